This is an optimization exercise on Yosys and OpenROAD, whose aim is small area, a short achievable clock period and few clock cycles per item, not a production implementation. Where RTL was checked, it was by simulation tests only, not by an equivalence proof against the original. The runs stand in the order in which they began. Some may have run side by side, so a run need not build on the results above it, and the first need not be the original design. Some runs may be left out. An edit can pass the tests and still lose a function that they never use. Only the layout flow was run in runs 1 to 5; the RTL was not checked for function there.

[run.sh]
#!/bin/bash
# synth_recipe.tcl (not shown) runs the flow's synth.tcl, then flattens the netlist and writes it again
# the make line also repeats each setting of config.mk as NAME=value (left out here)
make -C /OpenROAD-flow-scripts/flow DESIGN_CONFIG=/design/flow/config.mk WORK_HOME=/design/flow/orfs CLKGATE_MAP_FILE= SYNTH_SCRIPT=/design/flow/synth_recipe.tcl finish
[design.v]
module cvu (
    input  wire        clk,
    input  wire        rst,
    input  wire        in_valid,
    output wire        in_ready,
    input  wire        in_first,
    input  wire        in_last,
    input  wire [3:0]  in_bytes,
    input  wire [63:0] in_data,
    input  wire [2:0]  cfg_preset,
    input  wire        cfg_chain,
    input  wire [6:0]  cfg_width,
    input  wire [63:0] cfg_poly,
    input  wire [63:0] cfg_init,
    input  wire [63:0] cfg_xorout,
    input  wire        cfg_refin,
    input  wire        cfg_refout,
    output reg         out_valid,
    output reg  [63:0] out_crc,
    output reg  [63:0] out_reg
);
    integer i0, j0, t0;
    reg acc0;
    integer i1, j1, t1;
    reg acc1;
    integer i2, j2, t2;
    reg acc2;
    integer i3, j3, t3;
    reg acc3;
    integer i4, j4, t4;
    reg acc4;
    integer i5, j5, t5;
    reg acc5;
    integer i6, j6, t6;
    reg acc6;
    integer i7, j7, t7;
    reg acc7;
    integer i8, j8, t8;
    reg acc8;
    reg        ready_r;
    reg  [1:0] st;           
    reg        valid_r, first_r, last_r, expf_r;
    reg  [3:0] nb_r;
    reg [63:0] d_r;
    assign in_ready = ready_r;
    wire accept  = in_valid & ready_r;
    wire expl_in = (cfg_preset == 3'd0) | (cfg_preset == 3'd7);
    wire run     = (st == 2'd0);
    wire s1      = (st == 2'd1);
    wire s2      = (st == 2'd2);
    wire go      = valid_r & run;
    reg  [2:0] pre_r;
    reg        chain_r, refin_r, refout_r, p0_r;
    reg  [6:0] w_r;
    reg [63:0] poly_r, init_r, xor_r, mu_r;
    reg [63:0] A;             
    wire expl = (pre_r == 3'd0) | (pre_r == 3'd7);
    reg [63:0] p_eff, mu_eff, init_eff, xor_eff;
    reg  [5:0] k_eff;         
    reg        refin_eff, refout_eff;
    wire [5:0] k_w = 6'd0 - w_r[5:0];
    always @* begin
        p_eff = poly_r; mu_eff = mu_r; init_eff = init_r; xor_eff = xor_r;
        k_eff = k_w; refin_eff = refin_r; refout_eff = refout_r;
        case (pre_r)
            3'd1: begin
                p_eff = 64'h1edc6f4100000000; mu_eff = 64'h1f91caf6386f2c24;
                init_eff = chain_r ? {init_r[31:0], 32'd0} : 64'hffffffff00000000;
                xor_eff = 64'hffffffff; k_eff = 6'd32; refin_eff = 1'b1; refout_eff = 1'b1;
            end
            3'd2: begin
                p_eff = 64'h42f0e1eba9ea3693; mu_eff = 64'h578d29d06cc4f872;
                init_eff = chain_r ? init_r : 64'd0;
                xor_eff = 64'd0; k_eff = 6'd0; refin_eff = 1'b0; refout_eff = 1'b0;
            end
            3'd3: begin
                p_eff = 64'h42f0e1eba9ea3693; mu_eff = 64'h578d29d06cc4f872;
                init_eff = chain_r ? init_r : {64{1'b1}};
                xor_eff = {64{1'b1}}; k_eff = 6'd0; refin_eff = 1'b1; refout_eff = 1'b1;
            end
            3'd4: begin
                p_eff = 64'h04c11db700000000; mu_eff = 64'h04d101df481b4e5a;
                init_eff = chain_r ? {init_r[31:0], 32'd0} : 64'hffffffff00000000;
                xor_eff = 64'hffffffff; k_eff = 6'd32; refin_eff = 1'b1; refout_eff = 1'b1;
            end
            3'd5: begin
                p_eff = 64'h1021000000000000; mu_eff = 64'h11303471a041b342;
                init_eff = chain_r ? {init_r[15:0], 48'd0} : 64'hffff000000000000;
                xor_eff = 64'd0; k_eff = 6'd48; refin_eff = 1'b0; refout_eff = 1'b0;
            end
            3'd6: begin
                p_eff = 64'h0700000000000000; mu_eff = 64'h07156a166329dd12;
                init_eff = chain_r ? {init_r[7:0], 56'd0} : 64'd0;
                xor_eff = 64'd0; k_eff = 6'd56; refin_eff = 1'b0; refout_eff = 1'b0;
            end
            default: ;
        endcase
    end
    wire [63:0] sh_in  = s1 ? poly_r : init_r;
    wire [63:0] sh_out = sh_in << k_w;
    reg [63:0] U;
    reg [31:0] V;
    always @* begin
        U[0] = 1'b1;
        for (i1 = 1; i1 < 64; i1 = i1 + 1)
            U[i1] = sh_out[64-i1];
        V = 32'd0;
        V[0] = 1'b1;
        V[1] = U[1];
        for (t1 = 2; t1 < 32; t1 = t1 + 1) begin
            acc1 = 1'b0;
            for (j1 = 0; j1 < 16; j1 = j1 + 1)
                if (2 * j1 <= t1 && j1 < ((t1 < 4) ? 2 : (t1 < 8) ? 4 : (t1 < 16) ? 8 : 16))
                    acc1 = acc1 ^ (V[j1] & U[t1-2*j1]);
            V[t1] = acc1;
        end
    end
    reg [63:0] V_sq;
    always @* begin
        V_sq = 64'd0;
        for (j2 = 0; j2 < 32; j2 = j2 + 1)
            V_sq[2*j2] = V[j2];
    end
    reg [63:0] wmask;
    always @* begin
        for (i3 = 0; i3 < 64; i3 = i3 + 1)
            wmask[i3] = (i3 < w_r);
    end
    wire       lastp = last_r & run;
    wire [3:0] nfull = (nb_r[3] | (nb_r == 4'd0)) ? 4'd8 : nb_r;
    wire [3:0] nout  = 4'd8 - nfull;
    wire [2:0] jb    = lastp ? nout[2:0] : 3'd0;            
    wire [63:0] A_cur   = (first_r & run) ? init_eff : A;
    wire [63:0] A_rot   = (A_cur >> (8 * jb)) | (A_cur << (64 - 8 * jb));
    wire [63:0] lowmask = {64{1'b1}} >> (8 * jb);
    reg  [63:0] D_full;
    always @* begin
        for (i4 = 0; i4 < 64; i4 = i4 + 1)
            D_full[i4] = refin_eff ? d_r[63-i4] : d_r[8*(7 - i4/8) + (i4%8)];
    end
    wire [63:0] D_al = run ? (D_full >> (8 * jb)) : 64'd0;
    wire [63:0] S = (A_rot & lowmask) ^ D_al;
    reg [63:0] Hq, R;
    always @* begin
        for (t5 = 0; t5 < 64; t5 = t5 + 1) begin
            acc5 = 1'b0;
            for (i5 = 0; i5 < 64; i5 = i5 + 1)
                if (t5 + 64 - i5 >= 0 && t5 + 64 - i5 < 64)
                    acc5 = acc5 ^ (S[i5] & mu_eff[t5+64-i5]);
            Hq[t5] = acc5;
        end
    end
    wire [63:0] q = S ^ Hq;
    always @* begin
        for (t6 = 0; t6 < 64; t6 = t6 + 1) begin
            acc6 = 1'b0;
            for (i6 = 0; i6 <= t6; i6 = i6 + 1)
                acc6 = acc6 ^ (q[i6] & p_eff[t6-i6]);
            R[t6] = acc6;
        end
    end
    wire [63:0] Fin = R ^ (A_rot & ~lowmask);
    wire [63:0] Fin_sh = Fin >> k_eff;
    reg  [63:0] Fin_rev;
    always @* begin
        for (i7 = 0; i7 < 64; i7 = i7 + 1)
            Fin_rev[i7] = Fin[63-i7];
    end
    reg [63:0] mu_new, pal_back;
    always @* begin
        mu_new = 64'd0;
        for (i8 = 1; i8 < 64; i8 = i8 + 1)
            mu_new[i8] = R[64-i8];
        pal_back[0] = p0_r;
        for (i8 = 1; i8 < 64; i8 = i8 + 1)
            pal_back[i8] = poly_r[64-i8];
    end
    always @(posedge clk) begin
        if (rst) begin
            st      <= 2'd0;
            ready_r <= 1'b1;
            valid_r <= 1'b0;
            expf_r  <= 1'b1;
        end else begin
            case (st)
                2'd0: if (accept & in_first & expl_in) begin st <= 2'd1; ready_r <= 1'b0; end
                2'd1: st <= 2'd2;
                default: begin st <= 2'd0; ready_r <= 1'b1; end
            endcase
            if (ready_r)
                valid_r <= in_valid;
            if (accept)
                expf_r <= in_last;
        end
        out_valid <= ~rst & go & last_r;
        if (ready_r) begin
            d_r     <= in_data;
            first_r <= in_first;
            last_r  <= in_last;
            nb_r    <= in_bytes;
        end
        if (ready_r & expf_r) begin
            pre_r    <= cfg_preset;
            chain_r  <= cfg_chain;
            w_r      <= cfg_width;
            refin_r  <= cfg_refin;
            refout_r <= cfg_refout;
            poly_r   <= cfg_poly;
            init_r   <= cfg_init;
            xor_r    <= cfg_xorout;
        end else if (s1) begin
            poly_r <= U;
            p0_r   <= sh_out[0];
            xor_r  <= xor_r & wmask;
            mu_r   <= 64'd0;
        end else if (s2) begin
            poly_r <= pal_back;
            init_r <= sh_out;
            mu_r   <= mu_new;
        end
        if (s1)
            A <= V_sq;
        else if (go)
            A <= R;
        if (go & last_r) begin
            out_reg <= Fin_sh;
            out_crc <= (refout_eff ? Fin_rev : Fin_sh) ^ xor_eff;
        end
    end
endmodule
[config.mk]
export PLATFORM = sky130hd
export DESIGN_NAME = cvu
export DESIGN_NICKNAME = cvu
export VERILOG_FILES = /design/flow/design.v
export SDC_FILE = /design/flow/constraint.sdc
export NUM_CORES = 4
export LEC_CHECK = 0
export CAP_MARGIN = 20
export CORE_MARGIN = 2
export CORE_UTILIZATION = 20
export PLACE_DENSITY = 0.3
export SETUP_SLACK_MARGIN = 1.0
export SLEW_MARGIN = 20
[constraint.sdc]
create_clock -name core_clock -period 44.0 [get_ports {clk}]
set_input_delay 8.8000 -clock core_clock [delete_from_list [all_inputs] [get_ports {clk}]]
set_output_delay 8.8000 -clock core_clock [all_outputs]
set_load 0.01 [all_outputs]
==> impl_metrics.toml, run 1 <==
[outcome]
status = "timing/DRC/antenna clean"

[routing]
dr.pass1.iters = 6
final_antenna_net_count = 0
drt_wl_total_um = 894000
drc = 0
drt_iter0_markers = 16405
routed_via_density = 5.30
wl_per_cell_um = 40.4
vias = 117315

[setup_path]
path_max_fanout = 30
path_class = "flop to flop"
required_ns = 44.42
cpMostUsedCell = "xnor3_1"
arrival_ns = 15.19
end_kind = "flop"
r2r-start = "nb_r[3]$_DFFE_PP_"
max_stage_delay_ns = 0.97
cp-startpoint = "nb_r[3]$_DFFE_PP_"
crit_path_top_delay_cell = "xnor3_2"
crit_path_start_kind = "flop"

[global_route]
grt_usage = 0.301
met2_usage = 0.462
grt_first_pass_wirelength_um = 1160000
grtUsageMet3 = 0.0572
met1_usage = 0.403
grt_pass1_vias = 111261
busiest_layer = "met2"
antenna_found_initial = 102
grt_overflow_total = 0
grt_max_degree = 174

[timing]
relSlewSlack = 0.117
post-route-period-util = 0.336
tns_ns = 0
fin_ws_ns = 29.23
slew_viol_final = 0
hold_viol = 0
finClkSkew_ns = 0.0721
min_period_ns = 14.77
worstMarginPinSlew_ns = 1.32
rsz0062_at_grt = "false"
max_freq_ghz = 0.0677
setup_viol = 0

[synth]
synth_compound_area_frac = 0.134
syn_inst = 14709
netlist_area_mm2 = 0.112
async_reset_ff_frac = 0
synthSimpleGateAreaFrac = 0.228
synth_xor_area_frac = 0.386
synth_top_area_share = 0.193
yosysWarnings = 1
ys_seq_area_frac = 0.140
yosysTopAreaCell = "xnor2_1"
synth_seq_cells = 537
synth_fa_ha_area_frac = 0.00178
syn_area_per_cell_um2 = 7.64
synth-edff-count = 498
synth_top_flop_cell = "edfxtp_1"
syn_nets = 15003
synthTopCellsByArea = "xnor2_1, nor2_1, xnor3_1, edfxtp_1, nand2_1"
yosys.cell_types.count = 132
synth_commonest_cells = "nor2_1, xnor2_1, nand2_1"
synth_comb_area_leader = "XOR/XNOR gates"
synth_most_common_cell = "nor2_1"
synthMuxAreaShare = 0.0473

[place]
dpl_cell_area_mm2 = 0.126
pre_cts_ws_ns = 29.69
io_buffers = 407
gp_congestion = 0.976
dpl.hpwl_um = 629000

[worst_hold_path]
hold_path.class = "flop to flop"
hp-start = "A[3]$_SDFFE_PP0P_"

[clocking]
cts_tree = "done"
cts_root_buf = "clkbuf_16"
clkSinkCount = 537
cts-hold-fix-buffers = 0
clock_latency_ns = 0.74
cts_max_path_buffers = 3
h-tree-depth = 3
cts_buffers = 69
cts_setup_buffers = 0
clk_pin_slew_ns = 0.06
post_cts_resized = 0

[layout]
drive_gt1_frac = 0.0991
fill_cells = 62252
syn_to_final_growth_pct = 14.5
design_area_mm2 = 0.129
nets = 14883

[floorplanning]
dieArea_mm2 = 0.568
initial_core_util = 0.201
die_height_um = 753
die_w_um = 753
pin_count = 408
core-area_mm2 = 0.560
row_count = 275

[flow_run]
cap_violations = 0
## final timing paths
path	end	slack, ns	cells past startpoint
setup / recovery	out_crc[13]$_DFFE_PP_	29.23	34
hold / removal	A[3]$_SDFFE_PP0P_	0.50	2
setup reg to reg	out_crc[13]$_DFFE_PP_	29.23	34
hold reg to reg	A[3]$_SDFFE_PP0P_	0.50	2
## critical path, delay by kind of cell (launching register included)
family,cells,cell delay (ns)
AO/OA/AOI/OAI,5,3.31
XOR/XNOR,11,5.03
adder cells (fa/ha/maj),1,0.28
AND/OR/NAND/NOR,7,1.56
buffers and inverters,8,3.06
flip-flops,1,0.45
multiplexers,2,0.64
## metal layers
layer  vias up  part of all wire
met5         -           0.00031
met4        42             0.061
met3      1658             0.082
met2      6844              0.43
met1     59942              0.43
li1      48829                 -
## through the flow
step | hold WS [ns] | utilization | cells
6_report | 0.501 | 0.230 | 22148
5_1_grt | 0.532 | 0.230 | 22120
4_1_cts | 0.500 | 0.229 | 22114
3_5_place_dp | 0.491 | 0.226 | 21996
3_3_place_gp | 0.493 | 0.225 | 21992
2_1_floorplan | 0.436 | - | 14709
## cells by family (layout without fill, tap and decap cells)
logic type,after synthesis,in the layout
AOI/OAI and AO/OA,2293,2293
xor gates and xnor gates,3774,3774
adders and majority gates,16,16
buffers and inverters,1420,1347
DFF,537,537
muxes,358,358
other,0,33
and+or+nand+nor,6311,6311
## placed cells by master (no fill, tap or decap), types with 31 or more instances in the layout
cell type	synthesis	layout
xnor3_1	682	650
a32o_1	38	38
dfxtp_1	39	38
nor2_1	4150	4130
xor3_1	41	39
nand3_1	156	154
nor2b_1	50	48
a221o_1	39	39
o21ai_0	576	551
nand2b_1	54	53
a221oi_1	31	31
or3_1	49	46
clkdlybuf4s50_1	0	407
o21ai_1	83	60
a21o_1	42	41
a31oi_1	99	93
diode_2	0	33
or2_2	31	34
mux4_2	131	131
o211ai_1	102	102
mux2i_1	156	156
and2_1	70	61
a211oi_1	142	137
nand3b_1	56	56
xnor2_1	2477	2459
a21oi_1	525	490
o21ai_4	0	35
nor3_1	184	179
a22oi_1	53	47
o31ai_1	69	65
inv_1	92	88
edfxtp_1	498	498
mux2_2	67	67
nand2_1	1339	1311
xor2_1	550	534
o22ai_1	55	55
o21a_1	63	54
buf_4	130	707
clkbuf_16	0	69
## final cells by class
type,instances,area (um^2),share of cell area
Inverter,103,403,0.00313
Multi-Input combinational cell,12752,91300,0.710
Clock inverter,32,325,0.00253
Clock buffer,86,1790,0.0139
Sequential cell,537,15700,0.122
Antenna cell,33,82.6,0.000642
Tap cell,7479,9360,0.0727
Timing Repair Buffer,1126,9640,0.0749
Power of run 1 is not shown: default switching activity piles up to over one toggle a cycle in this logic, so the estimate is an artifact.
## Run 2: large edit since run 1, in outline
design.v: 230 -> 7482 lines; modules unchanged: 0
  cvu: edited, 230 -> 7482 lines, shown in part
==> module cvu, changes in run 2, first 60 of 7494 lines <==
@@ -19,49 +19,45 @@
     output reg  [63:0] out_crc,
     output reg  [63:0] out_reg
 );
-    integer i0, j0, t0;
-    reg acc0;
-    integer i1, j1, t1;
+    integer i1, j1, t1, j2, i3, i4, i7, i8;
     reg acc1;
-    integer i2, j2, t2;
-    reg acc2;
-    integer i3, j3, t3;
-    reg acc3;
-    integer i4, j4, t4;
-    reg acc4;
-    integer i5, j5, t5;
-    reg acc5;
-    integer i6, j6, t6;
-    reg acc6;
-    integer i7, j7, t7;
-    reg acc7;
-    integer i8, j8, t8;
-    reg acc8;
-    reg        ready_r;
-    reg  [1:0] st;           
-    reg        valid_r, first_r, last_r, expf_r;
-    reg  [3:0] nb_r;
+    reg        ready_r;      
+    reg        s1, s2;       
+    reg        valid_r, first_r, last_r, expf_r, pend;
+    reg  [7:0] jsel;         
     reg [63:0] d_r;
     assign in_ready = ready_r;
     wire accept  = in_valid & ready_r;
     wire expl_in = (cfg_preset == 3'd0) | (cfg_preset == 3'd7);
-    wire run     = (st == 2'd0);
-    wire s1      = (st == 2'd1);
-    wire s2      = (st == 2'd2);
+    wire run     = ~(s1 | s2);
     wire go      = valid_r & run;
+    reg  [7:0] jsel_in;
+    always @* begin
+        jsel_in = 8'd1;
+        if (in_last)
+            case (in_bytes)
+                4'd1: jsel_in = 8'b1000_0000;
+                4'd2: jsel_in = 8'b0100_0000;
+                4'd3: jsel_in = 8'b0010_0000;
+                4'd4: jsel_in = 8'b0001_0000;
+                4'd5: jsel_in = 8'b0000_1000;
+                4'd6: jsel_in = 8'b0000_0100;
+                4'd7: jsel_in = 8'b0000_0010;
+                default: ;
+            endcase
+    end
     reg  [2:0] pre_r;
     reg        chain_r, refin_r, refout_r, p0_r;
-    reg  [6:0] w_r;
+    reg  [5:0] k_r;           
     reg [63:0] poly_r, init_r, xor_r, mu_r;
==> run 2 against run 1 <==
Against the previous run: cell count shrank 11%; synthesized cell count shrank 14%; clock skew increased by 0.011 ns; synthesized area decreased by 8.5%; critical path depth down 8; non-clock buffer count fell by 23; clock-buffer cell count grew 18; cell area decreased by 6.9%; wire length down 13%; first-iteration DRC count is 12% lower; critical path type unchanged.
==> impl_metrics.toml, run 2 <==
[routing]
wl_per_cell_um = 39.2
dr.pass1.iters = 9
drt_wl_total_um = 777000
drt_iter0_markers = 14375
final_antenna_net_count = 0
vias = 105474
drc = 0
routed_via_density = 5.33

[outcome]
status = "timing/DRC/antenna clean"

[synth]
syn_nets = 12999
synth_seq_cells = 612
yosys.cell_types.count = 137
async_reset_ff_frac = 0
synthTopCellsByArea = "xnor2_1, edfxtp_1, xnor3_1, nor2_1, xor2_1"
netlist_area_mm2 = 0.103
synth_commonest_cells = "nor2_1, xnor2_1, nand2_1"
syn_area_per_cell_um2 = 8.09
syn_inst = 12714
yosysTopAreaCell = "xnor2_1"
yosysWarnings = 1
synth_top_flop_cell = "edfxtp_1"
synth_most_common_cell = "nor2_1"
ys_seq_area_frac = 0.159
synth_top_area_share = 0.174
synth-edff-count = 406

[clocking]
cts_max_path_buffers = 3
cts_buffers = 75
h-tree-depth = 3
clkSinkCount = 612
cts-hold-fix-buffers = 0
clock_latency_ns = 0.74
post_cts_resized = 0
clk_pin_slew_ns = 0.07
cts_tree = "done"
cts_root_buf = "clkbuf_16"
cts_setup_buffers = 0

[timing]
relSlewSlack = 0.0555
post-route-period-util = 0.325
worstMarginPinSlew_ns = 1.42
hold_viol = 0
tns_ns = 0
max_freq_ghz = 0.0700
setup_viol = 0
rsz0062_at_grt = "false"
slew_viol_final = 0
finClkSkew_ns = 0.0834
min_period_ns = 14.29

[floorplanning]
pin_count = 408
die_height_um = 721
core-area_mm2 = 0.512
die_w_um = 721
row_count = 263
initial_core_util = 0.201
dieArea_mm2 = 0.520

[place]
dpl.hpwl_um = 601000
io_buffers = 406
gp_congestion = 0.978

[global_route]
grt_overflow_total = 0
grt_usage = 0.286
grt_pass1_vias = 97597
grt_first_pass_wirelength_um = 1010000
grt_max_degree = 227
antenna_found_initial = 110

[setup_path]
r2r_cells = 26
required_ns = 44.48
path_max_fanout = 53
end_kind = "flop"
crit_path_start_kind = "flop"
arrival_ns = 14.77
path_class = "flop to flop"

[layout]
fill_cells = 56315
drive_gt1_frac = 0.110
regArea_mm2 = 0.0163
final_cell_mix = "nor2_1, xnor2_1, nand2_1"
nets = 13242
multi_input_area_mm2 = 0.0827
syn_to_final_growth_pct = 16.5
final_common_cell = "nor2_1"

[worst_hold_path]
hold_path.class = "flop to flop"
hold_path_depth = 1

[flow_run]
cap_violations = 0
## run 2: cells by family after synthesis
logic type	after synthesis	share of synthesized area
simple gates	4939	0.215
mux	400	0.0535
fa+ha+maj	7	0.000852
compound gates	2438	0.164
xor+xnor	3275	0.362
flops	612	0.159
buf+inv	1043	0.0466
## run 2: cell type report
class                      count  area share
tap                         6757      0.0706
clock inverter                33     0.00263
timing repair buffer        1103      0.0784
sequential                   612       0.136
multi-input combinational  11059       0.690
clock buffer                 104      0.0180
antenna                       27    0.000564
inverter                     106     0.00344
## run 2: critical path, cell delays in order (launching register included)
cell and delay (ns):
edfxtp_1 0.36, buf_4 0.33, buf_4 0.40, buf_4 0.41
nor2_1 0.97, a211oi_2 0.40, a21oi_2 0.67, a22o_1 0.48
o31a_1 0.86, nand2_2 0.83, or4_1 0.71, and3_1 0.19
xor2_1 0.19, xnor3_1 0.27, xnor3_1 0.64, xor3_2 0.54
xnor2_2 0.68, xnor3_1 0.55, xnor3_1 0.78, nor2_1 0.16
xnor2_2 0.47, xnor3_1 0.68, xnor3_1 0.54, xnor3_1 0.52
xor2_1 0.73, xnor2_1 0.19, mux2_2 0.30
## run 2: metal layers
metal | track usage | vias to the layer above | share of wire
met5 | 0 | - | 0.000041
li1 | - | 44849 | -
met3 | 0.0412 | 905 | 0.069
met2 | 0.439 | 5261 | 0.43
met4 | 0.105 | 6 | 0.045
met1 | 0.405 | 54453 | 0.45
## run 2: worst paths after layout
check	from	end	slack [ns]
max reg2reg	pre_r[1]$_DFFE_PP_	A[51]$_DFFE_PP_	29.71
min reg2reg	res_xor[63]$_DFF_P_	out_crc[63]$_DFF_P_	0.42
min	res_xor[63]$_DFF_P_	out_crc[63]$_DFF_P_	0.42
max	pre_r[1]$_DFFE_PP_	A[51]$_DFFE_PP_	29.71
## run 2: stage by stage
stage	setup WS [ns]	hold slack [ns]	instances	instance area, um^2	utilization
3_5_place_dp	29.82	0.421	19634	117000	0.229
5_1_grt	29.69	0.425	19778	120000	0.234
6_report	29.71	0.421	19801	120000	0.234
3_3_place_gp	29.72	0.419	19633	117000	0.229
4_1_cts	29.81	0.419	19771	120000	0.234
2_1_floorplan	34.46	0.414	12714	103000	-
Power of run 2 is left out for the same reason.
==> run 3: changes to the inputs <==
--- a/design.v
+++ b/design.v
@@ -46,52 +46,53 @@
                 default: ;
             endcase
     end
-    reg  [2:0] pre_r;
-    reg        chain_r, refin_r, refout_r, p0_r;
+    reg        refin_r, refout_r, p0_r;
     reg  [5:0] k_r;           
     reg [63:0] poly_r, init_r, xor_r, mu_r;
     reg [63:0] A;             
-    reg [63:0] p_eff, mu_eff, init_eff, xor_eff;
-    reg  [5:0] k_eff;         
-    reg        refin_eff, refout_eff;
-    wire [5:0] k_in = 6'd0 - cfg_width[5:0];
+    reg [63:0] n_poly, n_mu, n_init, n_xor;
+    reg  [5:0] n_k;
+    reg        n_refin, n_refout;
     always @* begin
-        p_eff = poly_r; mu_eff = mu_r; init_eff = init_r; xor_eff = xor_r;
-        k_eff = k_r; refin_eff = refin_r; refout_eff = refout_r;
-        case (pre_r)
-            3'd1: begin
-                p_eff = 64'h1edc6f4100000000; mu_eff = 64'h1f91caf6386f2c24;
-                init_eff = chain_r ? {init_r[31:0], 32'd0} : 64'hffffffff00000000;
-                xor_eff = 64'hffffffff; k_eff = 6'd32; refin_eff = 1'b1; refout_eff = 1'b1;
+        n_poly = cfg_poly; n_mu = 64'd0; n_init = cfg_init; n_xor = cfg_xorout;
+        n_k = 6'd0 - cfg_width[5:0]; n_refin = cfg_refin; n_refout = cfg_refout;
+        case (cfg_preset)
+            3'd1: begin  
+                n_poly = 64'h1edc6f4100000000; n_mu = 64'h1f91caf6386f2c24;
+                n_init = cfg_chain ? {cfg_init[31:0], 32'd0} : 64'hffffffff00000000;
+                n_xor = 64'hffffffff; n_k = 6'd32; n_refin = 1'b1; n_refout = 1'b1;
             end
-            3'd2: begin
-                p_eff = 64'h42f0e1eba9ea3693; mu_eff = 64'h578d29d06cc4f872;
-                init_eff = chain_r ? init_r : 64'd0;
-                xor_eff = 64'd0; k_eff = 6'd0; refin_eff = 1'b0; refout_eff = 1'b0;
+            3'd2: begin  
+                n_poly = 64'h42f0e1eba9ea3693; n_mu = 64'h578d29d06cc4f872;
+                n_init = cfg_chain ? cfg_init : 64'd0;
+                n_xor = 64'd0; n_k = 6'd0; n_refin = 1'b0; n_refout = 1'b0;
             end
-            3'd3: begin
-                p_eff = 64'h42f0e1eba9ea3693; mu_eff = 64'h578d29d06cc4f872;
-                init_eff = chain_r ? init_r : {64{1'b1}};
-                xor_eff = {64{1'b1}}; k_eff = 6'd0; refin_eff = 1'b1; refout_eff = 1'b1;
+            3'd3: begin  
+                n_poly = 64'h42f0e1eba9ea3693; n_mu = 64'h578d29d06cc4f872;
+                n_init = cfg_chain ? cfg_init : {64{1'b1}};
+                n_xor = {64{1'b1}}; n_k = 6'd0; n_refin = 1'b1; n_refout = 1'b1;
             end
-            3'd4: begin
-                p_eff = 64'h04c11db700000000; mu_eff = 64'h04d101df481b4e5a;
-                init_eff = chain_r ? {init_r[31:0], 32'd0} : 64'hffffffff00000000;
-                xor_eff = 64'hffffffff; k_eff = 6'd32; refin_eff = 1'b1; refout_eff = 1'b1;
+            3'd4: begin  
+                n_poly = 64'h04c11db700000000; n_mu = 64'h04d101df481b4e5a;
+                n_init = cfg_chain ? {cfg_init[31:0], 32'd0} : 64'hffffffff00000000;
+                n_xor = 64'hffffffff; n_k = 6'd32; n_refin = 1'b1; n_refout = 1'b1;
             end
-            3'd5: begin
-                p_eff = 64'h1021000000000000; mu_eff = 64'h11303471a041b342;
-                init_eff = chain_r ? {init_r[15:0], 48'd0} : 64'hffff000000000000;
-                xor_eff = 64'd0; k_eff = 6'd48; refin_eff = 1'b0; refout_eff = 1'b0;
+            3'd5: begin  
+                n_poly = 64'h1021000000000000; n_mu = 64'h11303471a041b342;
+                n_init = cfg_chain ? {cfg_init[15:0], 48'd0} : 64'hffff000000000000;
+                n_xor = 64'd0; n_k = 6'd48; n_refin = 1'b0; n_refout = 1'b0;
             end
-            3'd6: begin
-                p_eff = 64'h0700000000000000; mu_eff = 64'h07156a166329dd12;
-                init_eff = chain_r ? {init_r[7:0], 56'd0} : 64'd0;
-                xor_eff = 64'd0; k_eff = 6'd56; refin_eff = 1'b0; refout_eff = 1'b0;
+            3'd6: begin  
+                n_poly = 64'h0700000000000000; n_mu = 64'h07156a166329dd12;
+                n_init = cfg_chain ? {cfg_init[7:0], 56'd0} : 64'd0;
+                n_xor = 64'd0; n_k = 6'd56; n_refin = 1'b0; n_refout = 1'b0;
             end
             default: ;
         endcase
     end
+    wire [63:0] p_eff = poly_r, mu_eff = mu_r, init_eff = init_r, xor_eff = xor_r;
+    wire  [5:0] k_eff = k_r;
+    wire        refin_eff = refin_r, refout_eff = refout_r;
     wire [63:0] sh_in  = s1 ? poly_r : A;
     wire [63:0] sh_out = sh_in << k_r;
     reg [63:0] U;
@@ -7450,14 +7451,13 @@
             jsel    <= jsel_in;
         end
         if (run & expf_r) begin
-            pre_r    <= cfg_preset;
-            chain_r  <= cfg_chain;
-            k_r      <= k_in;
-            refin_r  <= cfg_refin;
-            refout_r <= cfg_refout;
-            poly_r   <= cfg_poly;
-            init_r   <= cfg_init;
-            xor_r    <= cfg_xorout;
+            k_r      <= n_k;
+            refin_r  <= n_refin;
+            refout_r <= n_refout;
+            poly_r   <= n_poly;
+            init_r   <= n_init;
+            xor_r    <= n_xor;
+            mu_r     <= n_mu;
         end else if (s1) begin
             poly_r <= U;
             p0_r   <= sh_out[0];
--- a/config.mk
+++ b/config.mk
@@ -7,7 +7,6 @@
 export LEC_CHECK = 0
 export CAP_MARGIN = 20
 export CORE_MARGIN = 2
-export CORE_UTILIZATION = 20
-export PLACE_DENSITY = 0.3
-export SETUP_SLACK_MARGIN = 1.0
+export CORE_UTILIZATION = 50
+export PLACE_DENSITY = 0.65
 export SLEW_MARGIN = 20
==> run 3 against run 2 <==
Against the previous run: sequential share of layout area is 2.8 points higher; clock skew is 0.014 ns lower; critical path depth is 1 lower; synthesized area is 14% lower; critical path type unchanged; largest cell class unchanged; highest routed layer unchanged.
==> impl_metrics.toml, run 3 <==
[worst_hold_path]
hp-start = "refout_r$_DFFE_PP_"
hold_path.class = "flop to flop"
hold_path_depth = 0
hold_path_end = "res_refout$_DFF_P_"

[place]
dpl.hpwl_um = 378000
io_buffers = 406
pre_cts_ws_ns = 31.56
gp_congestion = 1.16

[clocking]
cts_tree = "done"
cts-hold-fix-buffers = 0
cts_root_buf = "clkbuf_16"
clock_latency_ns = 0.74
clkSinkCount = 608
cts_buffers = 68
h-tree-depth = 3
cts_setup_buffers = 0
clk_pin_slew_ns = 0.06
post_cts_resized = 0
cts_max_path_buffers = 3

[routing]
drt_iter0_markers = 18378
drc = 0
routed_via_density = 6.83
vias = 89842
final_antenna_net_count = 0
drt_wl_total_um = 504000
dr.pass1.iters = 16
wl_per_cell_um = 38.3

[floorplanning]
die_height_um = 425
dieArea_mm2 = 0.180
core-area_mm2 = 0.176
row_count = 154
pin_count = 408
initial_core_util = 0.503
die_w_um = 425

[timing]
fin_ws_ns = 30.89
relSlewSlack = 0.0743
setup_viol = 0
tns_ns = 0
slew_viol_final = 0
hold_viol = 0
worstMarginPinSlew_ns = 1.38
max_freq_ghz = 0.0763
finClkSkew_ns = 0.0695
rsz0062_at_grt = "false"
post-route-period-util = 0.298
min_period_ns = 13.11

[global_route]
grt_first_pass_wirelength_um = 674000
grt_pass1_vias = 81586
grt_max_degree = 95
grt_usage = 0.538
met1_usage = 0.654
antenna_found_initial = 46
grtUsageMet3 = 0.243
met2_usage = 0.728
grt_overflow_total = 0
busiest_layer = "met2"

[synth]
synth_commonest_cells = "xnor2_1, nand2_1, nor2_1"
syn_area_per_cell_um2 = 8.41
synth_most_common_cell = "xnor2_1"
ys_seq_area_frac = 0.183
async_reset_ff_frac = 0
netlist_area_mm2 = 0.0884
synth_top_area_share = 0.229
yosysWarnings = 1
yosys.cell_types.count = 97
synth_seq_cells = 608
synth_top_flop_cell = "edfxtp_1"
syn_nets = 10795
synthTopCellsByArea = "xnor2_1, edfxtp_1, xnor3_1, nand2_1, xor2_1"
syn_inst = 10510
yosysTopAreaCell = "xnor2_1"
synth-edff-count = 402

[setup_path]
cp-startpoint = "refin_r$_DFFE_PP_"
max_stage_delay_ns = 1.07
arrival_ns = 13.60
r2r_cells = 25
r2r_slack_ns = 30.89
crit_path_start_kind = "flop"
path_max_fanout = 65
rr_endpoint = "A[30]$_DFFE_PP_"
crit_path_top_delay_cell = "xnor3_1"
cpMostUsedCell = "xnor3_1"
r2r-start = "refin_r$_DFFE_PP_"
path_class = "flop to flop"
required_ns = 44.49
end_kind = "flop"

[layout]
final_common_cell = "xnor2_1"
nets = 11019
regArea_mm2 = 0.0162
multi_input_area_mm2 = 0.0694
syn_to_final_growth_pct = 11.4
drive_gt1_frac = 0.108
fill_cells = 16003
final_cell_mix = "xnor2_1, nand2_1, nor2_1"

[flow_run]
cap_violations = 0

[outcome]
status = "timing/DRC/antenna clean"
## run 3: cell types whose count changed after synthesis, sizes merged, moves of 142 or more
cell | previous run | this run
a21oi | 554 | 358
nand2 | 1389 | 1776
nand3 | 206 | 64
nor2 | 2261 | 1399
o21ai | 467 | 297
o22ai | 180 | 325
xnor2 | 2097 | 2395
xnor3 | 507 | 351
## run 3: worst max-delay path by stage
stage | to | slack, ns | depth (start not counted)
2_1_floorplan | poly_r[30]$_DFFE_PP_ | 33.36 | 9
3_3_place_gp | poly_r[45]$_DFFE_PP_ | 31.62 | 10
3_5_place_dp | poly_r[45]$_DFFE_PP_ | 31.56 | 10
4_1_cts | A[30]$_DFFE_PP_ | 31.91 | 25
5_1_grt | A[30]$_DFFE_PP_ | 31.49 | 25
6_report | A[30]$_DFFE_PP_ | 30.89 | 25
## run 3: critical path: cells and delay by family, from the launching register on
family,cells,cell delay (ns)
and+or+nand+nor,2,0.23
AOI/OAI and AO/OA,2,1.14
DFF,1,0.96
buffers and inverters,4,1.99
muxes,2,0.74
xor gates and xnor gates,15,7.65
## run 3: logic make-up (layout without fill, tap and decap cells)
logic type               count (synthesis)  after routing  share of synthesized area
AND/OR/NAND/NOR                       3584           3584                      0.164
XOR/XNOR                              3526           3526                      0.423
AO/OA/AOI/OAI                         1425           1425                      0.102
buffers and inverters                  762           1042                     0.0374
flip-flops                             608            608                      0.183
multiplexers                           598            598                     0.0894
adder cells (fa/ha/maj)                  7              7                   0.000990
other                                    0             33                          0
## run 3: routing by layer
| metal | part of all wire | wire [um] |
|---|---|---|
| met5 | 0.00045 | 225 |
| met4 | 0.11 | 53000 |
| met3 | 0.17 | 87200 |
| met2 | 0.38 | 193000 |
| met1 | 0.34 | 171000 |
## run 3: final cells by class
type	instances	share of cell area
multi-input cells	9140	0.704
flip-flops and latches	608	0.164
repair buffers	860	0.0761
well taps	2340	0.0297
clock buffers	91	0.0190
clock inverters	35	0.00383
inverters	56	0.00218
diodes	33	0.000838
## run 3: through the flow
stage	cell area [um^2]	util	hold WS [ns]	instances
floorplan	88400	-	0.323	10510
global placement	96100	0.546	0.323	13002
detailed placement	96100	0.546	0.329	13002
CTS	98400	0.559	0.341	13128
global route	98500	0.560	0.340	13133
finish	98600	0.560	0.340	13163
Power of run 3 is left out for the same reason.
--- run 4: outline of the changes from run 3 ---
design.v: 7482 -> 6758 lines; modules unchanged: 0
  cvu: edited, 7482 -> 6758 lines, shown in part
==> module cvu as of run 4, first 55 of 6758 lines <==
module cvu (
    input  wire        clk,
    input  wire        rst,
    input  wire        in_valid,
    output wire        in_ready,
    input  wire        in_first,
    input  wire        in_last,
    input  wire [3:0]  in_bytes,
    input  wire [63:0] in_data,
    input  wire [2:0]  cfg_preset,
    input  wire        cfg_chain,
    input  wire [6:0]  cfg_width,
    input  wire [63:0] cfg_poly,
    input  wire [63:0] cfg_init,
    input  wire [63:0] cfg_xorout,
    input  wire        cfg_refin,
    input  wire        cfg_refout,
    output reg         out_valid,
    output reg  [63:0] out_crc,
    output reg  [63:0] out_reg
);
    integer i1, j1, t1, j2, i3, i4, i7, i8;
    reg acc1;
    reg        ready_r;      
    reg        s1, s2;       
    reg        valid_r, first_r, last_r, expf_r, pend;
    reg  [7:0] jsel;         
    reg [63:0] d_r;
    assign in_ready = ready_r;
    wire accept  = in_valid & ready_r;
    wire expl_in = (cfg_preset == 3'd0) | (cfg_preset == 3'd7);
    wire run     = ~(s1 | s2);
    wire go      = valid_r & run;
    reg  [7:0] jsel_in;
    always @* begin
        jsel_in = 8'd1;
        if (in_last)
            case (in_bytes)
                4'd1: jsel_in = 8'b1000_0000;
                4'd2: jsel_in = 8'b0100_0000;
                4'd3: jsel_in = 8'b0010_0000;
                4'd4: jsel_in = 8'b0001_0000;
                4'd5: jsel_in = 8'b0000_1000;
                4'd6: jsel_in = 8'b0000_0100;
                4'd7: jsel_in = 8'b0000_0010;
                default: ;
            endcase
    end
    reg        refin_r, refout_r, p0_r;
    reg  [5:0] k_r;           
    reg [63:0] poly_r, init_r, xor_r, mu_r;
    reg [63:0] A;             
    reg [63:0] n_poly, n_mu, n_init, n_xor;
    reg  [5:0] n_k;
    reg        n_refin, n_refout;
==> run 4 against run 3 <==
Against the previous run: still clean; global-route usage is 4.1 points lower; flip-flop and latch count stayed put; cell count is 3.2% higher; synthesized cell count is 6.0% higher; cell area is 0.98% lower; critical path depth is 16 lower; clock-buffer cell count is 13 lower; worst hold slack better by 0.018 ns; fmax is 7.6% higher; non-clock buffer count is 39 lower; first-iteration DRC count is 5.9% lower; highest routed layer unchanged.
==> impl_metrics.toml, run 4 <==
[floorplanning]
die_w_um = 425
row_count = 154
pin_count = 408
initial_core_util = 0.503
dieArea_mm2 = 0.181
core-area_mm2 = 0.176
die_height_um = 425

[flow_run]
cap_violations = 0

[clocking]
cts_tree = "done"
h-tree-depth = 2
post_cts_resized = 0
clk_pin_slew_ns = 0.07
clkSinkCount = 608
cts_setup_buffers = 0
cts-hold-fix-buffers = 0
cts_buffers = 59
cts_root_buf = "clkbuf_16"
cts_max_path_buffers = 3
clock_latency_ns = 0.72

[layout]
nets = 11432
regArea_mm2 = 0.0162
drive_gt1_frac = 0.0891
final_common_cell = "nand2_1"
multi_input_area_mm2 = 0.0689
syn_to_final_growth_pct = 10.1
final_cell_mix = "nand2_1, xnor2_1, nor2_1"
fin_util = 0.554
fill_cells = 16436

[setup_path]
arrival_ns = 12.56
rr_endpoint = "A[27]$_DFFE_PP_"
end_kind = "flop"
crit_path_start_kind = "input port"
r2r_slack_ns = 32.73
path_class = "input port to flop"
r2r-start = "s2$_SDFF_PP0_"
required_ns = 44.38
r2r_cells = 24
path_max_fanout = 46

[synth]
synth_top_area_share = 0.223
synth-edff-count = 402
async_reset_ff_frac = 0
synth_most_common_cell = "nand2_1"
yosysTopAreaCell = "xnor2_1"
syn_inst = 11136
synth_top_flop_cell = "edfxtp_1"
synth_commonest_cells = "nand2_1, xnor2_1, nor2_1"
yosys.cell_types.count = 91
ys_seq_area_frac = 0.183
netlist_area_mm2 = 0.0886
yosysWarnings = 1
synthTopCellsByArea = "xnor2_1, edfxtp_1, nand2_1, xnor3_1, xor2_1"
syn_nets = 11421
synth_seq_cells = 608
syn_area_per_cell_um2 = 7.96

[place]
gp_congestion = 1.08
dpl.hpwl_um = 323000
io_buffers = 406
pre_cts_ws_ns = 31.54

[global_route]
grt_overflow_total = 0
grt_first_pass_wirelength_um = 643000
antenna_found_initial = 51
grt_max_degree = 93
grt_pass1_vias = 84160
grt_usage = 0.496

[routing]
drt_iter0_markers = 17301
dr.pass1.iters = 10
drc = 0
routed_via_density = 6.67
vias = 90645
final_antenna_net_count = 0
drt_wl_total_um = 467000
wl_per_cell_um = 34.4

[worst_hold_path]
hold_path_end = "res_xor[0]$_DFF_P_"
hold_path_depth = 0
hold_path.class = "flop to flop"
hp-start = "xor_r[0]$_DFFE_PP_"

[timing]
relSlewSlack = 0.0942
slew_viol_final = 0
finClkSkew_ns = 0.0738
rsz0062_at_grt = "false"
max_freq_ghz = 0.0821
tns_ns = 0
setup_viol = 0
worstMarginPinSlew_ns = 1.36
fin_ws_ns = 31.82
post-route-period-util = 0.277
min_period_ns = 12.18
hold_viol = 0

[outcome]
status = "timing/DRC/antenna clean"
[run 4: kinds of logic (layout without fill, tap and decap cells)]
kind of cell    after synthesis  count (layout)  share of synthesized area
simple gates               4298            4298                      0.192
xor+xnor                   3406            3406                      0.405
compound gates             1369            1369                     0.0964
buf+inv                     929             990                     0.0453
flops                       608             608                      0.183
mux                         519             519                     0.0775
fa+ha+maj                     7               7                   0.000988
other cells                   0              46                          0
[run 4: final cells by class]
class                      instances  area share
antenna                           46     0.00118
clock buffer                      78      0.0176
clock inverter                    33     0.00320
inverter                          58     0.00226
multi-input combinational       9599       0.706
sequential                       608       0.166
tap                             2340      0.0300
timing repair buffer             821      0.0733
[run 4: through the flow]
stage               hold slack, ns  instances  area [um^2]
global route                 0.375      13542        97500
floorplan                    0.323      11136        88600
CTS                          0.355      13534        97400
finish                       0.358      13583        97600
global placement             0.337      13423        95400
detailed placement           0.334      13423        95400
[run 4: critical path, cell delays in order]
cell	delay (ns)
buf_2	0.09
buf_4	0.30
and2_1	0.46
a21oi_1	0.70
nor2_4	0.02
buf_4	0.31
buf_4	0.36
a221oi_1	1.17
o21ai_0	0.25
[run 4: layer usage]
metal  global-route usage  vias to the layer above  part of all wire
li1                     -                    36735                 -
met1                0.628                    43061              0.35
met2                0.688                     8630              0.40
met3                0.179                     2199              0.16
met4                0.372                       20             0.093
met5                    0                        -           0.00043
[run 4: worst max-delay path by stage]
stage | start | depth (start not counted) | endpoint
after global placement | cfg_preset[2] | 9 | poly_r[19]$_DFFE_PP_
after CTS | cfg_preset[2] | 9 | poly_r[19]$_DFFE_PP_
after global routing | cfg_preset[2] | 9 | poly_r[17]$_DFFE_PP_
final | cfg_preset[0] | 9 | poly_r[17]$_DFFE_PP_
after floorplan | cfg_preset[2] | 9 | init_r[61]$_DFFE_PP_
after detailed placement | cfg_preset[2] | 9 | poly_r[19]$_DFFE_PP_
Power of run 4 is left out for the same reason.
==> run 5: changes to the inputs <==
--- a/design.v
+++ b/design.v
@@ -19,13 +19,14 @@
     output reg  [63:0] out_crc,
     output reg  [63:0] out_reg
 );
-    integer i1, j1, t1, j2, i3, i4, i7, i8;
+    integer i1, j1, t1, j2, i3, i4, i7, i8, i9;
     reg acc1;
     reg        ready_r;      
     reg        s1, s2;       
     reg        valid_r, first_r, last_r, expf_r, pend;
     reg  [7:0] jsel;         
-    reg [63:0] d_r;
+    reg  [7:0] jsel_keep;    
+    reg [63:0] d_r;          
     assign in_ready = ready_r;
     wire accept  = in_valid & ready_r;
     wire expl_in = (cfg_preset == 3'd0) | (cfg_preset == 3'd7);
@@ -46,53 +47,45 @@
                 default: ;
             endcase
     end
+    reg  [6:1] pre;           
+    reg        expl, pre23;
     reg        refin_r, refout_r, p0_r;
+    reg  [7:0] isel;          
     reg  [5:0] k_r;           
     reg [63:0] poly_r, init_r, xor_r, mu_r;
     reg [63:0] A;             
-    reg [63:0] n_poly, n_mu, n_init, n_xor;
-    reg  [5:0] n_k;
-    reg        n_refin, n_refout;
+    wire [7:0] isel_in;
+    assign isel_in[0] = ~in_first;                                         
+    assign isel_in[1] = in_first & (expl_in | cfg_chain & ((cfg_preset == 3'd2) | (cfg_preset == 3'd3)));
+    assign isel_in[2] = in_first & cfg_chain & ((cfg_preset == 3'd1) | (cfg_preset == 3'd4));
+    assign isel_in[3] = in_first & cfg_chain & (cfg_preset == 3'd5);
+    assign isel_in[4] = in_first & cfg_chain & (cfg_preset == 3'd6);
+    assign isel_in[5] = in_first & ~cfg_chain & ((cfg_preset == 3'd1) | (cfg_preset == 3'd4));
+    assign isel_in[6] = in_first & ~cfg_chain & (cfg_preset == 3'd3);
+    assign isel_in[7] = in_first & ~cfg_chain & (cfg_preset == 3'd5);
+    wire refin_in = in_first ? (expl_in ? cfg_refin :
+                                (cfg_preset == 3'd1) | (cfg_preset == 3'd3) | (cfg_preset == 3'd4))
+                             : refin_r;
+    reg  [63:0] d_in;
     always @* begin
-        n_poly = cfg_poly; n_mu = 64'd0; n_init = cfg_init; n_xor = cfg_xorout;
-        n_k = 6'd0 - cfg_width[5:0]; n_refin = cfg_refin; n_refout = cfg_refout;
-        case (cfg_preset)
-            3'd1: begin  
-                n_poly = 64'h1edc6f4100000000; n_mu = 64'h1f91caf6386f2c24;
-                n_init = cfg_chain ? {cfg_init[31:0], 32'd0} : 64'hffffffff00000000;
-                n_xor = 64'hffffffff; n_k = 6'd32; n_refin = 1'b1; n_refout = 1'b1;
-            end
-            3'd2: begin  
-                n_poly = 64'h42f0e1eba9ea3693; n_mu = 64'h578d29d06cc4f872;
-                n_init = cfg_chain ? cfg_init : 64'd0;
-                n_xor = 64'd0; n_k = 6'd0; n_refin = 1'b0; n_refout = 1'b0;
-            end
-            3'd3: begin  
-                n_poly = 64'h42f0e1eba9ea3693; n_mu = 64'h578d29d06cc4f872;
-                n_init = cfg_chain ? cfg_init : {64{1'b1}};
-                n_xor = {64{1'b1}}; n_k = 6'd0; n_refin = 1'b1; n_refout = 1'b1;
-            end
-            3'd4: begin  
-                n_poly = 64'h04c11db700000000; n_mu = 64'h04d101df481b4e5a;
-                n_init = cfg_chain ? {cfg_init[31:0], 32'd0} : 64'hffffffff00000000;
-                n_xor = 64'hffffffff; n_k = 6'd32; n_refin = 1'b1; n_refout = 1'b1;
-            end
-            3'd5: begin  
-                n_poly = 64'h1021000000000000; n_mu = 64'h11303471a041b342;
-                n_init = cfg_chain ? {cfg_init[15:0], 48'd0} : 64'hffff000000000000;
-                n_xor = 64'd0; n_k = 6'd48; n_refin = 1'b0; n_refout = 1'b0;
-            end
-            3'd6: begin  
-                n_poly = 64'h0700000000000000; n_mu = 64'h07156a166329dd12;
-                n_init = cfg_chain ? {cfg_init[7:0], 56'd0} : 64'd0;
-                n_xor = 64'd0; n_k = 6'd56; n_refin = 1'b0; n_refout = 1'b0;
-            end
-            default: ;
-        endcase
+        for (i4 = 0; i4 < 64; i4 = i4 + 1)
+            d_in[i4] = refin_in ? in_data[63-i4] : in_data[8*(7 - i4/8) + (i4%8)];
+    end
+    reg [63:0] p_eff, mu_eff, xor_eff;
+    reg  [5:0] k_eff;
+    reg        refout_eff;
+    always @* begin
+        p_eff  = expl ? poly_r : 64'd0;
+        mu_eff = expl ? mu_r : 64'd0;
+        if (pre[1]) begin p_eff = p_eff | 64'h1edc6f4100000000; mu_eff = mu_eff | 64'h1f91caf6386f2c24; end
+        if (pre23)  begin p_eff = p_eff | 64'h42f0e1eba9ea3693; mu_eff = mu_eff | 64'h578d29d06cc4f872; end
+        if (pre[4]) begin p_eff = p_eff | 64'h04c11db700000000; mu_eff = mu_eff | 64'h04d101df481b4e5a; end
+        if (pre[5]) begin p_eff = p_eff | 64'h1021000000000000; mu_eff = mu_eff | 64'h11303471a041b342; end
+        if (pre[6]) begin p_eff = p_eff | 64'h0700000000000000; mu_eff = mu_eff | 64'h07156a166329dd12; end
+        xor_eff    = expl ? xor_r : (pre[1] | pre[4]) ? 64'hffffffff : pre[3] ? {64{1'b1}} : 64'd0;
+        k_eff      = expl ? k_r : (pre[1] | pre[4]) ? 6'd32 : pre[5] ? 6'd48 : pre[6] ? 6'd56 : 6'd0;
+        refout_eff = expl ? refout_r : (pre[1] | pre[3] | pre[4]);
     end
-    wire [63:0] p_eff = poly_r, mu_eff = mu_r, init_eff = init_r, xor_eff = xor_r;
-    wire  [5:0] k_eff = k_r;
-    wire        refin_eff = refin_r, refout_eff = refout_r;
     wire [63:0] sh_in  = s1 ? poly_r : A;
     wire [63:0] sh_out = sh_in << k_r;
     reg [63:0] U;
@@ -123,26 +116,24 @@
         for (i3 = 0; i3 < 64; i3 = i3 + 1)
             wmask[i3] = ({1'b0, k_r} + i3[6:0] < 7'd64);
     end
-    wire [7:0] js = s2 ? 8'd1 : jsel;
-    wire [63:0] A_cur = first_r ? init_eff : A;
-    reg  [63:0] D_full;
-    always @* begin
-        for (i4 = 0; i4 < 64; i4 = i4 + 1)
-            D_full[i4] = refin_eff ? d_r[63-i4] : d_r[8*(7 - i4/8) + (i4%8)];
-    end
-    reg  [63:0] A_rot, D_al, lowmask;
+    wire [63:0] A_cur = ({64{isel[0]}} & A)
+                      | ({64{isel[1]}} & init_r)
+                      | ({64{isel[2]}} & {init_r[31:0], 32'd0})
+                      | ({64{isel[3]}} & {init_r[15:0], 48'd0})
+                      | ({64{isel[4]}} & {init_r[7:0], 56'd0})
+                      | ({64{isel[5]}} & 64'hffffffff00000000)
+                      | ({64{isel[6]}} & {64{1'b1}})
+                      | ({64{isel[7]}} & 64'hffff000000000000);
+    wire [63:0] X     = A_cur ^ d_r;
+    reg  [63:0] S, Xup;
     always @* begin
-        A_rot = 64'd0; D_al = 64'd0; lowmask = 64'd0;
+        S = 64'd0; Xup = 64'd0;
         for (i7 = 0; i7 < 8; i7 = i7 + 1)
-            if (js[i7]) begin
-                A_rot   = A_rot | (A_cur >> (8 * i7)) | (A_cur << (64 - 8 * i7));
-                D_al    = D_al | (D_full >> (8 * i7));
-                lowmask = lowmask | ({64{1'b1}} >> (8 * i7));
+            if (jsel[i7]) begin
+                S   = S   | (X >> (8 * i7));
+                Xup = Xup | (A_cur << (64 - 8 * i7));
             end
-        if (s2)
-            D_al = 64'd0;
     end
-    wire [63:0] S = (A_rot & lowmask) ^ D_al;
     wire [63:0] Hq, R;
     wire h_0 = S[63] & mu_eff[63];
     wire h_1 = S[63] & mu_eff[62];
@@ -6682,7 +6673,7 @@
     assign R[61] = l_3266;
     assign R[62] = l_3267;
     assign R[63] = l_3236;
-    wire [63:0] Fin = R ^ (A_rot & ~lowmask);
+    wire [63:0] Fin = R ^ Xup;
     reg [63:0] mu_new, pal_back;
     always @* begin
         mu_new = 64'd0;
@@ -6698,8 +6689,8 @@
     wire [63:0] A_sh = A >> res_k;
     reg  [63:0] A_rev;
     always @* begin
-        for (i8 = 0; i8 < 64; i8 = i8 + 1)
-            A_rev[i8] = A[63-i8];
+        for (i9 = 0; i9 < 64; i9 = i9 + 1)
+            A_rev[i9] = A[63-i9];
     end
     always @(posedge clk) begin
         if (rst) begin
@@ -6721,25 +6712,40 @@
         end
         out_valid <= ~rst & pend;
         if (run) begin
-            d_r     <= in_data;
+            d_r     <= d_in;
             first_r <= in_first;
+            isel    <= isel_in;
             last_r  <= in_last;
-            jsel    <= jsel_in;
         end
+        if (run)
+            jsel <= jsel_in;
+        else if (s1)
+            jsel <= 8'd1;
+        else
+            jsel <= jsel_keep;
+        if (s1)
+            jsel_keep <= jsel;
         if (run & expf_r) begin
-            k_r      <= n_k;
-            refin_r  <= n_refin;
-            refout_r <= n_refout;
-            poly_r   <= n_poly;
-            init_r   <= n_init;
-            xor_r    <= n_xor;
-            mu_r     <= n_mu;
+            pre[1]   <= cfg_preset == 3'd1;
+            pre[2]   <= cfg_preset == 3'd2;
+            pre[3]   <= cfg_preset == 3'd3;
+            pre[4]   <= cfg_preset == 3'd4;
+            pre[5]   <= cfg_preset == 3'd5;
+            pre[6]   <= cfg_preset == 3'd6;
+            expl     <= expl_in;
+            pre23    <= (cfg_preset == 3'd2) | (cfg_preset == 3'd3);
+            k_r      <= 6'd0 - cfg_width[5:0];
+            refin_r  <= refin_in;
+            refout_r <= cfg_refout;
+            poly_r   <= cfg_poly;
+            init_r   <= cfg_init;
+            xor_r    <= cfg_xorout;
         end else if (s1) begin
             poly_r <= U;
             p0_r   <= sh_out[0];
             xor_r  <= xor_r & wmask;
             mu_r   <= 64'd0;
-            init_r <= V_sq;
+            init_r <= V_sq ^ d_r;
         end else if (s2) begin
             poly_r <= pal_back;
             init_r <= sh_out;
--- a/config.mk
+++ b/config.mk
@@ -7,6 +7,6 @@
 export LEC_CHECK = 0
 export CAP_MARGIN = 20
 export CORE_MARGIN = 2
-export CORE_UTILIZATION = 50
-export PLACE_DENSITY = 0.65
-export SLEW_MARGIN = 20
+export CORE_UTILIZATION = 40
+export PLACE_DENSITY = 0.5
+export SLEW_MARGIN = 50
==> run 5 against run 4 <==
Against the previous run: synthesized cell count is 0.65% lower; core utilization decreased by 9.2 points; register-to-register slack improved by 0.69 ns; cell area up 6.2%; first-iteration DRC count grew 2.6%; sequential share of layout area is 0.40 points lower; still clean; global-route usage fell by 1.7 points; flip-flop and latch count increased by 22; wire length grew 22%; worst hold slack improved by 0.060 ns; clock skew down 0.031 ns; synthesized area up 1.6%; critical endpoint is now d_r[3]$_DFFE_PP_.
==> impl_metrics.toml, run 5 <==
[layout]
regArea_mm2 = 0.0168
fill_cells = 22196
multi_input_area_mm2 = 0.0715
nets = 11580
final_common_cell = "nor2_1"
final_cell_mix = "nor2_1, xnor2_1, nand2_1"
drive_gt1_frac = 0.122
syn_to_final_growth_pct = 15.1

[synth]
synth_xor_area_frac = 0.394
syn_inst = 11064
synth_seq_cells = 630
yosys.cell_types.count = 101
yosysWarnings = 1
synthSimpleGateAreaFrac = 0.194
netlist_area_mm2 = 0.0901
synth-edff-count = 416
yosysTopAreaCell = "xnor2_1"
synthMuxAreaShare = 0.0666
synth_top_area_share = 0.227
synth_compound_area_frac = 0.117
synth_top_flop_cell = "edfxtp_1"
synth_fa_ha_area_frac = 0.000973
ys_seq_area_frac = 0.186
synthTopCellsByArea = "xnor2_1, edfxtp_1, nor2_1, xnor3_1, xor2_1"
synth_comb_area_leader = "XOR/XNOR gates"
syn_nets = 11349
synth_most_common_cell = "nor2_1"
syn_area_per_cell_um2 = 8.14
async_reset_ff_frac = 0
synth_commonest_cells = "nor2_1, xnor2_1, nand2_1"

[setup_path]
arrival_ns = 11.15
required_ns = 44.46
path_max_fanout = 33
crit_path_start_kind = "input port"
end_kind = "flop"
path_class = "input port to flop"

[global_route]
antenna_found_initial = 75
grt_max_degree = 100
grt_pass1_vias = 84693
grt_usage = 0.479
grt_overflow_total = 0
grt_first_pass_wirelength_um = 758000

[timing]
hold_viol = 0
post-route-period-util = 0.243
slew_viol_final = 0
worstMarginPinSlew_ns = 0.915
min_period_ns = 10.69
relSlewSlack = 0.372
finClkSkew_ns = 0.0429
max_freq_ghz = 0.0935
rsz0062_at_grt = "false"
tns_ns = 0
setup_viol = 0

[floorplanning]
dieArea_mm2 = 0.229
core-area_mm2 = 0.224
initial_core_util = 0.402
row_count = 174
die_w_um = 478
pin_count = 408
die_height_um = 478

[clocking]
cts_setup_buffers = 0
clk_pin_slew_ns = 0.06
cts_max_path_buffers = 3
clkSinkCount = 630
post_cts_resized = 0
h-tree-depth = 3
cts_buffers = 74
cts_tree = "done"
cts-hold-fix-buffers = 0
clock_latency_ns = 0.73
cts_root_buf = "clkbuf_16"

[routing]
drt_wl_total_um = 571000
final_antenna_net_count = 0
met3WireLength_um = 87900
drt_iter0_markers = 17759
wl_met2_um = 222000
wl_per_cell_um = 39.6
dr.pass1.iters = 12
routed_via_density = 6.51
drt-met1-wl_um = 220000
highest_layer = "met5"
drc = 0
vias = 93675

[place]
dpl.hpwl_um = 427000
gp_congestion = 1.08
io_buffers = 406

[flow_run]
cap_violations = 0

[outcome]
status = "timing/DRC/antenna clean"

[worst_hold_path]
hold_path.class = "flop to flop"
-- run 5: changes by cell type in the layout (fill, tap and decap cells not counted), sizes merged, moves of 124 or more --
cell,change
nand3,+185
buf,+148
xor2,-204
a21oi,+124
o22ai,-261
nand2,-1802
nor2,+1362
-- run 5: area by class of cell --
type | instances | share of cell area
inverter | 65 | 0.00247
clock buffer | 100 | 0.0211
sequential | 630 | 0.162
timing repair buffer | 977 | 0.0833
multi-input combinational | 9547 | 0.690
clock inverter | 34 | 0.00343
tap | 2992 | 0.0361
antenna | 52 | 0.00126
-- run 5: critical path, stage by stage --
cell	delay (ns)
clkdlybuf4s50_1	0.62
nor3b_1	0.14
a31oi_1	0.15
o21ai_0	0.16
mux2i_4	0.34
buf_4	0.48
mux2_2	0.40
-- run 5: final timing paths --
| path | start | to | slack, ns | cells past startpoint |
|---|---|---|---|---|
| worst min register to register | res_xor[10]$_DFF_P_ | out_crc[10]$_DFF_P_ | 0.42 | 1 |
| worst max register to register | isel[0]$_DFFE_PP_ | A[46]$_DFFE_PP_ | 33.42 | 25 |
| worst max-delay path | cfg_preset[0] | d_r[3]$_DFFE_PP_ | 33.31 | 7 |
| worst min-delay path | res_xor[10]$_DFF_P_ | out_crc[10]$_DFF_P_ | 0.42 | 1 |
-- run 5: cells by family after synthesis --
kind of cell             after synthesis
AO/OA/AOI/OAI                       1602
XOR/XNOR                            3309
adder cells (fa/ha/maj)                7
buffers and inverters                887
flip-flops                           630
multiplexers                         435
AND/OR/NAND/NOR                     4194
-- run 5: per-layer routing --
layer | GRT usage | vias to the layer above
met4 | 0.268 | 54
li1 | - | 37838
met2 | 0.652 | 7910
met1 | 0.636 | 46201
met3 | 0.193 | 1672
met5 | 0 | -
-- run 5: metrics by stage --
stage / hold WS, ns / area [um^2] / worst slack [ns] / util / cells
floorplan: 0.406 / 90100 / 33.20 / - / 11064
global placement: 0.419 / 98700 / 32.03 / 0.440 / 14126
detailed placement: 0.421 / 101000 / 32.62 / 0.449 / 14196
CTS: 0.419 / 103000 / 33.35 / 0.460 / 14330
global route: 0.434 / 104000 / 33.16 / 0.462 / 14352
finish: 0.419 / 104000 / 33.31 / 0.462 / 14397
Power of run 5 is left out for the same reason.
==> run 6: changes to the inputs <==
--- a/design.v
+++ b/design.v
@@ -23,7 +23,7 @@
     reg acc1;
     reg        ready_r;      
     reg        s1, s2;       
-    reg        valid_r, first_r, last_r, expf_r, pend;
+    reg        valid_r, last_r, expf_r, pend;
     reg  [7:0] jsel;         
     reg  [7:0] jsel_keep;    
     reg [63:0] d_r;          
@@ -63,13 +63,12 @@
     assign isel_in[5] = in_first & ~cfg_chain & ((cfg_preset == 3'd1) | (cfg_preset == 3'd4));
     assign isel_in[6] = in_first & ~cfg_chain & (cfg_preset == 3'd3);
     assign isel_in[7] = in_first & ~cfg_chain & (cfg_preset == 3'd5);
-    wire refin_in = in_first ? (expl_in ? cfg_refin :
-                                (cfg_preset == 3'd1) | (cfg_preset == 3'd3) | (cfg_preset == 3'd4))
-                             : refin_r;
-    reg  [63:0] d_in;
+    wire refin_in = expl_in ? cfg_refin :
+                    (cfg_preset == 3'd1) | (cfg_preset == 3'd3) | (cfg_preset == 3'd4);
+    reg  [63:0] D;
     always @* begin
         for (i4 = 0; i4 < 64; i4 = i4 + 1)
-            d_in[i4] = refin_in ? in_data[63-i4] : in_data[8*(7 - i4/8) + (i4%8)];
+            D[i4] = refin_r ? d_r[63-i4] : d_r[8*(7 - i4/8) + (i4%8)];
     end
     reg [63:0] p_eff, mu_eff, xor_eff;
     reg  [5:0] k_eff;
@@ -124,7 +123,7 @@
                       | ({64{isel[5]}} & 64'hffffffff00000000)
                       | ({64{isel[6]}} & {64{1'b1}})
                       | ({64{isel[7]}} & 64'hffff000000000000);
-    wire [63:0] X     = A_cur ^ d_r;
+    wire [63:0] X     = A_cur ^ D;
     reg  [63:0] S, Xup;
     always @* begin
         S = 64'd0; Xup = 64'd0;
@@ -6712,8 +6711,7 @@
         end
         out_valid <= ~rst & pend;
         if (run) begin
-            d_r     <= d_in;
-            first_r <= in_first;
+            d_r     <= in_data;
             isel    <= isel_in;
             last_r  <= in_last;
         end
@@ -6745,7 +6743,7 @@
             p0_r   <= sh_out[0];
             xor_r  <= xor_r & wmask;
             mu_r   <= 64'd0;
-            init_r <= V_sq ^ d_r;
+            init_r <= V_sq ^ D;
         end else if (s2) begin
             poly_r <= pal_back;
             init_r <= sh_out;
==> run 6 against run 5 <==
Against the previous run: still clean; clock skew up 0.017 ns; core utilization up 0.24 points; cell count up 0.31%; first-iteration DRC count up 1.2%; highest routed layer unchanged.
==> impl_metrics.toml, run 6 <==
[outcome]
status = "timing/DRC/antenna clean"

[worst_hold_path]
hp-start = "jsel[4]$_DFF_P_"
hold_path_depth = 0
hold_path.class = "flop to flop"
hold_path_end = "jsel_keep[4]$_DFFE_PP_"

[synth]
synthTopCellsByArea = "xnor2_1, edfxtp_1, xnor3_1, nor2_1, dfxtp_1"
synth_top_area_share = 0.215
syn_inst = 11061
netlist_area_mm2 = 0.0905
async_reset_ff_frac = 0
yosysTopAreaCell = "xnor2_1"
synth-edff-count = 416
synth_commonest_cells = "nor2_1, xnor2_1, nand2_1"
syn_area_per_cell_um2 = 8.18
yosys.cell_types.count = 83
yosysWarnings = 1
synth_most_common_cell = "nor2_1"
ys_seq_area_frac = 0.185
synth_seq_cells = 630
syn_nets = 11346
synth_top_flop_cell = "edfxtp_1"

[place]
gp_congestion = 1.07
dpl.hpwl_um = 436000
io_buffers = 406
pre_cts_ws_ns = 33.08

[layout]
final_cell_mix = "nor2_1, xnor2_1, nand2_1"
multi_input_area_mm2 = 0.0724
drive_gt1_frac = 0.123
syn_to_final_growth_pct = 15.4
regArea_mm2 = 0.0168
fill_cells = 21975
nets = 11630
final_common_cell = "nor2_1"

[clocking]
cts_tree = "done"
clock_latency_ns = 0.72
post_cts_resized = 0
h-tree-depth = 3
clkSinkCount = 630
cts_max_path_buffers = 3
cts_buffers = 70
cts_setup_buffers = 0
clk_pin_slew_ns = 0.07
cts-hold-fix-buffers = 0
cts_root_buf = "clkbuf_16"

[timing]
hold_viol = 0
min_period_ns = 10.65
rsz0062_at_grt = "false"
fin_ws_ns = 33.35
hold_slack_ns = 0.429
setup_viol = 0
relSlewSlack = 0.395
worstMarginPinSlew_ns = 0.900
finClkSkew_ns = 0.0596
post-route-period-util = 0.242
slew_viol_final = 0
tns_ns = 0
max_freq_ghz = 0.0939

[setup_path]
required_ns = 44.48
r2r-start = "isel[0]$_DFFE_PP_"
r2r_slack_ns = 33.35
path_max_fanout = 41
path_class = "flop to flop"
crit_path_top_delay_cell = "xor3_1"
max_stage_delay_ns = 0.85
end_kind = "flop"
rr_endpoint = "A[47]$_DFFE_PP_"
cpMostUsedCell = "xnor3_1"
crit_chain = "buf_4 > buf_4 > a221o_1 > xor2_1 > o221ai_1 > buf_4 > o41ai_1 > xnor3_1 > xnor3_1 > xnor3_1 > xnor3_1 > xor3_1 > xnor2_4 > buf_4 > nor2_1 > xnor2_1 > xnor2_1 > xnor2_2 > xnor3_1 > xnor2_1 > xor3_1 > xor2_1 > mux2_2"
r2r_cells = 23
cp_top_family = "XOR/XNOR gates"
critPathBufInv = 4
arrival_ns = 11.12
crit_path_start_kind = "flop"

[routing]
routed_via_density = 6.57
dr.pass1.iters = 11
wl_per_cell_um = 40.5
final_antenna_net_count = 0
drc = 0
drt_wl_total_um = 585000
vias = 94936
drt_iter0_markers = 17966

[floorplanning]
core-area_mm2 = 0.225
row_count = 174
initial_core_util = 0.403
pin_count = 408
dieArea_mm2 = 0.230
die_w_um = 480
die_height_um = 480

[global_route]
grt_pass1_vias = 85538
grt_max_degree = 144
grt_usage = 0.488
antenna_found_initial = 81
grt_overflow_total = 0
grt_first_pass_wirelength_um = 770000

[flow_run]
cap_violations = 0
==> run 6: cell count changes after synthesis, sizes merged, moves of 52 or more <==
cell	delta
nand2	+91
mux2i	+84
xnor2	-96
nor2	+90
o21ai	+137
a21oi	-181
xnor3	+66
nor3	+52
nand3	-179
==> run 6: through the flow <==
| stage | cell area [um^2] | util | std cells |
|---|---|---|---|
| finish | 105000 | 0.465 | 14441 |
| global route | 104000 | 0.464 | 14406 |
| CTS | 104000 | 0.462 | 14379 |
| detailed placement | 102000 | 0.452 | 14252 |
| global placement | 100000 | 0.445 | 14218 |
| floorplan | 90500 | - | 11061 |
==> run 6: area by class of cell <==
type | count | share of cell area
diodes | 49 | 0.00117
clock buffers | 96 | 0.0189
clock inverters | 31 | 0.00250
inverters | 54 | 0.00212
multi-input cells | 9562 | 0.693
flip-flops and latches | 630 | 0.161
well taps | 2992 | 0.0358
repair buffers | 1027 | 0.0859
==> run 6: cell families after synthesis <==
kind of cell	count (synthesis)	share of synthesized area
AO/OA/AOI/OAI	1677	0.123
XOR/XNOR	3257	0.397
adder cells (fa/ha/maj)	7	0.000967
buffers and inverters	869	0.0390
flip-flops	630	0.185
multiplexers	474	0.0701
AND/OR/NAND/NOR	4147	0.185
==> run 6: worst reg2reg max path: stages, from the launching register on <==
cell      delay (ns)
edfxtp_1        0.33
buf_4           0.42
buf_4           0.62
a221o_1         0.49
xor2_1          0.64
o221ai_1        0.22
buf_4           0.25
o41ai_1         0.57
xnor3_1         0.53
xnor3_1         0.46
xnor3_1         0.63
xnor3_1         0.51
xor3_1          0.67
xnor2_4         0.16
buf_4           0.34
nor2_1          0.11
xnor2_1         0.20
xnor2_1         0.13
xnor2_2         0.60
xnor3_1         0.64
xnor2_1         0.52
xor3_1          0.85
xor2_1          0.28
mux2_2          0.29
==> run 6: worst max-delay path by stage <==
stage,cells past startpoint,slack (ns),endpoint,start
final,23,33.35,A[47]$_DFFE_PP_,isel[0]$_DFFE_PP_
after global routing,24,33.42,A[47]$_DFFE_PP_,isel[1]$_DFFE_PP_
after CTS,23,33.07,A[47]$_DFFE_PP_,refin_r$_DFFE_PP_
after detailed placement,23,33.08,A[47]$_DFFE_PP_,refin_r$_DFFE_PP_
after global placement,23,32.50,A[47]$_DFFE_PP_,refin_r$_DFFE_PP_
after floorplan,5,34.30,ready_r$_SDFF_PP1_,cfg_preset[0]
==> run 6: layer usage <==
metal / vias up / routed length (um) / global-route usage
li1: 37980 / - / -
met1: 46846 / 223000 / 0.639
met2: 8312 / 227000 / 0.661
met3: 1766 / 92100 / 0.210
met4: 32 / 42900 / 0.284
met5: - / 217 / 0.00124
Testbench counts for the RTL of run 6, summed over its fixed seeds: cycles 16,701, bytes 125,702.
Power of run 6 is left out for the same reason.
==> run 7: changes to the inputs <==
==> flow/run.sh (new file) <==
#!/bin/bash
# The standard layout (standard.sh: ORFS synthesis, floorplan, placement,
# CTS, routing) at the design's clock and constraints, with two changes:
#  - the buffers that buffer_ports puts on every input and output port are
#    buf_2 cells instead of the tool's default choice;
#  - ORFS's repair_timing steps (after CTS and after global routing) aim for
#    34.2 ns of setup slack instead of 0, so that they also shorten paths that
#    already meet the 44 ns clock.
# The make output goes to standard.log; ORFS keeps each step's log under orfs/logs.
set -euo pipefail
export BUFFER_PORTS_ARGS="-buffer_cell sky130_fd_sc_hd__buf_2"
export SETUP_SLACK_MARGIN=34.2
bash standard.sh > standard.log 2>&1
==> standard.sh (new file) <==
#!/bin/bash
# synth_recipe.tcl (not shown) runs the flow's synth.tcl, then flattens the netlist and writes it again
# the make line also repeats each setting of config.mk as NAME=value (left out here)
make -C /OpenROAD-flow-scripts/flow DESIGN_CONFIG=/design/flow/config.mk WORK_HOME=/design/flow/orfs CLKGATE_MAP_FILE= SYNTH_SCRIPT=/design/flow/synth_recipe.tcl "${@:-finish}"
removed: run.sh
==> run 7 against run 6 <==
Against the previous run: cell area decreased by 0.98%; critical endpoint is now out_reg[0]; flip-flop and latch count unchanged; highest routed layer unchanged; synthesized area unchanged; die area unchanged; non-clock buffer count decreased by 7; first-iteration DRC count decreased by 3.4%; critical path depth decreased by 22; global-route usage increased by 0.20 points; via count increased by 0.40%; cell count about the same; worst setup slack improved by 0.64 ns; clock-buffer cell count decreased by 5; critical path type is now flop to primary output.
==> impl_metrics.toml, run 7 <==
[clocking]
clock_latency_ns = 0.74
h-tree-depth = 3
cts_max_path_buffers = 3
clkSinkCount = 630
cts-hold-fix-buffers = 0
cts_buffers = 72
clk_pin_slew_ns = 0.06
cts_tree = "done"
cts_root_buf = "clkbuf_16"

[floorplanning]
die_w_um = 480
die_height_um = 480
dieArea_mm2 = 0.230
pin_count = 408
row_count = 174
initial_core_util = 0.403
core-area_mm2 = 0.225

[layout]
final_cell_mix = "nor2_1, xnor2_1, nand2_1"
drive_gt1_frac = 0.168
fill_cells = 22383
regArea_mm2 = 0.0169
multi_input_area_mm2 = 0.0725
nets = 11625
syn_to_final_growth_pct = 14.3
final_common_cell = "nor2_1"

[synth]
synth_top_area_share = 0.215
yosysTopAreaCell = "xnor2_1"
ys_seq_area_frac = 0.185
netlist_area_mm2 = 0.0905
synthTopCellsByArea = "xnor2_1, edfxtp_1, xnor3_1, nor2_1, dfxtp_1"
yosys.cell_types.count = 83
synth_seq_cells = 630
syn_inst = 11061
yosysWarnings = 1
synth-edff-count = 416
synth_commonest_cells = "nor2_1, xnor2_1, nand2_1"
syn_nets = 11346
synth_top_flop_cell = "edfxtp_1"
syn_area_per_cell_um2 = 8.18
async_reset_ff_frac = 0
synth_most_common_cell = "nor2_1"

[setup_path]
crit_path_top_delay_cell = "dfxtp_4"
required_ns = 35.20
path_max_fanout = 1
crit_path_start_kind = "flop"
end_kind = "primary output"
r2r-start = "refin_r$_DFFE_PP_"
critPathBufInv = 1
max_stage_delay_ns = 0.36
arrival_ns = 1.21
path_class = "flop to primary output"
cp-startpoint = "out_reg[0]$_DFF_P_"
cp_top_family = "flip-flops"
crit_chain = "buf_6"

[timing]
min_period_ns = 10.01
setup_viol = 0
hold_viol = 0
post-route-period-util = 0.227
max_freq_ghz = 0.0999
rsz0062_at_grt = "true"
slew_viol_final = 0
fin_ws_ns = 33.99
tns_ns = 0
relSlewSlack = 0.411
worstMarginPinSlew_ns = 0.884
finClkSkew_ns = 0.0568

[flow_run]
cap_violations = 0

[global_route]
grt_first_pass_wirelength_um = 775000
grt_usage = 0.490
grt_overflow_total = 0
grt_max_degree = 117
grt_pass1_vias = 86022
antenna_found_initial = 83

[routing]
wl_per_cell_um = 40.7
final_antenna_net_count = 0
dr.pass1.iters = 11
routed_via_density = 6.61
drt_iter0_markers = 17348
vias = 95318
drt_wl_total_um = 587000
drc = 0

[place]
gp_congestion = 1.07
pre_cts_ws_ns = 33.40
dpl.hpwl_um = 435000
io_buffers = 406

[worst_hold_path]
hold_path.class = "flop to flop"
hp-start = "res_xor[44]$_DFF_P_"

[outcome]
status = "timing/DRC/antenna clean"
-- run 7: metal layers --
layer,GRT usage,vias to the layer above,routed length [um],part of all wire
li1,-,37959,-,-
met3,0.204,1875,92200,0.16
met2,0.670,8302,229000,0.39
met1,0.645,47138,223000,0.38
met5,0,-,328,0.00056
met4,0.276,44,42600,0.073
-- run 7: final timing paths --
| kind | cells after the start | end | slack (ns) |
|---|---|---|---|
| setup reg to reg | 23 | A[47]$_DFFE_PP_ | 34.00 |
| hold / removal | 1 | out_crc[44]$_DFF_P_ | 0.40 |
| hold reg to reg | 1 | out_crc[44]$_DFF_P_ | 0.40 |
| setup / recovery | 1 | out_reg[0] | 33.99 |
-- run 7: area by class of cell --
class,instances,share of cell area
repair buffers,1020,0.0727
well taps,2992,0.0362
clock buffers,91,0.0193
inverters,54,0.00209
multi-input cells,9562,0.701
clock inverters,41,0.00444
flip-flops and latches,630,0.164
diodes,37,0.000895
-- run 7: stage by stage --
stage                util  instance area (um^2)  std cells  hold WS, ns
global route        0.460                103000      14401        0.411
CTS                 0.457                103000      14375        0.409
finish              0.460                103000      14427        0.404
detailed placement  0.442                 99500      14242        0.421
floorplan               -                 90500      11061        0.406
global placement    0.436                 98000      14212        0.421
-- run 7: cells by family after synthesis --
logic type | after synthesis | synth area share
AO/OA/AOI/OAI | 1677 | 0.123
adder cells (fa/ha/maj) | 7 | 0.000967
multiplexers | 474 | 0.0701
XOR/XNOR | 3257 | 0.397
buffers and inverters | 869 | 0.0390
AND/OR/NAND/NOR | 4147 | 0.185
flip-flops | 630 | 0.185
-- run 7: what timing repair did --
action | CTS | global route
setup buffers | 1 | 5
cloned | 0 | 0
setup endpoints to repair | 194 | 157
gates resized for setup | 222 | 33
pin swaps | 1 | 0
hold endpoints to repair | 0 | 0
Power of run 7 is left out for the same reason.
==> run 8: changes to the inputs <==
--- a/design.v
+++ b/design.v
@@ -50,26 +50,31 @@
     reg  [6:1] pre;           
     reg        expl, pre23;
     reg        refin_r, refout_r, p0_r;
-    reg  [7:0] isel;          
     reg  [5:0] k_r;           
     reg [63:0] poly_r, init_r, xor_r, mu_r;
     reg [63:0] A;             
-    wire [7:0] isel_in;
-    assign isel_in[0] = ~in_first;                                         
-    assign isel_in[1] = in_first & (expl_in | cfg_chain & ((cfg_preset == 3'd2) | (cfg_preset == 3'd3)));
-    assign isel_in[2] = in_first & cfg_chain & ((cfg_preset == 3'd1) | (cfg_preset == 3'd4));
-    assign isel_in[3] = in_first & cfg_chain & (cfg_preset == 3'd5);
-    assign isel_in[4] = in_first & cfg_chain & (cfg_preset == 3'd6);
-    assign isel_in[5] = in_first & ~cfg_chain & ((cfg_preset == 3'd1) | (cfg_preset == 3'd4));
-    assign isel_in[6] = in_first & ~cfg_chain & (cfg_preset == 3'd3);
-    assign isel_in[7] = in_first & ~cfg_chain & (cfg_preset == 3'd5);
+    reg [63:0] F;             
+    reg [63:0] init_in;
+    always @* begin
+        init_in = 64'd0;
+        case (cfg_preset)
+            3'd1, 3'd4: init_in = cfg_chain ? {cfg_init[31:0], 32'd0} : 64'hffffffff00000000;
+            3'd2:       init_in = cfg_chain ? cfg_init : 64'd0;
+            3'd3:       init_in = cfg_chain ? cfg_init : {64{1'b1}};
+            3'd5:       init_in = cfg_chain ? {cfg_init[15:0], 48'd0} : 64'hffff000000000000;
+            3'd6:       init_in = cfg_chain ? {cfg_init[7:0], 56'd0} : 64'd0;
+            default:    ;
+        endcase
+    end
     wire refin_in = expl_in ? cfg_refin :
                     (cfg_preset == 3'd1) | (cfg_preset == 3'd3) | (cfg_preset == 3'd4);
-    reg  [63:0] D;
+    wire        refin_b = in_first ? refin_in : refin_r;
+    reg  [63:0] d_in;
     always @* begin
         for (i4 = 0; i4 < 64; i4 = i4 + 1)
-            D[i4] = refin_r ? d_r[63-i4] : d_r[8*(7 - i4/8) + (i4%8)];
+            d_in[i4] = refin_b ? in_data[63-i4] : in_data[8*(7 - i4/8) + (i4%8)];
     end
+    wire [63:0] D = d_r;
     reg [63:0] p_eff, mu_eff, xor_eff;
     reg  [5:0] k_eff;
     reg        refout_eff;
@@ -85,7 +90,7 @@
         k_eff      = expl ? k_r : (pre[1] | pre[4]) ? 6'd32 : pre[5] ? 6'd48 : pre[6] ? 6'd56 : 6'd0;
         refout_eff = expl ? refout_r : (pre[1] | pre[3] | pre[4]);
     end
-    wire [63:0] sh_in  = s1 ? poly_r : A;
+    wire [63:0] sh_in  = s1 ? poly_r : init_r;
     wire [63:0] sh_out = sh_in << k_r;
     reg [63:0] U;
     reg [31:0] V;
@@ -115,22 +120,14 @@
         for (i3 = 0; i3 < 64; i3 = i3 + 1)
             wmask[i3] = ({1'b0, k_r} + i3[6:0] < 7'd64);
     end
-    wire [63:0] A_cur = ({64{isel[0]}} & A)
-                      | ({64{isel[1]}} & init_r)
-                      | ({64{isel[2]}} & {init_r[31:0], 32'd0})
-                      | ({64{isel[3]}} & {init_r[15:0], 48'd0})
-                      | ({64{isel[4]}} & {init_r[7:0], 56'd0})
-                      | ({64{isel[5]}} & 64'hffffffff00000000)
-                      | ({64{isel[6]}} & {64{1'b1}})
-                      | ({64{isel[7]}} & 64'hffff000000000000);
-    wire [63:0] X     = A_cur ^ D;
+    wire [63:0] X = A ^ D;
     reg  [63:0] S, Xup;
     always @* begin
         S = 64'd0; Xup = 64'd0;
         for (i7 = 0; i7 < 8; i7 = i7 + 1)
             if (jsel[i7]) begin
                 S   = S   | (X >> (8 * i7));
-                Xup = Xup | (A_cur << (64 - 8 * i7));
+                Xup = Xup | (A << (64 - 8 * i7));
             end
     end
     wire [63:0] Hq, R;
@@ -6685,11 +6682,11 @@
     reg  [5:0] res_k;
     reg        res_refout;
     reg [63:0] res_xor;
-    wire [63:0] A_sh = A >> res_k;
-    reg  [63:0] A_rev;
+    wire [63:0] F_sh = F >> res_k;
+    reg  [63:0] F_rev;
     always @* begin
         for (i9 = 0; i9 < 64; i9 = i9 + 1)
-            A_rev[i9] = A[63-i9];
+            F_rev[i9] = F[63-i9];
     end
     always @(posedge clk) begin
         if (rst) begin
@@ -6711,8 +6708,7 @@
         end
         out_valid <= ~rst & pend;
         if (run) begin
-            d_r     <= in_data;
-            isel    <= isel_in;
+            d_r     <= d_in;
             last_r  <= in_last;
         end
         if (run)
@@ -6743,20 +6739,23 @@
             p0_r   <= sh_out[0];
             xor_r  <= xor_r & wmask;
             mu_r   <= 64'd0;
-            init_r <= V_sq ^ D;
         end else if (s2) begin
             poly_r <= pal_back;
-            init_r <= sh_out;
             mu_r   <= mu_new;
         end
-        if (s1)
-            A <= init_r;
+        if (accept & in_first)
+            A <= init_in;
+        else if (s1)
+            A <= V_sq ^ D;
+        else if (s2)
+            A <= sh_out;
         else if (go)
             A <= Fin;
+        F <= Fin;
         res_k      <= k_eff;
         res_refout <= refout_eff;
         res_xor    <= xor_eff;
-        out_reg <= A_sh;
-        out_crc <= (res_refout ? A_rev : A_sh) ^ res_xor;
+        out_reg <= F_sh;
+        out_crc <= (res_refout ? F_rev : F_sh) ^ res_xor;
     end
 endmodule
==> run 8 against run 7 <==
Against the previous run: first-iteration DRC count down 6.9%; still clean on timing, DRC and antenna; sequential share of layout area up 0.70 points; via count down 3.4%; flip-flop and latch count up 56.
==> impl_metrics.toml, run 8 <==
[synth]
yosys.cell_types.count = 104
syn_area_per_cell_um2 = 8.36
synth-edff-count = 408
syn_nets = 11354
netlist_area_mm2 = 0.0925
synth_top_flop_cell = "edfxtp_1"
syn_inst = 11069
synth_most_common_cell = "nor2_1"
async_reset_ff_frac = 0
synth_commonest_cells = "nor2_1, xnor2_1, nand2_1"
synth_top_area_share = 0.211
ys_seq_area_frac = 0.193
synth_seq_cells = 686
yosysTopAreaCell = "xnor2_1"
yosysWarnings = 1
synthTopCellsByArea = "xnor2_1, edfxtp_1, xnor3_1, nor2_1, dfxtp_1"

[timing]
rsz0062_at_grt = "true"
finClkSkew_ns = 0.0544
min_period_ns = 10.01
hold_viol = 0
max_freq_ghz = 0.0999
worstMarginPinSlew_ns = 0.851
tns_ns = 0
setup_viol = 0
post-route-period-util = 0.227
relSlewSlack = 0.433
slew_viol_final = 0

[place]
dpl.hpwl_um = 414000
io_buffers = 406
place_inst = 14111
dpl_cell_area_mm2 = 0.100
gp_congestion = 1.05

[layout]
final_cell_mix = "nor2_1, xnor2_1, nand2_1"
nets = 11525
multi_input_area_mm2 = 0.0733
syn_to_final_growth_pct = 14.1
drive_gt1_frac = 0.184
stdcell_count = 14348
fill_cells = 22712
regArea_mm2 = 0.0180
final_common_cell = "nor2_1"
design_area_mm2 = 0.106

[worst_hold_path]
hp-start = "res_xor[26]$_DFF_P_"
hold_path_end = "out_crc[26]$_DFF_P_"
hold_path_depth = 1
hold_path.class = "flop to flop"

[setup_path]
max_stage_delay_ns = 0.83
crit_path_start_kind = "flop"
rr_endpoint = "A[34]$_DFFE_PP_"
crit_path_top_delay_cell = "or4_1"
required_ns = 44.54
r2r_slack_ns = 33.99
end_kind = "flop"
r2r-start = "pre[4]$_DFFE_PP_"
r2r_cells = 21
path_max_fanout = 42
crit_chain = "buf_4 > or4_1 > nor2_4 > buf_4 > a21oi_1 > xnor2_1 > xnor3_1 > xnor3_1 > xnor2_1 > xnor3_1 > xnor2_2 > buf_4 > nor2_1 > xnor2_1 > xnor2_1 > xnor2_1 > xnor3_1 > xnor3_1 > xor2_2 > nand2_1 > o211ai_1"
path_class = "flop to flop"
arrival_ns = 10.55

[global_route]
grt_first_pass_wirelength_um = 751000
grt_pass1_vias = 85970
grt_max_degree = 134
grt_overflow_total = 0
grt_usage = 0.459
antenna_found_initial = 52

[clocking]
cts_tree = "done"
clock_latency_ns = 0.73
clkSinkCount = 686
cts_max_path_buffers = 3
cts_buffers = 74
clk_pin_slew_ns = 0.07
cts-hold-fix-buffers = 0
cts_root_buf = "clkbuf_16"
h-tree-depth = 3

[routing]
wl_per_cell_um = 39.0
drt_wl_total_um = 559000
dr.pass1.iters = 10
drt_iter0_markers = 16147
final_antenna_net_count = 0
drc = 0
routed_via_density = 6.42
vias = 92094

[outcome]
status = "timing/DRC/antenna clean"

[floorplanning]
initial_core_util = 0.402
core-area_mm2 = 0.230
die_height_um = 485
pin_count = 408
die_w_um = 485
row_count = 176
dieArea_mm2 = 0.235

[flow_run]
cap_violations = 0
[run 8: cell types whose count changed in the layout (fill, tap and decap cells not counted), moves of 51 or more]
cell and delta:
a21oi_1 +243, a221o_1 -51, buf_4 -100, dfxtp_1 +59, mux2_2 +74, nand2_1 -274
nand3_1 +114, nor3_1 -70, o21ai_0 -158
[run 8: routing by layer]
layer / global-route usage / vias to the layer above / part of all wire
met5: 0 / - / 0.00038
met4: 0.323 / 34 / 0.088
met3: 0.117 / 1717 / 0.12
met2: 0.662 / 7203 / 0.41
met1: 0.597 / 45430 / 0.38
li1: - / 37710 / -
[run 8: how the worst max path moves through the flow]
stage	start	end	cells past startpoint
global route	cfg_preset[0]	A[40]$_DFFE_PP_	9
finish	pre[4]$_DFFE_PP_	A[34]$_DFFE_PP_	21
detailed placement	cfg_preset[0]	A[32]$_DFFE_PP_	10
CTS	out_reg[29]$_DFF_P_	out_reg[29]	1
floorplan	cfg_preset[0]	A[40]$_DFFE_PP_	11
global placement	cfg_preset[0]	A[32]$_DFFE_PP_	10
[run 8: through the flow]
step | setup slack, ns | util | hold slack (ns)
5_1_grt | 33.98 | 0.459 | 0.443
3_3_place_gp | 32.39 | 0.429 | 0.418
4_1_cts | 33.98 | 0.454 | 0.424
2_1_floorplan | 33.40 | - | 0.403
6_report | 33.99 | 0.459 | 0.421
3_5_place_dp | 32.53 | 0.437 | 0.422
[run 8: cell type report]
cell class	instances	share of cell area
diodes	20	0.000474
clock buffers	98	0.0196
clock inverters	40	0.00497
inverters	58	0.00225
multi-input cells	9443	0.695
flip-flops and latches	686	0.171
well taps	3026	0.0359
repair buffers	977	0.0711
[run 8: timing repair]
item / CTS / global route
gates resized for setup: 250 / 101
pin swaps: 20 / 11
setup buffers: 34 / 17
endpoints found under the setup margin: 280 / 191
cloned: 6 / 4
[run 8: cells by family (layout without fill, tap and decap cells)]
group / after synthesis / count (layout) / share of synthesized area
other: 0 / 20 / 0
XOR/XNOR: 3289 / 3289 / 0.390
AND/OR/NAND/NOR: 3892 / 3898 / 0.171
buffers and inverters: 946 / 1173 / 0.0453
multiplexers: 509 / 509 / 0.0771
flip-flops: 686 / 686 / 0.193
AO/OA/AOI/OAI: 1740 / 1740 / 0.124
adder cells (fa/ha/maj): 7 / 7 / 0.000947
[run 8: critical path, delay by kind of cell (launching register included)]
kind / cells / cell delay, ns
buf+inv: 3 / 1.50
simple gates: 4 / 1.32
xor+xnor: 12 / 6.08
flops: 1 / 0.54
compound gates: 2 / 0.26
Testbench counts for the RTL of run 8, summed over its fixed seeds: cycles 16,701, bytes 125,702.
Power of run 8 is left out for the same reason.
==> run 9: changes to the inputs <==
--- a/design.v
+++ b/design.v
@@ -51,12 +51,12 @@
     reg        expl, pre23;
     reg        refin_r, refout_r, p0_r;
     reg  [5:0] k_r;           
-    reg [63:0] poly_r, init_r, xor_r, mu_r;
+    reg [63:0] poly_r, xor_r, mu_r;
     reg [63:0] A;             
     reg [63:0] F;             
     reg [63:0] init_in;
     always @* begin
-        init_in = 64'd0;
+        init_in = cfg_init;
         case (cfg_preset)
             3'd1, 3'd4: init_in = cfg_chain ? {cfg_init[31:0], 32'd0} : 64'hffffffff00000000;
             3'd2:       init_in = cfg_chain ? cfg_init : 64'd0;
@@ -90,7 +90,7 @@
         k_eff      = expl ? k_r : (pre[1] | pre[4]) ? 6'd32 : pre[5] ? 6'd48 : pre[6] ? 6'd56 : 6'd0;
         refout_eff = expl ? refout_r : (pre[1] | pre[3] | pre[4]);
     end
-    wire [63:0] sh_in  = s1 ? poly_r : init_r;
+    wire [63:0] sh_in  = s1 ? poly_r : F;
     wire [63:0] sh_out = sh_in << k_r;
     reg [63:0] U;
     reg [31:0] V;
@@ -6732,7 +6732,6 @@
             refin_r  <= refin_in;
             refout_r <= cfg_refout;
             poly_r   <= cfg_poly;
-            init_r   <= cfg_init;
             xor_r    <= cfg_xorout;
         end else if (s1) begin
             poly_r <= U;
@@ -6746,12 +6745,15 @@
         if (accept & in_first)
             A <= init_in;
         else if (s1)
-            A <= V_sq ^ D;
+            A <= V_sq ^ D;     
         else if (s2)
             A <= sh_out;
         else if (go)
             A <= Fin;
-        F <= Fin;
+        if (s1)
+            F <= A;            
+        else
+            F <= Fin;
         res_k      <= k_eff;
         res_refout <= refout_eff;
         res_xor    <= xor_eff;
--- a/config.mk
+++ b/config.mk
@@ -9,4 +9,4 @@
 export CORE_MARGIN = 2
 export CORE_UTILIZATION = 40
 export PLACE_DENSITY = 0.5
-export SLEW_MARGIN = 50
+export SLEW_MARGIN = 20
==> run 9 against run 8 <==
Against the previous run: worst setup slack lost 0.18 ns; core utilization shrank 0.55 points; flip-flop and latch count shrank 64; register-to-register slack lost 0.18 ns; via count grew 2.9%; synthesized area shrank 2.5%; critical path depth grew 3; worst hold slack lost 0.0015 ns; synthesized cell count grew 2.1%; fmax shrank 1.7%.
==> impl_metrics.toml, run 9 <==
[setup_path]
required_ns = 44.42
path_max_fanout = 43
end_kind = "flop"
r2r_slack_ns = 33.81
path_class = "flop to flop"
arrival_ns = 10.61
crit_path_start_kind = "flop"

[routing]
drt_wl_total_um = 572000
drt_iter0_markers = 16047
wl_per_cell_um = 39.4
final_antenna_net_count = 0
drc = 0
vias = 94721
dr.pass1.iters = 10
routed_via_density = 6.53

[timing]
worstMarginPinSlew_ns = 1.26
rsz0062_at_grt = "true"
min_period_ns = 10.19
fin_ws_ns = 33.81
setup_viol = 0
relSlewSlack = 0.136
hold_viol = 0
tns_ns = 0
max_freq_ghz = 0.0982
finClkSkew_ns = 0.0420
slew_viol_final = 0
hold_slack_ns = 0.420
post-route-period-util = 0.231

[place]
io_buffers = 406
dpl.hpwl_um = 409000
pre_cts_ws_ns = 32.03
place_inst = 14298
gp_congestion = 1.05

[global_route]
grt_usage = 0.476
antenna_found_initial = 54
grt_first_pass_wirelength_um = 760000
grt_max_degree = 115
grt_pass1_vias = 87537
grt_overflow_total = 0

[layout]
nets = 11728
drive_gt1_frac = 0.157
stdcell_count = 14507
syn_to_final_growth_pct = 12.9
final_cell_mix = "nor2_1, xnor2_1, nand2_1"
final_common_cell = "nor2_1"
fill_cells = 22437

[clocking]
clk_pin_slew_ns = 0.07
cts_tree = "done"
clock_latency_ns = 0.71
cts_max_path_buffers = 3
h-tree-depth = 3
cts_root_buf = "clkbuf_16"
cts_buffers = 66
clkSinkCount = 622

[synth]
syn_inst = 11296
synth_comb_area_leader = "XOR/XNOR gates"
synthSimpleGateAreaFrac = 0.177
synth_top_area_share = 0.233
syn_area_per_cell_um2 = 7.98
synthMuxAreaShare = 0.0720
yosys.cell_types.count = 106
yosysWarnings = 1
synth_seq_cells = 622
syn_nets = 11581
ys_seq_area_frac = 0.176
synth_compound_area_frac = 0.137
synth-edff-count = 344
synth_fa_ha_area_frac = 0.000971
synth_top_flop_cell = "edfxtp_1"
netlist_area_mm2 = 0.0902
synth_most_common_cell = "nor2_1"
synthTopCellsByArea = "xnor2_1, edfxtp_1, nor2_1, xnor3_1, dfxtp_1"
synth_xor_area_frac = 0.392
async_reset_ff_frac = 0
yosysTopAreaCell = "xnor2_1"
synth_commonest_cells = "nor2_1, xnor2_1, nand2_1"

[outcome]
status = "timing/DRC/antenna clean"

[floorplanning]
die_height_um = 479
die_w_um = 479
pin_count = 408
core-area_mm2 = 0.224
row_count = 174
dieArea_mm2 = 0.229
initial_core_util = 0.402

[flow_run]
cap_violations = 0

[worst_hold_path]
hold_path.class = "flop to flop"
run 9: changes by cell type after synthesis, sizes merged, moves of 88 or more:
| cell | delta |
|---|---|
| nor2 | -108 |
| xor2 | +101 |
| xnor2 | +171 |
| xnor3 | -124 |
| nand2 | +128 |
| clkbuf | +88 |
run 9: area by class of cell:
cell class / count / area, um^2 / area share
Clock inverter: 27 / 359 / 0.00353
Tap cell: 2992 / 3740 / 0.0368
Sequential cell: 622 / 16100 / 0.158
Clock buffer: 94 / 1890 / 0.0186
Timing Repair inverter: 1 / 7.51 / 0.0000738
Antenna cell: 19 / 47.5 / 0.000467
Inverter: 59 / 256 / 0.00252
Timing Repair Buffer: 976 / 7700 / 0.0757
Multi-Input combinational cell: 9717 / 71700 / 0.704
run 9: final timing paths:
check                             end           startpoint  cells after the start
setup / recovery      A[24]$_DFFE_PP_      pre23$_DFFE_PP_                     24
hold / removal    out_crc[61]$_DFF_P_  res_xor[61]$_DFF_P_                      1
setup reg to reg      A[24]$_DFFE_PP_      pre23$_DFFE_PP_                     24
hold reg to reg   out_crc[61]$_DFF_P_  res_xor[61]$_DFF_P_                      1
run 9: metrics by stage:
| stage | util | cell area (um^2) |
|---|---|---|
| finish | 0.453 | 102000 |
| global route | 0.453 | 102000 |
| detailed placement | 0.431 | 96800 |
| CTS | 0.449 | 101000 |
| floorplan | - | 90400 |
| global placement | 0.431 | 96800 |
run 9: kinds of logic after synthesis:
logic type	after synthesis
and+or+nand+nor	3927
xor gates and xnor gates	3423
AOI/OAI and AO/OA	1867
buffers and inverters	963
DFF	622
muxes	487
adders and majority gates	7
run 9: routing by layer:
| metal | part of all wire | track usage | up-vias |
|---|---|---|---|
| met5 | 0.00041 | 0 | - |
| li1 | - | - | 38277 |
| met3 | 0.14 | 0.159 | 1842 |
| met2 | 0.40 | 0.669 | 7920 |
| met4 | 0.078 | 0.301 | 32 |
| met1 | 0.38 | 0.622 | 46650 |
run 9: repair_timing:
item | in CTS | in global routing
pin swaps | 7 | 16
hold endpoints to repair | 0 | 0
setup buffers | 23 | 21
endpoints found under the setup margin | 324 | 253
hold buffers | 0 | 0
cloned | 15 | 9
gates resized for setup | 302 | 118
run 9: critical path, cell delays in order, from the launching register on:
cell      delay [ns]
edfxtp_1        0.34
buf_4           0.47
buf_4           0.73
or2_1           0.19
buf_4           0.29
a211oi_4        0.07
buf_4           0.31
a21oi_1         0.22
xor2_1          0.80
xnor3_1         0.55
xnor3_1         0.39
xnor3_1         0.37
xnor3_1         0.29
buf_4           0.65
nor2_1          0.11
xor2_1          0.20
xnor2_1         0.15
xnor2_1         0.83
xnor2_1         0.56
xnor2_1         0.29
xnor2_1         0.20
xnor2_2         0.57
xnor2_1         0.21
a222oi_1        0.68
mux2i_1         0.17
Testbench counts for the RTL of run 9, summed over its fixed seeds: cycles 16,701, bytes 125,702.
Power of run 9 is left out for the same reason.
==> run 10: too many edits to list; what changed since run 9 <==
design.v: 6763 -> 6383 lines; modules unchanged: 0
  cvu: edited, 6763 -> 6383 lines, shown in part
==> module cvu as of run 10, first 55 of 6383 lines <==
module cvu (
    input  wire        clk,
    input  wire        rst,
    input  wire        in_valid,
    output wire        in_ready,
    input  wire        in_first,
    input  wire        in_last,
    input  wire [3:0]  in_bytes,
    input  wire [63:0] in_data,
    input  wire [2:0]  cfg_preset,
    input  wire        cfg_chain,
    input  wire [6:0]  cfg_width,
    input  wire [63:0] cfg_poly,
    input  wire [63:0] cfg_init,
    input  wire [63:0] cfg_xorout,
    input  wire        cfg_refin,
    input  wire        cfg_refout,
    output reg         out_valid,
    output reg  [63:0] out_crc,
    output reg  [63:0] out_reg
);
    integer i1, j1, t1, j2, i3, i4, i7, i8, i9;
    reg acc1;
    reg        ready_r;      
    reg        s1, s2;       
    reg        valid_r, last_r, expf_r, pend;
    reg  [7:0] jsel;         
    reg  [7:0] jsel_keep;    
    reg [63:0] d_r;          
    assign in_ready = ready_r;
    wire accept  = in_valid & ready_r;
    wire expl_in = (cfg_preset == 3'd0) | (cfg_preset == 3'd7);
    wire run     = ~(s1 | s2);
    wire go      = valid_r & run;
    reg  [7:0] jsel_in;
    always @* begin
        jsel_in = 8'd1;
        if (in_last)
            case (in_bytes)
                4'd1: jsel_in = 8'b1000_0000;
                4'd2: jsel_in = 8'b0100_0000;
                4'd3: jsel_in = 8'b0010_0000;
                4'd4: jsel_in = 8'b0001_0000;
                4'd5: jsel_in = 8'b0000_1000;
                4'd6: jsel_in = 8'b0000_0100;
                4'd7: jsel_in = 8'b0000_0010;
                default: ;
            endcase
    end
    reg  [6:1] pre;           
    reg        expl, pre23;
    reg        refin_r, refout_r, p0_r;
    reg  [5:0] k_r;           
    reg [63:0] poly_r, xor_r, mu_r;
    reg [63:0] A;             
==> run 10 against run 9 <==
Against the previous run: still clean; clock skew about the same; register-to-register slack improved by 0.02 ns; via count decreased by 4.8%; cell area decreased by 2.2%; worst hold slack got worse by 0.014 ns; fmax increased by 0.21%; clock-buffer cell count decreased by 9; largest cell class unchanged.
==> impl_metrics.toml, run 10 <==
[outcome]
status = "timing/DRC/antenna clean"

[floorplanning]
die_w_um = 470
die_height_um = 470
pin_count = 408
dieArea_mm2 = 0.221
initial_core_util = 0.401
core-area_mm2 = 0.217
row_count = 171

[timing]
max_freq_ghz = 0.0984
rsz0062_at_grt = "true"
hold_viol = 0
worstMarginPinSlew_ns = 1.34
setup_viol = 0
slew_viol_final = 0
tns_ns = 0
min_period_ns = 10.16
relSlewSlack = 0.0987
fin_ws_ns = 33.84
post-route-period-util = 0.231
finClkSkew_ns = 0.0424

[place]
dpl_cell_area_mm2 = 0.0939
dpl.hpwl_um = 414000
io_buffers = 406
pre_cts_ws_ns = 32.13
gp_congestion = 1.11
place_inst = 13568

[setup_path]
max_stage_delay_ns = 0.76
cpMostUsedCell = "buf_4"
path_class = "flop to flop"
end_kind = "flop"
crit_path_start_kind = "flop"
path_max_fanout = 32
arrival_ns = 10.78
crit_chain = "buf_4 > buf_4 > a222oi_1 > buf_4 > and2_1 > buf_4 > xnor2_1 > nand2b_1 > xnor3_1 > xnor2_1 > xnor3_1 > xnor2_2 > buf_4 > nor2_1 > xnor3_1 > xor2_1 > xnor2_1 > xnor2_2 > xor2_1 > xnor2_1 > xnor3_1 > xor2_1 > mux2_2"
required_ns = 44.62
crit_path_top_delay_cell = "dfxtp_2"

[clocking]
h-tree-depth = 3
clk_pin_slew_ns = 0.07
cts_buffers = 68
clock_latency_ns = 0.72
cts-hold-fix-buffers = 0
clkSinkCount = 622
cts_tree = "done"
cts_max_path_buffers = 3
cts_root_buf = "clkbuf_16"

[layout]
fill_cells = 21637
final_cell_mix = "nor2_1, xnor2_1, nand2_1"
nets = 11145
multi_input_area_mm2 = 0.0699
stdcell_count = 13797
final_common_cell = "nor2_1"
regArea_mm2 = 0.0161
syn_to_final_growth_pct = 14.5
design_area_mm2 = 0.0995
drive_gt1_frac = 0.163

[global_route]
grt_usage = 0.475
grt_first_pass_wirelength_um = 727000
busiest_layer = "met2"
grtUsageMet3 = 0.183
met1_usage = 0.623
antenna_found_initial = 66
grt_overflow_total = 0
grt_pass1_vias = 82232
grt_max_degree = 112
met2_usage = 0.655

[flow_run]
cap_violations = 0

[synth]
ys_seq_area_frac = 0.183
synth_top_flop_cell = "edfxtp_1"
synth_top_area_share = 0.210
synth-edff-count = 344
netlist_area_mm2 = 0.0869
syn_area_per_cell_um2 = 8.22
yosys.cell_types.count = 95
synth_seq_cells = 622
yosysTopAreaCell = "xnor2_1"
synth_commonest_cells = "nor2_1, xnor2_1, nand2_1"
syn_nets = 10862
synthTopCellsByArea = "xnor2_1, edfxtp_1, xnor3_1, nor2_1, dfxtp_1"
synth_most_common_cell = "nor2_1"
syn_inst = 10577
yosysWarnings = 1
async_reset_ff_frac = 0

[routing]
dr.pass1.iters = 10
routed_via_density = 6.54
vias = 90189
drt_wl_total_um = 550000
final_antenna_net_count = 0
drc = 0
wl_per_cell_um = 39.9
drt_iter0_markers = 15807

[worst_hold_path]
hold_path.class = "flop to flop"
## run 10: cell count changes in the layout (fill, tap and decap cells not counted), sizes merged, moves of 22 or more
cell    previous run  this run
nand2            793      1044
a21oi            470       444
o211ai            25        49
nor2            2567      2116
a31oi            127       102
nand3            193       144
nor3              69        93
xnor3            342       453
mux2             173       151
xnor2           2428      2101
## run 10: cell type report
type,instances,share of cell area
inverters,55,0.00243
clock inverters,40,0.00453
well taps,2854,0.0359
multi-input cells,9158,0.702
repair buffers,955,0.0740
flip-flops and latches,622,0.161
diodes,28,0.000704
clock buffers,85,0.0188
## run 10: logic make-up after synthesis
family	Yosys count	synth area share
xor+xnor	3216	0.404
buf+inv	802	0.0371
mux	441	0.0684
compound gates	1766	0.132
simple gates	3723	0.174
fa+ha+maj	7	0.00101
flops	622	0.183
## run 10: worst paths after layout
kind | depth (start not counted) | slack (ns) | start | end
worst max-delay path | 23 | 33.84 | jsel[3]$_DFF_P_ | F[31]$_DFF_P_
worst min-delay path | 1 | 0.41 | res_xor[51]$_DFF_P_ | out_crc[51]$_DFF_P_
worst max register to register | 23 | 33.84 | jsel[3]$_DFF_P_ | F[31]$_DFF_P_
worst min register to register | 1 | 0.41 | res_xor[51]$_DFF_P_ | out_crc[51]$_DFF_P_
## run 10: per-stage QoR
step            util  hold slack [ns]
5_1_grt        0.459            0.428
4_1_cts        0.454            0.405
3_3_place_gp   0.433            0.419
3_5_place_dp   0.434            0.420
6_report       0.460            0.406
2_1_floorplan      -            0.403
## run 10: repair_timing
| action | in CTS | in global routing |
|---|---|---|
| setup endpoints to repair | 363 | 310 |
| gates cloned | 16 | 4 |
| resized for setup | 367 | 180 |
| setup buffers | 36 | 19 |
| pin swaps | 14 | 34 |
## run 10: critical path, delay by kind of cell, from the launching register on
kind | cells | cell delay (ns)
multiplexers | 1 | 0.37
AND/OR/NAND/NOR | 3 | 0.54
flip-flops | 1 | 0.76
buffers and inverters | 5 | 1.99
XOR/XNOR | 13 | 6.07
AO/OA/AOI/OAI | 1 | 0.20
## run 10: per-layer routing
metal  vias to the layer above  part of all wire
li1                      36470                 -
met1                     44635              0.38
met2                      7440              0.39
met3                      1608              0.15
met4                        36             0.075
met5                         -           0.00051
Testbench counts for the RTL of run 10, summed over its fixed seeds: cycles 16,701, bytes 125,702.
Power of run 10 is left out for the same reason.
==> run 11: changes to the inputs <==
--- a/design.v
+++ b/design.v
@@ -75,17 +75,23 @@
             d_in[i4] = refin_b ? in_data[63-i4] : in_data[8*(7 - i4/8) + (i4%8)];
     end
     wire [63:0] D = d_r;
-    reg [63:0] p_eff, mu_eff, xor_eff;
+    reg [63:0] xor_eff;
     reg  [5:0] k_eff;
     reg        refout_eff;
+    reg [63:0] n_poly, n_mu;
+    always @* begin
+        n_poly = cfg_poly; n_mu = 64'd0;
+        case (cfg_preset)
+            3'd1:       begin n_poly = 64'h1edc6f4100000000; n_mu = 64'h1f91caf6386f2c24; end
+            3'd2, 3'd3: begin n_poly = 64'h42f0e1eba9ea3693; n_mu = 64'h578d29d06cc4f872; end
+            3'd4:       begin n_poly = 64'h04c11db700000000; n_mu = 64'h04d101df481b4e5a; end
+            3'd5:       begin n_poly = 64'h1021000000000000; n_mu = 64'h11303471a041b342; end
+            3'd6:       begin n_poly = 64'h0700000000000000; n_mu = 64'h07156a166329dd12; end
+            default:    ;
+        endcase
+    end
+    wire [63:0] p_eff = poly_r, mu_eff = mu_r;
     always @* begin
-        p_eff  = expl ? poly_r : 64'd0;
-        mu_eff = expl ? mu_r : 64'd0;
-        if (pre[1]) begin p_eff = p_eff | 64'h1edc6f4100000000; mu_eff = mu_eff | 64'h1f91caf6386f2c24; end
-        if (pre23)  begin p_eff = p_eff | 64'h42f0e1eba9ea3693; mu_eff = mu_eff | 64'h578d29d06cc4f872; end
-        if (pre[4]) begin p_eff = p_eff | 64'h04c11db700000000; mu_eff = mu_eff | 64'h04d101df481b4e5a; end
-        if (pre[5]) begin p_eff = p_eff | 64'h1021000000000000; mu_eff = mu_eff | 64'h11303471a041b342; end
-        if (pre[6]) begin p_eff = p_eff | 64'h0700000000000000; mu_eff = mu_eff | 64'h07156a166329dd12; end
         xor_eff    = expl ? xor_r : (pre[1] | pre[4]) ? 64'hffffffff : pre[3] ? {64{1'b1}} : 64'd0;
         k_eff      = expl ? k_r : (pre[1] | pre[4]) ? 6'd32 : pre[5] ? 6'd48 : pre[6] ? 6'd56 : 6'd0;
         refout_eff = expl ? refout_r : (pre[1] | pre[3] | pre[4]);
@@ -6351,7 +6357,8 @@
             k_r      <= 6'd0 - cfg_width[5:0];
             refin_r  <= refin_in;
             refout_r <= cfg_refout;
-            poly_r   <= cfg_poly;
+            poly_r   <= n_poly;
+            mu_r     <= n_mu;
             xor_r    <= cfg_xorout;
         end else if (s1) begin
             poly_r <= U;
==> run 11 against run 10 <==
Against the previous run: largest cell class unchanged; highest routed layer unchanged; fmax is 0.16% lower; synthesized cell count fell by 2.3%; wire length rose by 1.6%; clock skew up 0.040 ns; non-clock buffer count is 52 higher.
==> impl_metrics.toml, run 11 <==
[outcome]
status = "timing/DRC/antenna clean"

[timing]
slew_viol_final = 0
max_freq_ghz = 0.0982
post-route-period-util = 0.231
rsz0062_at_grt = "true"
relSlewSlack = 0.129
worstMarginPinSlew_ns = 1.31
tns_ns = 0
min_period_ns = 10.18
setup_viol = 0
hold_viol = 0
finClkSkew_ns = 0.0819

[synth]
synth_seq_cells = 621
netlist_area_mm2 = 0.0865
synth_top_flop_cell = "edfxtp_1"
synth_commonest_cells = "xnor2_1, nand2_1, nor2_1"
syn_area_per_cell_um2 = 8.37
yosysTopAreaCell = "xnor2_1"
yosysWarnings = 1
async_reset_ff_frac = 0
synth_most_common_cell = "xnor2_1"
synth_top_area_share = 0.205
synth-edff-count = 343
syn_nets = 10621
ys_seq_area_frac = 0.183
syn_inst = 10336
synthTopCellsByArea = "xnor2_1, xnor3_1, edfxtp_1, nand2_1, xor2_1"
yosys.cell_types.count = 82

[place]
io_buffers = 406
dpl.hpwl_um = 411000
gp_congestion = 1.08

[floorplanning]
dieArea_mm2 = 0.220
row_count = 170
initial_core_util = 0.403
pin_count = 408
die_w_um = 469
die_height_um = 469
core-area_mm2 = 0.215

[setup_path]
required_ns = 44.55
cpMostUsedCell = "buf_12"
max_stage_delay_ns = 0.37
end_kind = "flop"
cp_top_family = "buffers and inverters"
arrival_ns = 10.73
critPathBufInv = 7
crit_path_start_kind = "input port"
crit_path_top_delay_cell = "nor2_4"
path_class = "input port to flop"
path_max_fanout = 14
crit_chain = "buf_12 > buf_12 > buf_12 > clkinv_16 > nor2_4 > nand2_2 > and2_4 > buf_8 > buf_4 > nor2_4 > clkbuf_16 > a22oi_1 > o21ai_1"

[flow_run]
cap_violations = 0

[routing]
wl_per_cell_um = 41.2
final_antenna_net_count = 0
dr.pass1.iters = 9
vias = 88738
drc = 0
drt_wl_total_um = 559000
routed_via_density = 6.54
drt_iter0_markers = 15782

[layout]
final_common_cell = "xnor2_1"
syn_to_final_growth_pct = 15.9
final_cell_mix = "xnor2_1, nand2_1, nor2_1"
nets = 10942
fill_cells = 21076
drive_gt1_frac = 0.173

[clocking]
clk_pin_slew_ns = 0.06
clkSinkCount = 621
cts_tree = "done"
h-tree-depth = 3
cts_buffers = 69
clock_latency_ns = 0.77
cts-hold-fix-buffers = 0
cts_root_buf = "clkbuf_16"
cts_max_path_buffers = 3

[global_route]
grt_pass1_vias = 80767
grt_max_degree = 163
grt_usage = 0.488
grt_overflow_total = 0
antenna_found_initial = 58
grt_first_pass_wirelength_um = 728000

[worst_hold_path]
hold_path.class = "flop to flop"
run 11: area by class of cell:
cell class                      instances  area (um^2)  area share
Sequential cell                       621        16000       0.160
Clock buffer                           98         1970      0.0196
Inverter                               85          424     0.00423
Antenna cell                           20         50.0    0.000499
Multi-Input combinational cell       8871        69700       0.695
Timing Repair Buffer                 1007         8190      0.0816
Clock inverter                         28          352     0.00350
Tap cell                             2838         3550      0.0354
Timing Repair inverter                  2         32.5    0.000324
run 11: cell families (layout without fill, tap and decap cells):
kind of cell	after synthesis	in the layout	share of synthesized area
xor+xnor	3233	3233	0.414
fa+ha+maj	7	7	0.00101
flops	621	621	0.183
mux	483	483	0.0743
simple gates	3536	3544	0.167
compound gates	1604	1604	0.121
buf+inv	852	1220	0.0389
other cells	0	20	0
run 11: path summary, 6_finish.rpt:
path,slack (ns),endpoint,cells after the start,start
max,33.82,poly_r[11]$_DFFE_PP_,13,cfg_preset[2]
min,0.42,out_crc[59]$_DFF_P_,1,res_xor[59]$_DFF_P_
max reg2reg,33.90,A[30]$_DFFE_PP_,23,jsel[2]$_DFF_P_
min reg2reg,0.42,out_crc[59]$_DFF_P_,1,res_xor[59]$_DFF_P_
run 11: worst reg2reg max path, delay by kind of cell, from the launching register on:
| kind | cells | cell delay (ns) |
|---|---|---|
| xor gates and xnor gates | 14 | 6.63 |
| buffers and inverters | 4 | 1.95 |
| AOI/OAI and AO/OA | 3 | 0.54 |
| and+or+nand+nor | 2 | 0.37 |
| DFF | 1 | 0.31 |
run 11: metrics by stage:
step	utilization	setup slack (ns)	cell area, um^2	hold slack [ns]	instances
after floorplan	-	33.52	87500	0.403	10336
after global placement	0.436	31.66	93700	0.419	13284
after detailed placement	0.437	31.56	93800	0.421	13286
after CTS	0.462	33.93	99300	0.422	13524
after global routing	0.467	33.82	100000	0.436	13550
final	0.467	33.82	100000	0.421	13570
run 11: what timing repair did:
action | CTS | global route
endpoints found under the setup margin | 455 | 335
pin swaps | 37 | 30
cloned | 26 | 6
resized for setup | 440 | 141
setup buffers | 86 | 18
run 11: routing by layer:
| metal | share of wire | global-route usage | vias to the layer above |
|---|---|---|---|
| met3 | 0.15 | 0.195 | 1907 |
| met5 | 0.00084 | 0.00823 | - |
| li1 | - | - | 35637 |
| met4 | 0.086 | 0.318 | 33 |
| met1 | 0.37 | 0.621 | 43582 |
| met2 | 0.39 | 0.677 | 7579 |
Testbench counts for the RTL of run 11, summed over its fixed seeds: cycles 16,701, bytes 125,702.
Power of run 11 is left out for the same reason.

## separate check: timing with driven ports
The results above use ideal ports. As a check the final layouts listed here were re-extracted and re-timed, cells and wires unchanged. Step 1: set_driving_cell puts a clkbuf_16 on clk and a buf_2 on each other input, an assumption about the parent block. Step 2, shift: input delay + t, output delay - t, t = (earliest + latest rising clock arrival at the registers) / 2. This alone moves slack from input paths to output paths. Slacks: ideal / step 1 / step 2; pairs: ideal / step 1.
run	shift t [ns]	setup slack, ns	slew at the worst register clock pin (ns)
run 1	0.834	29.230 / 29.230 / 29.230	0.08 / 0.08
run 2	0.765	29.707 / 29.707 / 29.707	0.08 / 0.08
run 3	0.795	30.889 / 30.889 / 30.889	0.10 / 0.10
run 4	0.759	31.817 / 31.870 / 31.111	0.08 / 0.08
run 5	0.790	33.309 / 33.291 / 32.501	0.08 / 0.08
run 6	0.773	33.353 / 33.353 / 33.353	0.07 / 0.07
run 7	0.790	33.992 / 33.917 / 33.895	0.08 / 0.08
run 8	0.781	33.993 / 33.927 / 33.262	0.07 / 0.07
run 9	0.772	33.815 / 33.815 / 33.212	0.07 / 0.07
run 10	0.793	33.836 / 33.836 / 33.153	0.07 / 0.07
run 11	0.820	33.820 / 33.849 / 33.030	0.10 / 0.10
After both steps every run listed still meets setup and hold. For run 5, which loses most, drivers alone change the setup slack by -0.018 ns; drivers and shift together by -0.808 ns.
